This is an optimization exercise on Yosys and OpenROAD, whose aim is small area, not a production implementation.
At most, simulation tests tie the RTL to the original design; equivalence was not proved.
The runs stand in the order in which they began. Some may have run side by side, so a run need not build on the results above it, and the first need not be the original design.
Not every run is shown, and edits may drop behaviour that the tests do not exercise.
For runs 1 to 7, only the layout was checked, not whether the RTL still works.
Power and IR drop assume default switching activity. The flow treats the clock pin as an ideal source, which a real chip does not have.

===== design/flow/config.mk =====
export PLATFORM = sky130hd
export DESIGN_NAME = caq_port
export DESIGN_NICKNAME = caq_port
export VERILOG_FILES = /design/flow/design.v
export SDC_FILE = /design/flow/constraint.sdc
export NUM_CORES = 4
export LEC_CHECK = 0
export CAP_MARGIN = 20
export CORE_MARGIN = 2
export CORE_UTILIZATION = 40
export PLACE_DENSITY = 0.6
export SLEW_MARGIN = 20

===== design/flow/design.v =====
module caq_filt (
    input  wire        clk,
    input  wire        clr,         
    input  wire        bit_en,      
    input  wire        bit_in,
    input  wire [2:0]  osr_code,    
    input  wire [1:0]  cosr_code,   
    input  wire [7:0]  stuck_len,   
    output reg  [25:0] r3,          
    output reg  [10:0] r2,          
    output wire        ok,          
    output wire        ready,       
    output reg         stuck
);
    localparam HLEN = 768;
    reg [HLEN:1] hist;              
    reg [25:0]   i1;                
    reg [25:0]   i2;
    reg [10:0]   cnt;               
    reg [10:0]   j1;
    reg [8:0]    run;               
    reg          last;
    reg          have_last;
    reg t1, t2, t3;
    always @(*) begin
        case (osr_code)
            3'd0:    begin t1 = hist[16];  t2 = hist[32];  t3 = hist[48];  end
            3'd1:    begin t1 = hist[32];  t2 = hist[64];  t3 = hist[96];  end
            3'd2:    begin t1 = hist[64];  t2 = hist[128]; t3 = hist[192]; end
            3'd3:    begin t1 = hist[128]; t2 = hist[256]; t3 = hist[384]; end
            default: begin t1 = hist[256]; t2 = hist[512]; t3 = hist[768]; end
        endcase
    end
    reg c1, c2;
    always @(*) begin
        case (cosr_code)
            2'd0:    begin c1 = hist[4];  c2 = hist[8];  end
            2'd1:    begin c1 = hist[8];  c2 = hist[16]; end
            2'd2:    begin c1 = hist[16]; c2 = hist[32]; end
            default: begin c1 = hist[32]; c2 = hist[64]; end
        endcase
    end
    reg [10:0] need3;
    always @(*) begin
        case (osr_code)
            3'd0:    need3 = 11'd48;
            3'd1:    need3 = 11'd96;
            3'd2:    need3 = 11'd192;
            3'd3:    need3 = 11'd384;
            default: need3 = 11'd768;
        endcase
    end
    wire [6:0] need2 = 7'd8 << cosr_code;
    assign ok    = (cnt >= need3) && !stuck;
    assign ready = (cnt >= {4'd0, need2});
    wire changed   = !have_last || (bit_in != last);
    wire unstick   = changed && stuck;
    wire [8:0] run_n = changed ? 9'd1 : (run == 9'd256 ? run : run + 9'd1);
    wire [HLEN:1] h  = unstick ? {HLEN{1'b0}} : hist;
    wire          a1 = unstick ? 1'b0 : t1;
    wire          a2 = unstick ? 1'b0 : t2;
    wire          a3 = unstick ? 1'b0 : t3;
    wire          b1 = unstick ? 1'b0 : c1;
    wire          b2 = unstick ? 1'b0 : c2;
    wire [25:0]   i1_o = unstick ? 26'd0 : i1;
    wire [25:0]   i2_o = unstick ? 26'd0 : i2;
    wire [25:0]   i3_o = unstick ? 26'd0 : r3;
    wire [10:0]   j1_o = unstick ? 11'd0 : j1;
    wire [10:0]   j2_o = unstick ? 11'd0 : r2;
    wire [10:0]   cnt_o = unstick ? 11'd0 : cnt;
    wire signed [3:0] d3 = $signed({3'b000, bit_in}) - $signed({2'b00, a1, 1'b0}) - $signed({3'b000, a1})
                         + $signed({2'b00, a2, 1'b0}) + $signed({3'b000, a2}) - $signed({3'b000, a3});
    wire signed [2:0] d2 = $signed({2'b00, bit_in}) - $signed({1'b0, b1, 1'b0}) + $signed({2'b00, b2});
    wire [25:0] i1_n = i1_o + {{22{d3[3]}}, d3};
    wire [25:0] i2_n = i2_o + i1_n;
    wire [25:0] i3_n = i3_o + i2_n;
    wire [10:0] j1_n = j1_o + {{8{d2[2]}}, d2};
    wire [10:0] j2_n = j2_o + j1_n;
    always @(posedge clk) begin
        if (clr) begin
            hist      <= {HLEN{1'b0}};
            i1        <= 26'd0;
            i2        <= 26'd0;
            r3        <= 26'd0;
            j1        <= 11'd0;
            r2        <= 11'd0;
            cnt       <= 11'd0;
            run       <= 9'd0;
            last      <= 1'b0;
            have_last <= 1'b0;
            stuck     <= 1'b0;
        end else if (bit_en) begin
            hist      <= {h[HLEN-1:1], bit_in};
            i1        <= i1_n;
            i2        <= i2_n;
            r3        <= i3_n;
            j1        <= j1_n;
            r2        <= j2_n;
            cnt       <= (cnt_o == 11'd768) ? cnt_o : cnt_o + 11'd1;
            run       <= run_n;
            last      <= bit_in;
            have_last <= 1'b1;
            if (unstick)
                stuck <= 1'b0;
            else if (run_n > {1'b0, stuck_len})
                stuck <= 1'b1;
        end
    end
endmodule
module caq_phase_conv (
    input  wire [25:0]        r3,
    input  wire [10:0]        r2,
    input  wire [2:0]         osr_code,
    input  wire [1:0]         cosr_code,
    input  wire               ready,
    input  wire signed [15:0] ofs,
    input  wire [15:0]        gain,
    input  wire signed [15:0] th_hi,
    input  wire signed [15:0] th_lo,
    output reg  signed [15:0] val,
    output reg                sat,
    output wire               hi,
    output wire               lo
);
    reg signed [28:0] t;
    reg signed [31:0] xs;
    always @(*) begin
        case (osr_code)
            3'd0:    t = $signed({2'b00, r3, 1'b0}) - 29'sd4096;
            3'd1:    t = $signed({2'b00, r3, 1'b0}) - 29'sd32768;
            3'd2:    t = $signed({2'b00, r3, 1'b0}) - 29'sd262144;
            3'd3:    t = $signed({2'b00, r3, 1'b0}) - 29'sd2097152;
            default: t = $signed({2'b00, r3, 1'b0}) - 29'sd16777216;
        endcase
        case (osr_code)
            3'd0:    xs = t <<< 3;
            3'd1:    xs = t;
            3'd2:    xs = t >>> 3;
            3'd3:    xs = t >>> 6;
            default: xs = t >>> 9;
        endcase
    end
    wire               s1 = (xs > 32'sd32767) || (xs < -32'sd32768);
    wire signed [15:0] x  = (xs > 32'sd32767) ? 16'sd32767 :
                            (xs < -32'sd32768) ? -16'sd32768 : xs[15:0];
    wire signed [16:0] dx = x - ofs;
    wire signed [33:0] pr = dx * $signed({1'b0, gain});
    wire signed [33:0] ps = pr >>> 14;
    wire               s2 = (ps > 34'sd32767) || (ps < -34'sd32768);
    always @(*) begin
        sat = s1 || s2;
        if (ps > 34'sd32767)
            val = 16'sd32767;
        else if (ps < -34'sd32768)
            val = -16'sd32768;
        else
            val = ps[15:0];
    end
    reg signed [12:0] t2;
    reg signed [24:0] cs;
    always @(*) begin
        case (cosr_code)
            2'd0:    t2 = $signed({1'b0, r2, 1'b0}) - 13'sd16;
            2'd1:    t2 = $signed({1'b0, r2, 1'b0}) - 13'sd64;
            2'd2:    t2 = $signed({1'b0, r2, 1'b0}) - 13'sd256;
            default: t2 = $signed({1'b0, r2, 1'b0}) - 13'sd1024;
        endcase
        case (cosr_code)
            2'd0:    cs = t2 <<< 11;
            2'd1:    cs = t2 <<< 9;
            2'd2:    cs = t2 <<< 7;
            default: cs = t2 <<< 5;
        endcase
    end
    wire signed [15:0] cv = (cs > 25'sd32767) ? 16'sd32767 :
                            (cs < -25'sd32768) ? -16'sd32768 : cs[15:0];
    assign hi = ready && (cv >= th_hi);
    assign lo = ready && (cv <= th_lo);
endmodule
module caq_dsv_conv (
    input  wire [25:0] r3,
    input  wire [10:0] r2,
    input  wire [2:0]  osr_code,
    input  wire [1:0]  cosr_code,
    input  wire        ready,
    input  wire [15:0] th_hi,
    input  wire [15:0] th_lo,
    output wire [15:0] val,
    output wire        sat,
    output wire        hi,
    output wire        lo
);
    reg [29:0] us;
    always @(*) begin
        case (osr_code)
            3'd0:    us = {4'd0, r3} << 4;
            3'd1:    us = {4'd0, r3} << 1;
            3'd2:    us = {4'd0, r3} >> 2;
            3'd3:    us = {4'd0, r3} >> 5;
            default: us = {4'd0, r3} >> 8;
        endcase
    end
    assign sat = (us > 30'd65535);
    assign val = sat ? 16'hFFFF : us[15:0];
    reg [22:0] cs;
    always @(*) begin
        case (cosr_code)
            2'd0:    cs = {12'd0, r2} << 12;
            2'd1:    cs = {12'd0, r2} << 10;
            2'd2:    cs = {12'd0, r2} << 8;
            default: cs = {12'd0, r2} << 6;
        endcase
    end
    wire [15:0] cu = (cs > 23'd65535) ? 16'hFFFF : cs[15:0];
    assign hi = ready && (cu >= th_hi);
    assign lo = ready && (cu <= th_lo);
endmodule
module caq_port (
    input  wire        clk,
    input  wire        rst,
    input  wire        restart,
    input  wire        en_a,
    input  wire        en_b,
    input  wire        en_v,
    input  wire [2:0]  osr,
    input  wire [1:0]  cosr,
    input  wire [1:0]  pair,
    input  wire [2:0]  dosr,
    input  wire [1:0]  dcosr,
    input  wire [7:0]  stuck_len,
    input  wire [15:0] ofs_a,
    input  wire [15:0] gain_a,
    input  wire [15:0] ofs_b,
    input  wire [15:0] gain_b,
    input  wire [15:0] th_hi_a,
    input  wire [15:0] th_lo_a,
    input  wire [15:0] th_hi_b,
    input  wire [15:0] th_lo_b,
    input  wire [15:0] th_hi_v,
    input  wire [15:0] th_lo_v,
    input  wire        ds_en,
    input  wire        ds_a,
    input  wire        ds_b,
    input  wire        ds_v,
    input  wire        strobe,
    output reg         valid_a,
    output reg         valid_b,
    output reg         valid_v,
    output reg         hi_a,
    output reg         lo_a,
    output reg         hi_b,
    output reg         lo_b,
    output reg         hi_v,
    output reg         lo_v,
    output reg         stuck_a,
    output reg         stuck_b,
    output reg         stuck_v,
    output wire [15:0] u,
    output reg  [15:0] lat_ia,
    output reg  [15:0] lat_ib,
    output reg  [15:0] lat_ic,
    output reg  [15:0] lat_u,
    output reg         lat_va,
    output reg         lat_vb,
    output reg         lat_vc,
    output reg         lat_vu,
    output reg         lat_sat
);
    wire clr = rst || restart;
    wire [25:0] r3_a, r3_b, r3_v;
    wire [10:0] r2_a, r2_b, r2_v;
    wire        ok_a, ok_b, ok_v;
    wire        rdy_a, rdy_b, rdy_v;
    wire        fst_a, fst_b, fst_v;
    caq_filt u_fa (
        .clk(clk), .clr(clr), .bit_en(ds_en && en_a), .bit_in(ds_a),
        .osr_code(osr), .cosr_code(cosr), .stuck_len(stuck_len),
        .r3(r3_a), .r2(r2_a), .ok(ok_a), .ready(rdy_a), .stuck(fst_a));
    caq_filt u_fb (
        .clk(clk), .clr(clr), .bit_en(ds_en && en_b), .bit_in(ds_b),
        .osr_code(osr), .cosr_code(cosr), .stuck_len(stuck_len),
        .r3(r3_b), .r2(r2_b), .ok(ok_b), .ready(rdy_b), .stuck(fst_b));
    caq_filt u_fv (
        .clk(clk), .clr(clr), .bit_en(ds_en && en_v), .bit_in(ds_v),
        .osr_code(dosr), .cosr_code(dcosr), .stuck_len(stuck_len),
        .r3(r3_v), .r2(r2_v), .ok(ok_v), .ready(rdy_v), .stuck(fst_v));
    reg upd_a, upd_b, upd_v;
    always @(posedge clk) begin
        if (clr) begin
            upd_a <= 1'b0;
            upd_b <= 1'b0;
            upd_v <= 1'b0;
        end else begin
            upd_a <= ds_en && en_a;
            upd_b <= ds_en && en_b;
            upd_v <= ds_en && en_v;
        end
    end
    wire signed [15:0] cv_a, cv_b;
    wire [15:0]        cv_v;
    wire               cs_a, cs_b, cs_v;
    wire               chi_a, clo_a, chi_b, clo_b, chi_v, clo_v;
    caq_phase_conv u_ca (
        .r3(r3_a), .r2(r2_a), .osr_code(osr), .cosr_code(cosr), .ready(rdy_a),
        .ofs(ofs_a), .gain(gain_a), .th_hi(th_hi_a), .th_lo(th_lo_a),
        .val(cv_a), .sat(cs_a), .hi(chi_a), .lo(clo_a));
    caq_phase_conv u_cb (
        .r3(r3_b), .r2(r2_b), .osr_code(osr), .cosr_code(cosr), .ready(rdy_b),
        .ofs(ofs_b), .gain(gain_b), .th_hi(th_hi_b), .th_lo(th_lo_b),
        .val(cv_b), .sat(cs_b), .hi(chi_b), .lo(clo_b));
    caq_dsv_conv u_cv (
        .r3(r3_v), .r2(r2_v), .osr_code(dosr), .cosr_code(dcosr), .ready(rdy_v),
        .th_hi(th_hi_v), .th_lo(th_lo_v),
        .val(cv_v), .sat(cs_v), .hi(chi_v), .lo(clo_v));
    reg signed [15:0] val_a, val_b;
    reg [15:0]        val_v;
    reg               sat_a, sat_b, sat_v;
    always @(posedge clk) begin
        if (clr) begin
            val_a <= 16'sd0; sat_a <= 1'b0; valid_a <= 1'b0; hi_a <= 1'b0; lo_a <= 1'b0;
            stuck_a <= 1'b0;
        end else if (upd_a) begin
            val_a <= cv_a; sat_a <= cs_a; valid_a <= ok_a; hi_a <= chi_a; lo_a <= clo_a;
            stuck_a <= fst_a;
        end
    end
    always @(posedge clk) begin
        if (clr) begin
            val_b <= 16'sd0; sat_b <= 1'b0; valid_b <= 1'b0; hi_b <= 1'b0; lo_b <= 1'b0;
            stuck_b <= 1'b0;
        end else if (upd_b) begin
            val_b <= cv_b; sat_b <= cs_b; valid_b <= ok_b; hi_b <= chi_b; lo_b <= clo_b;
            stuck_b <= fst_b;
        end
    end
    always @(posedge clk) begin
        if (clr) begin
            val_v <= 16'd0; sat_v <= 1'b0; valid_v <= 1'b0; hi_v <= 1'b0; lo_v <= 1'b0;
            stuck_v <= 1'b0;
        end else if (upd_v) begin
            val_v <= cv_v; sat_v <= cs_v; valid_v <= ok_v; hi_v <= chi_v; lo_v <= clo_v;
            stuck_v <= fst_v;
        end
    end
    assign u = val_v;
    wire signed [15:0] ma = valid_a ? val_a : 16'sd0;
    wire signed [15:0] mb = valid_b ? val_b : 16'sd0;
    wire               sa = valid_a && sat_a;
    wire               sb = valid_b && sat_b;
    wire               vcm  = valid_a && valid_b;
    wire signed [17:0] nsum = -($signed({{2{ma[15]}}, ma}) + $signed({{2{mb[15]}}, mb}));
    wire               csat = vcm && ((nsum > 18'sd32767) || (nsum < -18'sd32768));
    wire signed [15:0] cmp  = !vcm ? 16'sd0 :
                              (nsum > 18'sd32767) ? 16'sd32767 :
                              (nsum < -18'sd32768) ? -16'sd32768 : nsum[15:0];
    reg [15:0] pa, pb, pc;
    reg        qa, qb, qc, xa, xb, xc;
    always @(*) begin
        case (pair)
            2'd0: begin    
                pa = ma;  qa = valid_a; xa = sa;
                pb = mb;  qb = valid_b; xb = sb;
                pc = cmp; qc = vcm;     xc = csat;
            end
            2'd1: begin    
                pa = cmp; qa = vcm;     xa = csat;
                pb = ma;  qb = valid_a; xb = sa;
                pc = mb;  qc = valid_b; xc = sb;
            end
            2'd2: begin    
                pa = mb;  qa = valid_b; xa = sb;
                pb = cmp; qb = vcm;     xb = csat;
                pc = ma;  qc = valid_a; xc = sa;
            end
            default: begin  
                pa = ma;    qa = valid_a; xa = sa;
                pb = mb;    qb = valid_b; xb = sb;
                pc = 16'd0; qc = 1'b0;    xc = 1'b0;
            end
        endcase
    end
    always @(posedge clk) begin
        if (rst) begin
            lat_ia <= 16'd0; lat_ib <= 16'd0; lat_ic <= 16'd0; lat_u <= 16'd0;
            lat_va <= 1'b0; lat_vb <= 1'b0; lat_vc <= 1'b0; lat_vu <= 1'b0;
            lat_sat <= 1'b0;
        end else if (strobe) begin
            lat_ia  <= pa;
            lat_ib  <= pb;
            lat_ic  <= pc;
            lat_u   <= valid_v ? val_v : 16'd0;
            lat_va  <= qa;
            lat_vb  <= qb;
            lat_vc  <= qc;
            lat_vu  <= valid_v;
            lat_sat <= xa || xb || xc || (valid_v && sat_v);
        end
    end
endmodule

===== design/flow/run.sh =====
#!/bin/bash
# synth_recipe.tcl (not shown) runs the flow's synth.tcl, then flattens the netlist and writes it again
# the make line also repeats each setting of config.mk as NAME=value (left out here)
make -C /OpenROAD-flow-scripts/flow DESIGN_CONFIG=/design/flow/config.mk WORK_HOME=/design/flow/orfs CLKGATE_MAP_FILE= SYNTH_SCRIPT=/design/flow/synth_recipe.tcl finish

===== design/flow/constraint.sdc =====
create_clock -name core_clock -period 14.0 [get_ports {clk}]
set_input_delay 2.8000 -clock core_clock [delete_from_list [all_inputs] [get_ports {clk}]]
set_output_delay 2.8000 -clock core_clock [all_outputs]
set_load 0.01 [all_outputs]

==> impl_metrics.ini, run 1 <==
[routing]
vias_per_cell = 5.15
vias = 118160
wl_per_cell_um = 15.7
drt_iter0_drc = 8507
drc_errors = 0
firstDrtPassIters = 8
routed_wirelength_um = 359000
ant_nets = 0

[cells_and_area]
design_area_um2 = 164000
finalNetCount = 19396
final_cells = 22944
drive_above_1_share = 0.0559
multi_input_area_um2 = 80600
syn_to_final_growth_pct = 12.6
seq_area_um2 = 56200
nFillCells = 35958

[setup_path]
crit_end = val_a[3]
worstSetupStartpointType = input pin
r2r-start = u_fb.r3[15]
worstPathRequired_ns = 14.82
arrival_ns = 14.12
r2r_setup_slack_ns = 1.68
worstRegToRegCells = 53
slowest_stage = fa_1
path_max_fanout = 25
path_class = input pin to register
cp_common_cell = buf_4
worst-path-buf-inv = 13
cp_num_cells = 52
worstSetupEndpointType = register
startpoint = osr[0]
cp_top_family = compound AO/OA/AOI/OAI gates
cpPeakStageDelay_ns = 0.68
reg2reg_to = val_b[14]

[synthesis]
ys_seq_elements = 2805
synthArstFlopShare = 0
ys.flop_type = dfxtp_1
post_synth_instance_area_um2 = 145000
synth.avg_cell_area_um2 = 8.02
syn_nets = 19640
ys.warnings.count = 4
synth_cell_types = 96
yosysSeqAreaShare = 0.386
syn_inst = 18139
synth_edf_count = 0

[worst_hold_path]
worstHoldPathType = register to register

[timing]
setup_viol = 0
max_freq_mhz = 75.2
period_share = 0.950
relSlewSlack = 0.249
post-route-min-period_ns = 13.30
tightest_slew_ns = 1.12
fin_skew_ns = 0.0753
hold_violations = 0
drv_slew = 0
whs_ns = 0.403
rsz0062_at_grt = no

[grt]
grt_max_degree = 219
grt_pass1_wl_um = 583000
grt_usage = 0.189
antenna_found_initial = 12
grt_pass1_vias = 109876
grt_overflow = 0

[cts]
cts-root-buf = clkbuf_16
h-tree-depth = 5
clk_pin_slew_worst_paths_ns = 0.06
clock_latency_ns = 0.92
cts_buffer_depth = 4
cts_tree = done
numCtsBuffers = 319
clkSinkCount = 2805
ctsHoldBuffers = 0

[floorplanning]
ios = 288
die_x_um = 607
die_h_um = 607
core_um2 = 362000
row_count = 221
die_area_um2 = 368000
initial_core_util = 0.401

[placed_design]
hpwl_um = 236000
port_buffers = 287
dp.cells = 22367
place_area_um2 = 153000
gp_congestion = 0.892

[pwr]
vdd_ir_drop_max_v = 0.00135
leakagePower_nw = 62.1
powerDensity_nw_per_um2 = 237

[job]
maxCapViolations = 0

[status]
status = no timing/DRC/antenna violations
==> kinds of logic (layout without fill, tap and decap cells) <==
| family | count (synthesis) | in the layout | share of synthesized area |
|---|---|---|---|
| and+or+nand+nor | 6922 | 6922 | 0.200 |
| AOI/OAI and AO/OA | 4222 | 4222 | 0.175 |
| DFF | 2805 | 2805 | 0.386 |
| buffers and inverters | 2346 | 2352 | 0.0607 |
| adders and majority gates | 1310 | 1310 | 0.142 |
| xor gates and xnor gates | 421 | 421 | 0.0255 |
| muxes | 113 | 113 | 0.0105 |
| other | 0 | 5 | 0 |
==> flip-flops by register name, indices dropped and copies added, names as in the netlist, 16 cells and up <==
signal     count
val_v         16
u_fv.r3       26
u_fa.i1       26
val_a         16
lat_ib        16
u_fb.r3       26
u_fa.i2       26
val_b         16
u_fb.hist    768
lat_ic        16
u_fv.hist    768
u_fb.i2       26
lat_ia        16
u_fv.i1       26
lat_u         16
u_fv.i2       26
u_fa.r3       26
u_fb.i1       26
u_fa.hist    768
==> through the flow <==
stage / power [mW] / setup slack [ns] / util / setup TNS, ns
CTS: 39.4 / 0.486 / 0.452 / 0
detailed placement: 30.6 / -0.408 / 0.422 / -8.47
floorplan: 23.0 / 0.0140 / - / 0
global placement: 30.6 / -0.317 / 0.422 / -6.01
global route: 42.6 / 0.00446 / 0.452 / 0
finish: 38.8 / 0.697 / 0.452 / 0
==> per-layer routing <==
metal / share of wire / vias to the layer above / global-route usage
met4: 0.035 / 4 / 0.0670
li1: - / 59737 / -
met1: 0.47 / 55808 / 0.259
met5: 0.000070 / - / 0
met3: 0.046 / 588 / 0.0266
met2: 0.45 / 2023 / 0.303
==> cells in the final DEF, fill, tap and decap left out, drive strengths merged, types with 22 or more instances in the layout <==
cell type	netlist	routed
o21bai	53	53
nor4	34	34
o22ai	28	28
nand2b	70	70
a221o	30	30
fa	567	567
a31oi	78	78
nand3	195	195
nor3	115	115
a21o	162	162
o211ai	29	29
dfxtp	2805	2805
and3	35	35
mux2	25	25
a221oi	44	44
nand4	56	56
a211oi	76	76
a21boi	32	32
nor4bb	25	25
clkinv	5	71
mux4	29	29
inv	1114	1130
clkdlybuf4s50	0	280
or3	33	33
xnor2	314	314
o21a	76	76
clkbuf	1153	454
mux2i	59	59
a22oi	813	813
bufinv	0	22
nand2	4304	4304
a311oi	23	23
nor2b	111	111
o21ai	394	394
a21oi	2212	2212
xor2	106	106
and2	524	524
buf	74	382
nor2	1335	1335
ha	743	743
==> Yosys cell counts, types with 59 or more instances <==
master | n | area, µm²
a31oi_1 | 77 | 482
clkbuf_1 | 1153 | 4330
a21o_1 | 162 | 1220
o21a_1 | 76 | 571
fa_1 | 567 | 11400
ha_1 | 743 | 9300
nand2_1 | 4304 | 16200
buf_1 | 67 | 251
o21ai_0 | 382 | 1910
xor2_1 | 106 | 928
nand2b_1 | 70 | 438
and2_1 | 522 | 3270
a21oi_1 | 2212 | 11100
nand3_1 | 195 | 976
a211oi_1 | 76 | 571
nor3_1 | 114 | 571
a22oi_1 | 813 | 6100
xnor2_1 | 314 | 2750
mux2i_1 | 59 | 591
nor2_1 | 1335 | 5010
nor2b_1 | 111 | 694
dfxtp_1 | 2805 | 56200
inv_1 | 1114 | 4180
==> power by group <==
part           internal [mW]  leakage, nW  switching (mW)
logic                   10.4         34.2            11.9
clock network           5.04         5.27            3.44
registers               8.00         22.6          0.0255
==> worst register-to-register path, delay by kind of cell (launching register included) <==
kind,cells,cell delay [ns]
AO/OA/AOI/OAI,26,5.22
adder cells (fa/ha/maj),9,3.96
buffers and inverters,11,1.40
AND/OR/NAND/NOR,6,1.05
flip-flops,1,0.42
XOR/XNOR,1,0.14
==> cell type report <==
cell class	count	share of cell area
timing repair buffer	662	0.0366
multi-input combinational	12988	0.492
inverter	1119	0.0257
antenna	5	0.0000764
clock buffer	454	0.0567
clock inverter	117	0.00888
sequential	2805	0.343
tap	4794	0.0366
==> how the worst min path moves through the flow <==
| stage | cells past startpoint | slack [ns] | end | from |
|---|---|---|---|---|
| after floorplan | 2 | 0.42 | u_fb.i1[20] | u_fb.i1[20] |
| after global placement | 1 | 0.43 | u_fb.i2[24] | u_fb.i2[24] |
| after detailed placement | 1 | 0.43 | u_fb.i2[24] | u_fb.i2[24] |
| after CTS | 2 | 0.39 | u_fb.hist[176] | u_fb.hist[175] |
| after global routing | 2 | 0.41 | u_fb.hist[500] | u_fb.hist[499] |
| final | 2 | 0.40 | u_fb.hist[176] | u_fb.hist[175] |
==> repair_timing <==
item | CTS | global route
setup buffers | 0 | 1
endpoints found under the setup margin | 0 | 33
gates resized for setup | 0 | 21
==> run 2, diff against run 1 <==
==> design/flow/design.v (replaced) <==
module caq_filt #(
    parameter DLY = 0
) (
    input  wire        clk,
    input  wire        clr,         
    input  wire        take,        
    input  wire        bit_in,
    input  wire [2:0]  osr_code,    
    input  wire [1:0]  cosr_code,   
    input  wire [7:0]  stuck_len,   
    input  wire [4:0]  tap,         
    output reg  [24:0] r3,          
    output reg  [10:0] r2,          
    output wire [10:0] r2_n,        
    output wire        ok,          
    output wire        ready,       
    output reg         stuck,
    output reg         last         
);
    reg signed [10:0] i1;           
    reg signed [17:0] i2;           
    reg signed [6:0]  j1;           
    reg [9:0]         cnt;          
    reg [7:0]         rem;          
    reg ge1, ge2, ge3;
    always @(*) begin
        case (osr_code)
            3'd0:    begin ge1 = cnt >= 10'd16;  ge2 = cnt >= 10'd32;  ge3 = cnt >= 10'd48;  end
            3'd1:    begin ge1 = cnt >= 10'd32;  ge2 = cnt >= 10'd64;  ge3 = cnt >= 10'd96;  end
            3'd2:    begin ge1 = cnt >= 10'd64;  ge2 = cnt >= 10'd128; ge3 = cnt >= 10'd192; end
            3'd3:    begin ge1 = cnt >= 10'd128; ge2 = cnt >= 10'd256; ge3 = cnt >= 10'd384; end
            default: begin ge1 = cnt >= 10'd256; ge2 = cnt >= 10'd512; ge3 = cnt >= 10'd768; end
        endcase
    end
    reg gc1, gc2;
    always @(*) begin
        case (cosr_code)
            2'd0:    begin gc1 = cnt >= 10'd4;  gc2 = cnt >= 10'd8;  end
            2'd1:    begin gc1 = cnt >= 10'd8;  gc2 = cnt >= 10'd16; end
            2'd2:    begin gc1 = cnt >= 10'd16; gc2 = cnt >= 10'd32; end
            default: begin gc1 = cnt >= 10'd32; gc2 = cnt >= 10'd64; end
        endcase
    end
    assign ok    = ge3 && !stuck;
    assign ready = gc2;
    wire changed = (cnt == 10'd0) || (bit_in != last);
    wire unstick = changed && stuck;
    wire [4:0] tm = tap & {ge1, ge2, ge3, gc1, gc2};
    wire [9:0] cnt_o = unstick ? 10'd0 : cnt;
    always @(posedge clk) begin
        if (clr) begin
            cnt   <= 10'd0;
            stuck <= 1'b0;
        end else if (take) begin
            cnt   <= (cnt_o == 10'd768) ? cnt_o : cnt_o + 10'd1;
            if (unstick)
                stuck <= 1'b0;
            else if (!changed && rem == 8'd0)
                stuck <= 1'b1;
        end
    end
    always @(posedge clk) begin
        if (take) begin
            last <= bit_in;
            rem  <= changed ? stuck_len - 8'd1 : rem - 8'd1;
        end
    end
    wire        s_en;                   
    wire        s_b;                    
    wire        s_un;                   
    wire [4:0]  s_t;                    
    generate
        if (DLY == 0) begin : g_now
            assign s_en = take;
            assign s_b  = bit_in;
            assign s_un = unstick;
            assign s_t  = tm;
        end else begin : g_dly
            reg       d_en, d_un;
            reg [4:0] d_t;
            always @(posedge clk) begin
                if (clr)
                    d_en <= 1'b0;
                else
                    d_en <= take;
                d_un <= unstick;
                d_t  <= tm;
            end
            assign s_en = d_en;
            assign s_b  = last;
            assign s_un = d_un;
            assign s_t  = d_t;
        end
    endgenerate
    wire a1 = s_t[4] && !s_un;
    wire a2 = s_t[3] && !s_un;
    wire a3 = s_t[2] && !s_un;
    wire b1 = s_t[1] && !s_un;
    wire b2 = s_t[0] && !s_un;
    wire signed [3:0] d3 = $signed({3'b000, s_b}) - $signed({2'b00, a1, a1})
                         + $signed({2'b00, a2, a2}) - $signed({3'b000, a3});
    wire signed [2:0] d2 = $signed({2'b00, s_b}) - $signed({1'b0, b1, 1'b0}) + $signed({2'b00, b2});
    wire signed [10:0] i1_o = s_un ? 11'sd0 : i1;
    wire signed [17:0] i2_o = s_un ? 18'sd0 : i2;
    wire        [24:0] i3_o = s_un ? 25'd0  : r3;
    wire signed [6:0]  j1_o = s_un ? 7'sd0  : j1;
    wire        [10:0] j2_o = s_un ? 11'd0  : r2;
    wire [10:0] i1_n;
    wire [17:0] i2_n;
    wire [24:0] i3_n;
    wire [6:0]  j1_n;
    wire [10:0] j2_n;
    generate
        if (DLY == 0) begin : g_fast
            assign i1_n = i1_o + {{7{d3[3]}}, d3};
            assign i2_n = i2_o + {{7{i1_n[10]}}, i1_n};
            assign i3_n = i3_o + {{7{i2_n[17]}}, i2_n};
        end else begin : g_slow
            caq_add #(11) u_i1 (.a(i1_o), .b({{7{d3[3]}}, d3}), .s(i1_n));
            caq_add #(18) u_i2 (.a(i2_o), .b({{7{i1_n[10]}}, i1_n}), .s(i2_n));
            caq_add #(25) u_i3 (.a(i3_o), .b({{7{i2_n[17]}}, i2_n}), .s(i3_n));
        end
    endgenerate
    caq_add #(7)  u_j1 (.a(j1_o), .b({{4{d2[2]}}, d2}), .s(j1_n));
    caq_add #(11) u_j2 (.a(j2_o), .b({{4{j1_n[6]}}, j1_n}), .s(j2_n));
    assign r2_n = j2_n;
    always @(posedge clk) begin
        if (clr) begin
            i1 <= 11'sd0;
            i2 <= 18'sd0;
            r3 <= 25'd0;
            j1 <= 7'sd0;
            r2 <= 11'd0;
        end else if (s_en) begin
            i1 <= i1_n;
            i2 <= i2_n;
            r3 <= i3_n;
            j1 <= j1_n;
            r2 <= j2_n;
        end
    end
endmodule
module caq_add #(
    parameter W = 8
) (
    input  wire [W-1:0] a,
    input  wire [W-1:0] b,
    output wire [W-1:0] s
);
    wire [W:0] c;
    assign c[0] = 1'b0;
    genvar k;
    generate
        for (k = 0; k < W; k = k + 1) begin : g_bit
            assign s[k]   = a[k] ^ b[k] ^ c[k];
            assign c[k+1] = (a[k] & b[k]) | (a[k] & c[k]) | (b[k] & c[k]);
        end
    endgenerate
endmodule
module caq_ring (
    input  wire        clk,
    input  wire [63:0] wen,         
    input  wire        wd,
    input  wire [5:0]  rsel_d,      
    input  wire [5:0]  rsel_c,      
    output wire        out_d,
    output wire        out_c
);
    reg  [767:0] h;
    wire [63:0]  head;
    genvar r;
    generate
        for (r = 0; r < 64; r = r + 1) begin : g_ring
            always @(posedge clk)
                h[r*12 +: 12] <= {h[r*12 +: 11], wen[r] ? wd : h[r*12 + 11]};
            assign head[r] = h[r*12 + 11];
        end
    endgenerate
    assign out_d = head[rsel_d];
    assign out_c = head[rsel_c];
endmodule
module caq_scale (
    input  wire [24:0] r3,
    input  wire [2:0]  osr_code,
    output reg  [15:0] u,
    output reg         sat
);
    always @(*) begin
        case (osr_code)
            3'd0:    begin sat = r3[12]; u = {r3[11:0], 4'd0}; end
            3'd1:    begin sat = r3[15]; u = {r3[14:0], 1'b0}; end
            3'd2:    begin sat = r3[18]; u = r3[17:2];         end
            3'd3:    begin sat = r3[21]; u = r3[20:5];         end
            default: begin sat = r3[24]; u = r3[23:8];         end
        endcase
        if (sat)
            u = 16'hFFFF;
    end
endmodule
module caq_cal (
    input  wire [15:0]        u,        
    input  wire signed [15:0] ofs,
    input  wire [15:0]        gain,
    output reg  signed [15:0] val,
    output wire               sat
);
    wire signed [16:0] x  = $signed({1'b0, u}) - 17'sd32768;
    wire signed [16:0] dx = x - ofs;
    wire signed [33:0] pr = dx * $signed({1'b0, gain});
    wire signed [19:0] ps = pr[33:14];
    wire               hi = !ps[19] && (ps[18:15] != 4'd0);
    wire               lo =  ps[19] && (ps[18:15] != 4'hF);
    assign sat = hi || lo;
    always @(*) begin
        if (hi)
            val = 16'sh7FFF;
        else if (lo)
            val = -16'sh8000;
        else
            val = ps[15:0];
    end
endmodule
module caq_cmp (
    input  wire [10:0] r2,
    input  wire [1:0]  cosr_code,
    input  wire        ready,
    input  wire [15:0] th_hi,
    input  wire [15:0] th_lo,
    output wire        hi,
    output wire        lo
);
    reg [15:0] cu;
    reg        sat;
    always @(*) begin
        case (cosr_code)
            2'd0:    begin sat = r2[4];  cu = {r2[3:0], 12'd0}; end
            2'd1:    begin sat = r2[6];  cu = {r2[5:0], 10'd0}; end
            2'd2:    begin sat = r2[8];  cu = {r2[7:0], 8'd0};  end
            default: begin sat = r2[10]; cu = {r2[9:0], 6'd0};  end
        endcase
        if (sat)
            cu = 16'hFFFF;
    end
    wire ge_hi, ge_lo;
    caq_ge u_hi (.a(cu), .b(th_hi), .ge(ge_hi));
    caq_ge u_lo (.a(th_lo), .b(cu), .ge(ge_lo));
    assign hi = ready && ge_hi;
    assign lo = ready && ge_lo;
endmodule
module caq_ge (
    input  wire [15:0] a,
    input  wire [15:0] b,
    output wire        ge
);
    wire [16:0] c;
    assign c[0] = 1'b1;
    genvar k;
    generate
        for (k = 0; k < 16; k = k + 1) begin : g_bit
            assign c[k+1] = (a[k] & ~b[k]) | (a[k] & c[k]) | (~b[k] & c[k]);
        end
    endgenerate
    assign ge = c[16];
endmodule
module caq_port (
    input  wire        clk,
    input  wire        rst,
    input  wire        restart,
    input  wire        en_a,
    input  wire        en_b,
    input  wire        en_v,
    input  wire [2:0]  osr,
    input  wire [1:0]  cosr,
    input  wire [1:0]  pair,
    input  wire [2:0]  dosr,
    input  wire [1:0]  dcosr,
    input  wire [7:0]  stuck_len,
    input  wire [15:0] ofs_a,
    input  wire [15:0] gain_a,
    input  wire [15:0] ofs_b,
    input  wire [15:0] gain_b,
    input  wire [15:0] th_hi_a,
    input  wire [15:0] th_lo_a,
    input  wire [15:0] th_hi_b,
    input  wire [15:0] th_lo_b,
    input  wire [15:0] th_hi_v,
    input  wire [15:0] th_lo_v,
    input  wire        ds_en,
    input  wire        ds_a,
    input  wire        ds_b,
    input  wire        ds_v,
    input  wire        strobe,
    output reg         valid_a,
    output reg         valid_b,
    output reg         valid_v,
    output reg         hi_a,
    output reg         lo_a,
    output reg         hi_b,
    output reg         lo_b,
    output reg         hi_v,
    output reg         lo_v,
    output reg         stuck_a,
    output reg         stuck_b,
    output reg         stuck_v,
    output wire [15:0] u,
    output reg  [15:0] lat_ia,
    output reg  [15:0] lat_ib,
    output reg  [15:0] lat_ic,
    output wire [15:0] lat_u,
    output reg         lat_va,
    output reg         lat_vb,
    output reg         lat_vc,
    output wire        lat_vu,
    output wire        lat_sat
);
    wire clr  = rst || restart;
    wire take = ds_en && !clr;
    reg  [3:0] hs;                  
    reg  [3:0] ws;                  
    reg  [5:0] wr;                  
    reg        pw;                  
    wire [3:0] ws_n = !take ? ws : (ws == 4'd11) ? 4'd0 : ws + 4'd1;
    wire [5:0] wr_n = (take && ws == 4'd11) ? wr + 6'd1 : wr;
    wire [3:0] e_o = (ws >= hs) ? ws - hs : ws + 4'd12 - hs;
    wire [3:0] e   = (ws_n >= hs) ? ws_n - hs : ws_n + 4'd12 - hs;
    wire       bw  = ws_n < e;
    always @(posedge clk) begin
        if (rst)
            hs <= 4'd0;
        else
            hs <= (hs == 4'd11) ? 4'd0 : hs + 4'd1;
    end
    always @(posedge clk) begin
        if (clr) begin
            ws <= 4'd0;
            wr <= 6'd0;
            pw <= 1'b0;
        end else begin
            ws <= ws_n;
            wr <= wr_n;
            if (take)
                pw <= 1'b1;
            else if (e_o == 4'd0)
                pw <= 1'b0;
        end
    end
    wire [63:0] wen = (pw && e_o == 4'd0) ? (64'd1 << wr) : 64'd0;
    function [5:0] kr1(input [2:0] c);
        case (c)
            3'd0: kr1 = 6'd1;  3'd1: kr1 = 6'd2;  3'd2: kr1 = 6'd5;
            3'd3: kr1 = 6'd10; default: kr1 = 6'd21;
        endcase
    endfunction
    function [5:0] kr2(input [2:0] c);
        case (c)
            3'd0: kr2 = 6'd2;  3'd1: kr2 = 6'd5;  3'd2: kr2 = 6'd10;
            3'd3: kr2 = 6'd21; default: kr2 = 6'd42;
        endcase
    endfunction
    function [5:0] kr3(input [2:0] c);
        case (c)
            3'd0: kr3 = 6'd3;  3'd1: kr3 = 6'd7;  3'd2: kr3 = 6'd15;
            3'd3: kr3 = 6'd31; default: kr3 = 6'd63;
        endcase
    endfunction
    function [5:0] kc1(input [1:0] c);
        case (c)
            2'd0: kc1 = 6'd0; 2'd1: kc1 = 6'd0; 2'd2: kc1 = 6'd1; default: kc1 = 6'd2;
        endcase
    endfunction
    function [5:0] kc2(input [1:0] c);
        case (c)
            2'd0: kc2 = 6'd0; 2'd1: kc2 = 6'd1; 2'd2: kc2 = 6'd2; default: kc2 = 6'd5;
        endcase
    endfunction
    wire e3  = (e == 4'd11);
    wire e37 = (e == 4'd3) || (e == 4'd7);
    wire p1  = e37 && (e[2] == osr[0]);     
    wire p2  = e37 && (e[2] != osr[0]);
    wire v1  = e37 && (e[2] == dosr[0]);
    wire v2  = e37 && (e[2] != dosr[0]);
    wire pc1 = e37 && (e[2] == cosr[0]);    
    wire pc2 = e37 && (e[2] != cosr[0]);
    wire vc1 = e37 && (e[2] == dcosr[0]);
    wire vc2 = e37 && (e[2] != dcosr[0]);
    wire [5:0] rs_pd = wr_n - {5'd0, bw} - (e3 ? kr3(osr)  : p1 ? kr1(osr)  : kr2(osr));
    wire [5:0] rs_vd = wr_n - {5'd0, bw} - (e3 ? kr3(dosr) : v1 ? kr1(dosr) : kr2(dosr));
    wire [5:0] rs_pc = wr_n - {5'd0, bw} - (pc1 ? kc1(cosr)  : kc2(cosr));
    wire [5:0] rs_vc = wr_n - {5'd0, bw} - (vc1 ? kc1(dcosr) : kc2(dcosr));
    wire od_a, oc_a, od_b, oc_b, od_v, oc_v;
    wire last_a, last_b, last_v;
    caq_ring u_ha (.clk(clk), .wen(wen), .wd(last_a), .rsel_d(rs_pd), .rsel_c(rs_pc),
                   .out_d(od_a), .out_c(oc_a));
    caq_ring u_hb (.clk(clk), .wen(wen), .wd(last_b), .rsel_d(rs_pd), .rsel_c(rs_pc),
                   .out_d(od_b), .out_c(oc_b));
    caq_ring u_hv (.clk(clk), .wen(wen), .wd(last_v), .rsel_d(rs_vd), .rsel_c(rs_vc),
                   .out_d(od_v), .out_c(oc_v));
    reg [4:0] tq_a, tq_b, tq_v;
    always @(posedge clk) begin
        tq_a <= {p1 ? od_a : tq_a[4], p2 ? od_a : tq_a[3], e3 ? od_a : tq_a[2],
                 pc1 ? oc_a : tq_a[1], pc2 ? oc_a : tq_a[0]};
        tq_b <= {p1 ? od_b : tq_b[4], p2 ? od_b : tq_b[3], e3 ? od_b : tq_b[2],
                 pc1 ? oc_b : tq_b[1], pc2 ? oc_b : tq_b[0]};
        tq_v <= {v1 ? od_v : tq_v[4], v2 ? od_v : tq_v[3], e3 ? od_v : tq_v[2],
                 vc1 ? oc_v : tq_v[1], vc2 ? oc_v : tq_v[0]};
    end
    wire [24:0] r3_a, r3_b, r3_v;
    wire [10:0] r2_a, r2_b, r2_v, r2n_a, r2n_b, r2n_v;
    wire        ok_a, ok_b, ok_v;
    wire        rdy_a, rdy_b, rdy_v;
    wire        fst_a, fst_b, fst_v;
    caq_filt #(.DLY(0)) u_fa (
        .clk(clk), .clr(clr), .take(take && en_a), .bit_in(ds_a),
        .osr_code(osr), .cosr_code(cosr), .stuck_len(stuck_len), .tap(tq_a),
        .r3(r3_a), .r2(r2_a), .r2_n(r2n_a), .ok(ok_a), .ready(rdy_a), .stuck(fst_a),
        .last(last_a));
    caq_filt #(.DLY(1)) u_fb (
        .clk(clk), .clr(clr), .take(take && en_b), .bit_in(ds_b),
        .osr_code(osr), .cosr_code(cosr), .stuck_len(stuck_len), .tap(tq_b),
        .r3(r3_b), .r2(r2_b), .r2_n(r2n_b), .ok(ok_b), .ready(rdy_b), .stuck(fst_b),
        .last(last_b));
    caq_filt #(.DLY(1)) u_fv (
        .clk(clk), .clr(clr), .take(take && en_v), .bit_in(ds_v),
        .osr_code(dosr), .cosr_code(dcosr), .stuck_len(stuck_len), .tap(tq_v),
        .r3(r3_v), .r2(r2_v), .r2_n(r2n_v), .ok(ok_v), .ready(rdy_v), .stuck(fst_v),
        .last(last_v));
    reg upd_a, upd_b, upd_v, upd2_b;
    always @(posedge clk) begin
        if (clr) begin
            upd_a  <= 1'b0;
            upd_b  <= 1'b0;
            upd_v  <= 1'b0;
            upd2_b <= 1'b0;
        end else begin
            upd_a  <= ds_en && en_a;
            upd_b  <= ds_en && en_b;
            upd_v  <= ds_en && en_v;
            upd2_b <= upd_b;
        end
    end
    reg [2:0] osr_q, dosr_q;
    always @(posedge clk) begin
        osr_q  <= osr;
        dosr_q <= dosr;
    end
    wire [15:0] us_p, us_v;
    wire        ss_p, ss_v;
    wire signed [15:0] cal;
    wire        cs;
    caq_scale u_sp (.r3(upd2_b ? r3_b : r3_a), .osr_code(osr_q), .u(us_p), .sat(ss_p));
    caq_cal   u_cl (.u(us_p), .ofs(upd2_b ? ofs_b : ofs_a), .gain(upd2_b ? gain_b : gain_a),
                    .val(cal), .sat(cs));
    caq_scale u_sv (.r3(r3_v), .osr_code(dosr_q), .u(us_v), .sat(ss_v));
    wire        sat_p = cs || ss_p;
    wire chi_a, clo_a, chi_b, clo_b, chi_v, clo_v;
    caq_cmp u_ka (.r2(r2_a), .cosr_code(cosr), .ready(rdy_a),
                  .th_hi(th_hi_a ^ 16'h8000), .th_lo(th_lo_a ^ 16'h8000), .hi(chi_a), .lo(clo_a));
    caq_cmp u_kb (.r2(r2n_b), .cosr_code(cosr), .ready(rdy_b),
                  .th_hi(th_hi_b ^ 16'h8000), .th_lo(th_lo_b ^ 16'h8000), .hi(chi_b), .lo(clo_b));
    caq_cmp u_kv (.r2(r2n_v), .cosr_code(dcosr), .ready(rdy_v),
                  .th_hi(th_hi_v), .th_lo(th_lo_v), .hi(chi_v), .lo(clo_v));
    reg signed [15:0] val_a, val_b;
    reg               sat_a, sat_b;
    always @(posedge clk) begin
        if (clr) begin
            val_a <= 16'sd0; sat_a <= 1'b0; valid_a <= 1'b0; hi_a <= 1'b0; lo_a <= 1'b0;
            stuck_a <= 1'b0;
        end else if (upd_a) begin
            val_a <= cal; sat_a <= sat_p; valid_a <= ok_a; hi_a <= chi_a; lo_a <= clo_a;
            stuck_a <= fst_a;
        end
    end
    always @(posedge clk) begin
        if (clr) begin
            valid_b <= 1'b0; hi_b <= 1'b0; lo_b <= 1'b0; stuck_b <= 1'b0;
        end else if (upd_b) begin
            valid_b <= ok_b; hi_b <= chi_b; lo_b <= clo_b; stuck_b <= fst_b;
        end
    end
    always @(posedge clk) begin
        if (clr) begin
            val_b <= 16'sd0; sat_b <= 1'b0;
        end else if (upd2_b) begin
            val_b <= cal; sat_b <= sat_p;
        end
    end
    always @(posedge clk) begin
        if (clr) begin
            valid_v <= 1'b0; hi_v <= 1'b0; lo_v <= 1'b0; stuck_v <= 1'b0;
        end else if (upd_v) begin
            valid_v <= ok_v; hi_v <= chi_v; lo_v <= clo_v; stuck_v <= fst_v;
        end
    end
    assign u = us_v;
    wire signed [15:0] cur_b = upd2_b ? cal : val_b;
    wire               cur_sb = upd2_b ? sat_p : sat_b;
    reg signed [15:0] la, lb;       
    reg [15:0]        lu;
    reg               lva, lvb, lsa, lsb, lvu, lsu;
    reg [1:0]         lpr;
    always @(posedge clk) begin
        if (rst) begin
            la <= 16'sd0; lb <= 16'sd0; lu <= 16'd0;
            lva <= 1'b0; lvb <= 1'b0; lsa <= 1'b0; lsb <= 1'b0; lvu <= 1'b0; lsu <= 1'b0;
            lpr <= 2'd0;
        end else if (strobe) begin
            la  <= valid_a ? val_a : 16'sd0;
            lb  <= valid_b ? cur_b : 16'sd0;
            lu  <= valid_v ? us_v : 16'd0;
            lva <= valid_a;
            lvb <= valid_b;
            lsa <= valid_a && sat_a;
            lsb <= valid_b && cur_sb;
            lvu <= valid_v;
            lsu <= valid_v && ss_v;
            lpr <= pair;
        end
    end
    wire               vcm  = lva && lvb;
    wire signed [17:0] nsum = -($signed({{2{la[15]}}, la}) + $signed({{2{lb[15]}}, lb}));
    wire               csat = vcm && ((nsum > 18'sd32767) || (nsum < -18'sd32768));
    wire signed [15:0] cmp  = !vcm ? 16'sd0 :
                              (nsum > 18'sd32767) ? 16'sd32767 :
                              (nsum < -18'sd32768) ? -16'sd32768 : nsum[15:0];
    always @(*) begin
        case (lpr)
            2'd0: begin    
                lat_ia = la;  lat_va = lva;
                lat_ib = lb;  lat_vb = lvb;
                lat_ic = cmp; lat_vc = vcm;
            end
            2'd1: begin    
                lat_ia = cmp; lat_va = vcm;
                lat_ib = la;  lat_vb = lva;
                lat_ic = lb;  lat_vc = lvb;
            end
            2'd2: begin    
                lat_ia = lb;  lat_va = lvb;
                lat_ib = cmp; lat_vb = vcm;
                lat_ic = la;  lat_vc = lva;
            end
            default: begin  
                lat_ia = la;    lat_va = lva;
                lat_ib = lb;    lat_vb = lvb;
                lat_ic = 16'd0; lat_vc = 1'b0;
            end
        endcase
    end
    assign lat_u   = lu;
    assign lat_vu  = lvu;
    assign lat_sat = lsa || lsb || (csat && lpr != 2'd3) || lsu;
endmodule
==> impl_metrics.ini, run 2 <==
[cells_and_area]
design_area_um2 = 109000
finalNetCount = 8945
reg_top3 = u_ha.h (768), u_hb.h (768), u_hv.h (768)
most-common-layout-cells = dfxtp_1 (2,689), inv_1 (569), nor2_1 (517)
syn_to_final_growth_pct = 16.0
layout.cells.most_common = dfxtp_1
drive_above_1_share = 0.112

[routing]
wl_per_cell_um = 18.5
drt_iter0_drc = 3466
vias = 55310
firstDrtPassIters = 6
routed_wirelength_um = 210000
vias_per_cell = 4.86
ant_nets = 0
drc_errors = 0

[synthesis]
syn_inst = 7714
yosysTopAreaCellShare = 0.572
synth_edf_count = 42
syn_nets = 8632
ys.flop_type = dfxtp_1
ys.warnings.count = 7
synth.avg_cell_area_um2 = 12.2
synth_cell_types = 93
synthArstFlopShare = 0
post_synth_instance_area_um2 = 94400
ys_top_cells_by_count = dfxtp_1 (2,694), inv_1 (570), nor2_1 (521)
yosysSeqAreaShare = 0.585
yosysMostFrequentCell = dfxtp_1
yosysTopAreaCell = dfxtp_1
synth_area_leaders = dfxtp_1 (57%), fa_1 (9.2%), ha_1 (3.9%)
ys_seq_elements = 2736

[timing]
max_freq_mhz = 77.1
period_share = 0.926
drv_slew = 0
relSlewSlack = 0.187
tightest_slew_ns = 1.22
post-route-min-period_ns = 12.97
finalSetupTns_ns = 0
hold_violations = 0
fin_skew_ns = 0.111
setup_viol = 0
rsz0062_at_grt = no

[cts]
cts_setup_buffers = 0
ctsHoldBuffers = 0
clk_pin_slew_worst_paths_ns = 0.07
cts_buffer_depth = 3
cts_tree = done
clock_latency_ns = 0.91
cts-root-buf = clkbuf_16
numCtsBuffers = 240
clkSinkCount = 2736
cts_resized = 0
h-tree-depth = 4

[placed_design]
port_buffers = 287
gp_congestion = 0.874
hpwl_um = 150000
place_area_um2 = 101000

[floorplanning]
die_h_um = 490
initial_core_util = 0.402
row_count = 178
die_x_um = 490
core_um2 = 235000
ios = 288
die_area_um2 = 240000

[worst_hold_path]
worstHoldPathType = register to register

[grt]
grt_usage = 0.176
grt_max_degree = 88
antenna_found_initial = 16
grt_pass1_wl_um = 327000
grt_overflow = 0
grt_pass1_vias = 55733

[status]
status = no timing/DRC/antenna violations

[setup_path]
worstSetupStartpointType = register
cpPeakStageDelay_ns = 0.65
path_max_fanout = 27
cp_common_cell = fa_1
path_class = register to register
worstPathRequired_ns = 14.66
arrival_ns = 13.62
worstSetupEndpointType = register
slowest_stage = dfxtp_2

[job]
maxCapViolations = 0
## run 2: cell count changes in the layout (fill, tap and decap cells not counted), moves of 425 or more
cell     before  now
nand2_1    4298  448
a21oi_1    2209  218
nor2_1     1332  517
a22oi_1     813   50
inv_1      1113  569
ha_1        743  289
and2_1      519   94
## run 2: cell families (layout without fill, tap and decap cells)
kind of cell / Yosys count / count (layout) / synth area share
AO/OA/AOI/OAI: 937 / 937 / 0.0668
XOR/XNOR: 195 / 195 / 0.0191
adder cells (fa/ha/maj): 742 / 742 / 0.132
buffers and inverters: 875 / 1392 / 0.0350
flip-flops: 2736 / 2736 / 0.585
multiplexers: 530 / 530 / 0.0762
other: 0 / 5 / 0
AND/OR/NAND/NOR: 1699 / 1699 / 0.0855
## run 2: layout make-up
cell class,count,area (µm²)
clock buffers,324,6820
inverters,575,2160
multi-input cells,4103,35900
diodes,5,12.5
fillers,20916,126000
well taps,3150,3940
flip-flops and latches,2736,55200
repair buffers,371,3490
clock inverters,122,1830
## run 2: worst paths after layout
path | startpoint | to | slack [ns] | cells after the start
setup reg to reg | u_fv.g_dly.d_un | u_fv.r3[24] | 1.03 | 37
setup / recovery | u_fv.g_dly.d_un | u_fv.r3[24] | 1.03 | 37
hold reg to reg | u_hb.h[379] | u_hb.h[380] | 0.22 | 0
hold / removal | u_hb.h[379] | u_hb.h[380] | 0.22 | 0
## run 2: stage by stage
step / hold slack (ns) / util / cells / worst slack [ns]
2_1_floorplan: 0.310 / - / 7714 / 1.28
3_3_place_gp: 0.310 / 0.429 / 10934 / 0.554
3_5_place_dp: 0.312 / 0.429 / 10934 / 0.401
4_1_cts: 0.206 / 0.466 / 11380 / 1.09
5_1_grt: 0.196 / 0.466 / 11384 / 0.502
6_report: 0.216 / 0.466 / 11386 / 1.03
## run 2: routing by layer
metal / GRT usage / routed length [µm]
met2: 0.286 / 97500
met3: 0.0263 / 9770
met5: 0 / 0
met1: 0.235 / 95000
met4: 0.0691 / 8150
## run 2: worst max-delay path, delay by kind of cell (launching register included)
kind,cells,cell delay [ns]
AOI/OAI and AO/OA,2,0.30
xor gates and xnor gates,1,0.20
adders and majority gates,28,11.14
buffers and inverters,4,0.24
DFF,1,0.65
and+or+nand+nor,2,0.26
Power of run 2 is not shown: default switching activity piles up to over one toggle a cycle in this logic, so the estimate is an artifact.
==> run 3, diff against run 2 <==
--- a/design/flow/design.v
+++ b/design/flow/design.v
@@ -19,5 +19,5 @@
 );
-    reg signed [10:0] i1;           
-    reg signed [17:0] i2;           
-    reg signed [6:0]  j1;           
+    reg [10:0]        i1;           
+    reg [17:0]        i2;           
+    reg [6:0]         j1;           
     reg [9:0]         cnt;          
@@ -102,7 +102,11 @@
     wire signed [2:0] d2 = $signed({2'b00, s_b}) - $signed({1'b0, b1, 1'b0}) + $signed({2'b00, b2});
-    wire signed [10:0] i1_o = s_un ? 11'sd0 : i1;
-    wire signed [17:0] i2_o = s_un ? 18'sd0 : i2;
-    wire        [24:0] i3_o = s_un ? 25'd0  : r3;
-    wire signed [6:0]  j1_o = s_un ? 7'sd0  : j1;
-    wire        [10:0] j2_o = s_un ? 11'd0  : r2;
+    wire k = !(s_en && s_un);
+    wire g = s_en;
+    wire [10:0] i1_o = i1 & {11{k}};
+    wire [17:0] i2_o = i2 & {18{k}};
+    wire [24:0] i3_o = r3 & {25{k}};
+    wire [6:0]  j1_o = j1 & {7{k}};
+    wire [10:0] j2_o = r2 & {11{k}};
+    wire [3:0]  d3g  = d3 & {4{g}};
+    wire [2:0]  d2g  = d2 & {3{g}};
     wire [10:0] i1_n;
@@ -114,13 +118,13 @@
         if (DLY == 0) begin : g_fast
-            assign i1_n = i1_o + {{7{d3[3]}}, d3};
-            assign i2_n = i2_o + {{7{i1_n[10]}}, i1_n};
-            assign i3_n = i3_o + {{7{i2_n[17]}}, i2_n};
+            assign i1_n = i1_o + {{7{d3g[3]}}, d3g};
+            assign i2_n = i2_o + ({{7{i1_n[10]}}, i1_n} & {18{g}});
+            assign i3_n = i3_o + ({{7{i2_n[17]}}, i2_n} & {25{g}});
         end else begin : g_slow
-            caq_add #(11) u_i1 (.a(i1_o), .b({{7{d3[3]}}, d3}), .s(i1_n));
-            caq_add #(18) u_i2 (.a(i2_o), .b({{7{i1_n[10]}}, i1_n}), .s(i2_n));
-            caq_add #(25) u_i3 (.a(i3_o), .b({{7{i2_n[17]}}, i2_n}), .s(i3_n));
+            caq_add #(11) u_i1 (.a(i1_o), .b({{7{d3g[3]}}, d3g}), .s(i1_n));
+            caq_add #(18) u_i2 (.a(i2_o), .b({{7{i1_n[10]}}, i1_n} & {18{g}}), .s(i2_n));
+            caq_add #(25) u_i3 (.a(i3_o), .b({{7{i2_n[17]}}, i2_n} & {25{g}}), .s(i3_n));
         end
     endgenerate
-    caq_add #(7)  u_j1 (.a(j1_o), .b({{4{d2[2]}}, d2}), .s(j1_n));
-    caq_add #(11) u_j2 (.a(j2_o), .b({{4{j1_n[6]}}, j1_n}), .s(j2_n));
+    caq_add #(7)  u_j1 (.a(j1_o), .b({{4{d2g[2]}}, d2g}), .s(j1_n));
+    caq_add #(11) u_j2 (.a(j2_o), .b({{4{j1_n[6]}}, j1_n} & {11{g}}), .s(j2_n));
     assign r2_n = j2_n;
@@ -128,8 +132,8 @@
         if (clr) begin
-            i1 <= 11'sd0;
-            i2 <= 18'sd0;
+            i1 <= 11'd0;
+            i2 <= 18'd0;
             r3 <= 25'd0;
-            j1 <= 7'sd0;
+            j1 <= 7'd0;
             r2 <= 11'd0;
-        end else if (s_en) begin
+        end else begin
             i1 <= i1_n;
@@ -206,8 +210,42 @@
 );
-    wire signed [16:0] x  = $signed({1'b0, u}) - 17'sd32768;
-    wire signed [16:0] dx = x - ofs;
-    wire signed [33:0] pr = dx * $signed({1'b0, gain});
-    wire signed [19:0] ps = pr[33:14];
-    wire               hi = !ps[19] && (ps[18:15] != 4'd0);
-    wire               lo =  ps[19] && (ps[18:15] != 4'hF);
+    wire [16:0] dx = {1'b0, u} + {~ofs[15], ~ofs} + 17'h18001;   
+    wire [33:0] row [0:17];
+    genvar j;
+    generate
+        for (j = 0; j < 16; j = j + 1) begin : g_r
+            assign row[j] = {18'd0, dx[15:0] & {16{gain[j]}}} << j;
+        end
+    endgenerate
+    assign row[16] = {2'b00, ~(gain & {16{dx[16]}}), 16'd0};
+    assign row[17] = 34'h3_0001_0000;
+    function [67:0] csa(input [33:0] a, input [33:0] b, input [33:0] c);
+        csa = {((a & b) | (a & c) | (b & c)) << 1, a ^ b ^ c};
+    endfunction
+    wire [67:0] l1a = csa(row[0], row[1], row[2]);
+    wire [67:0] l1b = csa(row[3], row[4], row[5]);
+    wire [67:0] l1c = csa(row[6], row[7], row[8]);
+    wire [67:0] l1d = csa(row[9], row[10], row[11]);
+    wire [67:0] l1e = csa(row[12], row[13], row[14]);
+    wire [67:0] l1f = csa(row[15], row[16], row[17]);
+    wire [67:0] l2a = csa(l1a[33:0], l1a[67:34], l1b[33:0]);
+    wire [67:0] l2b = csa(l1b[67:34], l1c[33:0], l1c[67:34]);
+    wire [67:0] l2c = csa(l1d[33:0], l1d[67:34], l1e[33:0]);
+    wire [67:0] l2d = csa(l1e[67:34], l1f[33:0], l1f[67:34]);
+    wire [67:0] l3a = csa(l2a[33:0], l2a[67:34], l2b[33:0]);
+    wire [67:0] l3b = csa(l2b[67:34], l2c[33:0], l2c[67:34]);
+    wire [67:0] l4a = csa(l3a[33:0], l3a[67:34], l3b[33:0]);
+    wire [67:0] l4b = csa(l3b[67:34], l2d[33:0], l2d[67:34]);
+    wire [67:0] l5a = csa(l4a[33:0], l4a[67:34], l4b[33:0]);
+    wire [67:0] l6a = csa(l5a[33:0], l5a[67:34], l4b[67:34]);
+    wire [33:0] sa = l6a[33:0], sb = l6a[67:34];
+    wire [14:0] lo_c;
+    assign lo_c[0] = 1'b0;
+    generate
+        for (j = 0; j < 14; j = j + 1) begin : g_lo
+            assign lo_c[j+1] = (sa[j] & sb[j]) | (sa[j] & lo_c[j]) | (sb[j] & lo_c[j]);
+        end
+    endgenerate
+    wire [19:0] ps = sa[33:14] + sb[33:14] + {19'd0, lo_c[14]};
+    wire        hi = !ps[19] && (ps[18:15] != 4'd0);
+    wire        lo =  ps[19] && (ps[18:15] != 4'hF);
     assign sat = hi || lo;
@@ -519,3 +557,5 @@
     wire               vcm  = lva && lvb;
-    wire signed [17:0] nsum = -($signed({{2{la[15]}}, la}) + $signed({{2{lb[15]}}, lb}));
+    wire [16:0]        psum;
+    caq_add #(17) u_ps (.a({la[15], la}), .b({lb[15], lb}), .s(psum));
+    wire signed [17:0] nsum = -$signed({psum[16], psum});
     wire               csat = vcm && ((nsum > 18'sd32767) || (nsum < -18'sd32768));
==> impl_metrics.ini, run 3 <==
[status]
status = no timing/DRC/antenna violations

[routing]
routed_wirelength_um = 201000
vias_per_cell = 4.81
drc_errors = 0
vias = 52137
wl_per_cell_um = 18.6
ant_nets = 0
firstDrtPassIters = 6
drt_iter0_drc = 3190

[cells_and_area]
drive_above_1_share = 0.116
multi_input_area_um2 = 32900
syn_to_final_growth_pct = 17.1
seq_area_um2 = 55200
layout.cells.most_common = dfxtp_1
most-common-layout-cells = dfxtp_1 (2,692), nor2_1 (696), fa_1 (383)
reg_top3 = u_ha.h (768), u_hb.h (768), u_hv.h (768)
finalNetCount = 8494
nFillCells = 19887

[cts]
clk_pin_slew_worst_paths_ns = 0.06
numCtsBuffers = 281
cts_tree = done
clock_latency_ns = 0.91
cts_setup_buffers = 0
cts_buffer_depth = 4
ctsHoldBuffers = 0
cts_resized = 0
cts-root-buf = clkbuf_16
clkSinkCount = 2736
h-tree-depth = 5

[floorplanning]
row_count = 174
core_um2 = 225000
ios = 288
die_area_um2 = 230000
initial_core_util = 0.403
die_h_um = 480
die_x_um = 480

[synthesis]
yosysTopAreaCell = dfxtp_1
synth_cell_types = 91
ys.flop_type = dfxtp_1
ys_top_cells_by_count = dfxtp_1 (2,694), nor2_1 (697), fa_1 (385)
synthArstFlopShare = 0
synth.avg_cell_area_um2 = 12.4
ys_seq_elements = 2736
post_synth_instance_area_um2 = 90500
yosysTopAreaCellShare = 0.596
ys.warnings.count = 7
yosysMostFrequentCell = dfxtp_1
yosysSeqAreaShare = 0.610
syn_inst = 7276
syn_nets = 8118
synth_area_leaders = dfxtp_1 (60%), fa_1 (8.5%), ha_1 (3.7%)
synth_edf_count = 42

[grt]
grt_max_degree = 87
grt_pass1_vias = 52673
grt_usage = 0.174
grt_overflow = 0
antenna_found_initial = 8
grt_pass1_wl_um = 310000

[setup_path]
worstSetupStartpointType = register
cpPeakStageDelay_ns = 0.56
path_class = register to register
worstPathRequired_ns = 14.76
worstRegToRegCells = 40
path_max_fanout = 10
cp_common_cell = fa_1
arrival_ns = 13.91
cp_top_family = adder cells
cp_num_cells = 40
worstSetupEndpointType = register
worst-path-buf-inv = 3
slowest_stage = fa_1

[job]
maxCapViolations = 0

[placed_design]
hpwl_um = 143000
gp_congestion = 0.876
port_buffers = 287

[timing]
max_freq_mhz = 76.0
relSlewSlack = 0.229
finalSetupTns_ns = 0
post-route-min-period_ns = 13.15
fin_skew_ns = 0.0944
setup_viol = 0
hold_violations = 0
drv_slew = 0
period_share = 0.939
tightest_slew_ns = 1.14
rsz0062_at_grt = no

[worst_hold_path]
min_path_cells = 0
worstHoldPathType = register to register
-- run 3: cell count changes in the layout (fill, tap and decap cells not counted), moves of 48 or more --
cell,previous run,this run
a211oi_1,128,30
and2_1,94,242
fa_1,431,383
inv_1,569,376
mux2i_1,178,101
nand2_1,448,324
nand3_1,133,84
nor2_1,517,696
-- run 3: through the flow --
stage | cells | util | hold slack, ns | cell area [µm²] | setup slack [ns]
floorplan | 7276 | - | 0.310 | 90500 | 1.21
global placement | 10361 | 0.431 | 0.310 | 96800 | 0.704
detailed placement | 10361 | 0.431 | 0.312 | 96800 | 0.628
CTS | 10840 | 0.471 | 0.262 | 106000 | 0.592
global route | 10841 | 0.471 | 0.268 | 106000 | 0.172
finish | 10843 | 0.471 | 0.248 | 106000 | 0.847
-- run 3: layer usage --
layer / vias up / track usage / routed length (µm)
met5: - / 0 / 13
met4: 2 / 0.0610 / 6280
met3: 371 / 0.0259 / 9220
met2: 1325 / 0.285 / 94300
met1: 25598 / 0.233 / 91300
li1: 24841 / - / -
-- run 3: logic make-up (layout without fill, tap and decap cells) --
group	count (synthesis)	in the layout	share of synthesized area
AOI/OAI and AO/OA	824	824	0.0577
xor gates and xnor gates	204	204	0.0202
adders and majority gates	673	673	0.124
buffers and inverters	666	1238	0.0278
DFF	2736	2736	0.610
muxes	441	441	0.0696
other	0	3	0
and+or+nand+nor	1732	1732	0.0905
-- run 3: area by class of cell --
class | count | share of cell area
multi-input cells | 3874 | 0.310
inverters | 382 | 0.0135
clock inverters | 95 | 0.0104
repair buffers | 377 | 0.0334
clock buffers | 384 | 0.0763
well taps | 2992 | 0.0353
flip-flops and latches | 2736 | 0.521
diodes | 3 | 0.0000708
-- run 3: worst reg2reg max path: cells and delay by family, from the launching register on --
family / cells / cell delay [ns]
XOR/XNOR: 6 / 1.09
flip-flops: 1 / 0.42
AND/OR/NAND/NOR: 5 / 0.99
buffers and inverters: 3 / 0.30
adder cells (fa/ha/maj): 26 / 10.31
-- run 3: final timing paths --
kind	end	start	slack, ns
max	u_fb.r3[24]	u_fb.g_dly.d_un	0.85
min	u_hv.h[82]	u_hv.h[81]	0.25
max reg2reg	u_fb.r3[24]	u_fb.g_dly.d_un	0.85
min reg2reg	u_hv.h[82]	u_hv.h[81]	0.25
Power of run 3 is not shown: the default activity estimate is doubtful for this run.
==> run 4, diff against run 3 <==
--- a/design/flow/design.v
+++ b/design/flow/design.v
@@ -1,3 +1,4 @@
 module caq_filt #(
-    parameter DLY = 0
+    parameter DLY = 0,
+    parameter CLR3 = 0              
 ) (
@@ -75,3 +76,3 @@
             assign s_b  = bit_in;
-            assign s_un = unstick;
+            assign s_un = unstick || (cnt == 10'd0);
             assign s_t  = tm;
@@ -85,3 +86,3 @@
                     d_en <= take;
-                d_un <= unstick;
+                d_un <= unstick || (cnt == 10'd0);
                 d_t  <= tm;
@@ -131,16 +132,20 @@
     always @(posedge clk) begin
-        if (clr) begin
-            i1 <= 11'd0;
-            i2 <= 18'd0;
-            r3 <= 25'd0;
-            j1 <= 7'd0;
-            r2 <= 11'd0;
-        end else begin
-            i1 <= i1_n;
-            i2 <= i2_n;
-            r3 <= i3_n;
-            j1 <= j1_n;
-            r2 <= j2_n;
-        end
+        i1 <= i1_n;
+        i2 <= i2_n;
+        j1 <= j1_n;
+        r2 <= j2_n;
     end
+    generate
+        if (CLR3) begin : g_clr3
+            always @(posedge clk) begin
+                if (clr)
+                    r3 <= 25'd0;
+                else
+                    r3 <= i3_n;
+            end
+        end else begin : g_keep3
+            always @(posedge clk)
+                r3 <= i3_n;
+        end
+    endgenerate
 endmodule
@@ -459,3 +464,3 @@
         .last(last_b));
-    caq_filt #(.DLY(1)) u_fv (
+    caq_filt #(.DLY(1), .CLR3(1)) u_fv (
         .clk(clk), .clr(clr), .take(take && en_v), .bit_in(ds_v),
==> impl_metrics.ini, run 4 <==
[setup_path]
worstRegToRegCells = 39
cp_common_cell = fa_1
cpPeakStageDelay_ns = 0.56
reg2reg_to = u_fv.r3[24]
r2r_setup_slack_ns = 0.87
worstSetupEndpointType = register
slowest_stage = fa_1
path_max_fanout = 8
worstPathRequired_ns = 14.75
r2r-start = u_fv.g_dly.d_un
arrival_ns = 13.87
path_class = register to register
worstSetupStartpointType = register

[cells_and_area]
syn_to_final_growth_pct = 16.7
reg_top3 = u_ha.h (768), u_hb.h (768), u_hv.h (768)
most-common-layout-cells = dfxtp_1 (2,693), nor2_1 (551), inv_1 (445)
layout.cells.most_common = dfxtp_1
finalNetCount = 8387
drive_above_1_share = 0.118

[timing]
post-route-min-period_ns = 13.13
setup_viol = 0
relSlewSlack = 0.287
finalSetupTns_ns = 0
period_share = 0.938
hold_violations = 0
drv_slew = 0
rsz0062_at_grt = no
tightest_slew_ns = 1.07
max_freq_mhz = 76.2
fin_skew_ns = 0.0791

[cts]
numCtsBuffers = 277
clkSinkCount = 2736
clk_pin_slew_worst_paths_ns = 0.06
clock_latency_ns = 0.89
cts_setup_buffers = 0
cts_tree = done
cts_buffer_depth = 4
ctsHoldBuffers = 0
cts-root-buf = clkbuf_16
h-tree-depth = 5
cts_resized = 0

[synthesis]
synthXorXnorAreaFrac = 0.0201
ys.flop_type = dfxtp_1
synthMuxAreaShare = 0.0712
ys_seq_elements = 2736
synth_compound_area_frac = 0.0581
yosysTopAreaCellShare = 0.598
synth.avg_cell_area_um2 = 12.6
synthSimpleGateAreaFrac = 0.0838
ys_top_cells_by_count = dfxtp_1 (2,694), nor2_1 (552), inv_1 (445)
yosysMostFrequentCell = dfxtp_1
synth_comb_area_leader = adder cells
synth_area_leaders = dfxtp_1 (60%), fa_1 (8.5%), ha_1 (3.7%)
synth_edf_count = 42
synth_cell_types = 105
syn_inst = 7172
ys.warnings.count = 8
synthAdderAreaFrac = 0.125
syn_nets = 8014
post_synth_instance_area_um2 = 90200
synthArstFlopShare = 0
yosysTopAreaCell = dfxtp_1
yosysSeqAreaShare = 0.612

[grt]
grt_max_degree = 69
grt-busiest-layer = met2
grt_pass1_wl_um = 303000
gr-usage-met2 = 0.269
met3_usage = 0.0286
grt_usage = 0.169
grt_overflow = 0
grt_use_met1 = 0.232
grt_pass1_vias = 52127
antenna_found_initial = 4

[worst_hold_path]
min_path_cells = 0
worstHoldPathType = register to register
min-delay-start = u_ha.h[478]
hold_end = u_ha.h[479]

[placed_design]
hpwl_um = 137000
gp_congestion = 0.878
port_buffers = 287

[routing]
ant_nets = 0
drt_iter0_drc = 3261
vias = 51237
firstDrtPassIters = 7
wl_per_cell_um = 18.1
drc_errors = 0
vias_per_cell = 4.78
routed_wirelength_um = 194000

[floorplanning]
die_h_um = 479
die_area_um2 = 229000
die_x_um = 479
row_count = 174
core_um2 = 224000
ios = 288
initial_core_util = 0.402

[job]
maxCapViolations = 0

[status]
status = no timing/DRC/antenna violations
## run 4: changes by cell type after synthesis, sizes merged, moves of 15 or more
| cell | delta |
|---|---|
| nand2 | +41 |
| a31oi | +18 |
| o21ai | -48 |
| o31ai | +15 |
| nor2 | -144 |
| clkbuf | -25 |
| nor3 | +30 |
| and2 | -42 |
| inv | +68 |
| a211oi | +20 |
| nand2b | -35 |
## run 4: critical path, delay by kind of cell (launching register included)
family | cells | cell delay, ns
xor+xnor | 6 | 0.97
fa+ha+maj | 26 | 10.36
buf+inv | 2 | 0.10
flops | 1 | 0.38
simple gates | 5 | 1.22
## run 4: kinds of logic after synthesis
family          count (synthesis)
xor+xnor                      200
flops                        2736
simple gates                 1585
compound gates                810
mux                           450
fa+ha+maj                     672
buf+inv                       719
## run 4: through the flow
| step | hold WS, ns | cell area, µm² | worst slack, ns | cells | utilization |
|---|---|---|---|---|---|
| after CTS | 0.295 | 105000 | 0.748 | 10725 | 0.469 |
| after global placement | 0.310 | 96400 | 0.977 | 10256 | 0.429 |
| after floorplan | 0.310 | 90200 | 1.39 | 7172 | - |
| after global routing | 0.288 | 105000 | 0.159 | 10727 | 0.469 |
| after detailed placement | 0.312 | 96400 | 0.726 | 10257 | 0.430 |
| final | 0.293 | 105000 | 0.875 | 10730 | 0.469 |
## run 4: final cells by class
type / count / area (µm²)
multi-input combinational: 3717 / 32400
clock inverter: 89 / 871
sequential: 2736 / 55200
inverter: 448 / 1680
antenna: 4 / 10.0
tap: 2992 / 3740
fill: 19799 / 119000
clock buffer: 379 / 7980
timing repair buffer: 365 / 3450
## run 4: how the worst max path moves through the flow
| stage | start | endpoint | slack (ns) | depth (start not counted) |
|---|---|---|---|---|
| 5_1_grt | u_fv.g_dly.d_un | u_fv.r3[24] | 0.16 | 39 |
| 3_5_place_dp | u_fv.g_dly.d_un | u_fv.r3[24] | 0.73 | 39 |
| 3_3_place_gp | ofs_b[2] | val_b[1] | 0.98 | 38 |
| 4_1_cts | u_fv.g_dly.d_un | u_fv.r3[24] | 0.75 | 39 |
| 2_1_floorplan | u_fv.last | u_fv.r3[24] | 1.39 | 39 |
| 6_report | u_fv.g_dly.d_un | u_fv.r3[24] | 0.87 | 39 |
## run 4: per-layer routing
metal | vias to the layer above | routed length [µm]
met5 | - | 0
met4 | 0 | 6090
met3 | 350 | 9890
met2 | 1271 | 88000
met1 | 25082 | 90200
li1 | 24534 | -
Power of run 4 is not shown: the default activity estimate is doubtful for this run.
==> run 5, diff against run 4 <==
--- a/design/flow/config.mk
+++ b/design/flow/config.mk
@@ -9,4 +9,5 @@
 export CORE_MARGIN = 2
-export CORE_UTILIZATION = 40
-export PLACE_DENSITY = 0.6
+export CORE_UTILIZATION = 55
+export CTS_BUF_LIST = sky130_fd_sc_hd__clkbuf_8
+export PLACE_DENSITY = 0.7
 export SLEW_MARGIN = 20
==> impl_metrics.ini, run 5 <==
[status]
status = no timing/DRC/antenna violations

[worst_hold_path]
min-delay-start = u_hv.h[182]
worstHoldPathType = register to register

[synthesis]
syn_nets = 8014
yosysTopAreaCellShare = 0.598
yosysSeqAreaShare = 0.612
syn_inst = 7172
synthMuxAreaShare = 0.0712
synthAdderAreaFrac = 0.125
synth_compound_area_frac = 0.0581
synthSimpleGateAreaFrac = 0.0838
synthArstFlopShare = 0
synth_area_leaders = dfxtp_1 (60%), fa_1 (8.5%), ha_1 (3.7%)
ys.warnings.count = 8
yosysMostFrequentCell = dfxtp_1
synth_comb_area_leader = adder cells
post_synth_instance_area_um2 = 90200
synthXorXnorAreaFrac = 0.0201
synth_cell_types = 105
yosysTopAreaCell = dfxtp_1
ys.flop_type = dfxtp_1
ys_top_cells_by_count = dfxtp_1 (2,694), nor2_1 (552), inv_1 (445)
ys_seq_elements = 2736
synth_edf_count = 42
synth.avg_cell_area_um2 = 12.6

[floorplanning]
die_h_um = 409
row_count = 148
ios = 288
core_um2 = 163000
initial_core_util = 0.554
die_x_um = 409
die_area_um2 = 167000

[routing]
firstDrtPassIters = 7
vias_per_cell = 5.13
ant_nets = 0
drc_errors = 0
routed_wirelength_um = 192000
vias = 52067
wl_per_cell_um = 19.0
drt_iter0_drc = 3367

[timing]
drv_slew = 0
rsz0062_at_grt = no
hold_violations = 0
relSlewSlack = 0.243
max_freq_mhz = 76.0
finalSetupTns_ns = 0
post-route-min-period_ns = 13.16
period_share = 0.940
setup_viol = 0
tightest_slew_ns = 1.13
fin_skew_ns = 0.118

[grt]
grt_pass1_wl_um = 301000
grt_overflow = 0
grt_use_met1 = 0.304
grt_pass1_vias = 53564
antenna_found_initial = 6
gr-usage-met2 = 0.385
grt-busiest-layer = met2
grt_usage = 0.231
met3_usage = 0.0403
grt_max_degree = 71

[setup_path]
startpoint = u_fv.g_dly.d_un
worstPathRequired_ns = 14.84
path_class = register to register
r2r-start = u_fv.g_dly.d_un
cp_common_cell = fa_1
path_max_fanout = 8
worstSetupStartpointType = register
worstSetupEndpointType = register
slowest_stage = fa_1
arrival_ns = 14.00
cpPeakStageDelay_ns = 0.57

[placed_design]
port_buffers = 287
hpwl_um = 135000
gp_congestion = 0.910

[cts]
cts_tree = done
cts_resized = 0
cts-root-buf = clkbuf_8
clock_latency_ns = 1.06
numCtsBuffers = 399
cts_buffer_depth = 4
ctsHoldBuffers = 0
h-tree-depth = 5
clkSinkCount = 2736
clk_pin_slew_worst_paths_ns = 0.06
cts_setup_buffers = 0

[cells_and_area]
finalNetCount = 8506
drive_above_1_share = 0.132
syn_to_final_growth_pct = 14.7
reg_top3 = u_ha.h (768), u_hb.h (768), u_hv.h (768)
most-common-layout-cells = dfxtp_1 (2,693), inv_1 (579), nor2_1 (551)
layout.cells.most_common = dfxtp_1

[job]
maxCapViolations = 0
==> run 5: cell types whose count changed in the layout (fill, tap and decap cells not counted), moves of 5 or more <==
cell | previous run | this run
clkbuf_1 | 48 | 0
clkinv_2 | 52 | 43
clkinv_4 | 5 | 0
clkbuf_16 | 288 | 0
clkbuf_8 | 43 | 492
inv_1 | 445 | 579
==> run 5: through the flow <==
stage / instances / setup WS (ns) / util / hold WS (ns) / instance area (µm²)
finish: 10144 / 0.843 / 0.636 / 0.238 / 103000
global route: 10139 / 0.170 / 0.636 / 0.237 / 103000
CTS: 10135 / 0.778 / 0.636 / 0.230 / 103000
detailed placement: 9437 / 0.764 / 0.586 / 0.312 / 95400
global placement: 9436 / 1.03 / 0.586 / 0.310 / 95400
floorplan: 7172 / 1.39 / - / 0.310 / 90200
==> run 5: worst max-delay path: cells and delay by family (launching register included) <==
| family | cells | cell delay (ns) |
|---|---|---|
| simple gates | 5 | 1.22 |
| flops | 1 | 0.37 |
| fa+ha+maj | 26 | 10.36 |
| xor+xnor | 6 | 0.99 |
| buf+inv | 2 | 0.11 |
==> run 5: worst paths after layout <==
check	end	depth (start not counted)	slack [ns]
min reg2reg	u_hv.h[183]	0	0.24
max reg2reg	u_fv.r3[24]	39	0.84
max	u_fv.r3[24]	39	0.84
min	u_hv.h[183]	0	0.24
==> run 5: final cells by class <==
cell class / count / area (µm²)
Tap cell: 2175 / 2720
Multi-Input combinational cell: 3717 / 32300
Sequential cell: 2736 / 55200
Timing Repair Buffer: 362 / 3430
Inverter: 448 / 1680
Clock inverter: 206 / 1320
Antenna cell: 8 / 20.0
Clock buffer: 492 / 6770
Fill cell: 12104 / 59300
==> run 5: kinds of logic after synthesis <==
family | after synthesis
xor gates and xnor gates | 200
DFF | 2736
AOI/OAI and AO/OA | 810
adders and majority gates | 672
buffers and inverters | 719
muxes | 450
and+or+nand+nor | 1585
==> run 5: per-layer routing <==
layer  vias up  share of wire
met3       395          0.050
met4         6          0.031
met2      1401           0.48
met1     25403           0.44
li1      24862              -
met5         -        0.00027
Power of run 5 is not shown: the default activity estimate is doubtful for this run.
==> run 6, diff against run 5 <==
==> design/flow/flow/run.sh (new file) <==
#!/bin/bash
# Layout: the standard flow (standard.sh: ORFS synthesis to finish), with
# clock tree synthesis told not to add dummy loads and to cluster up to 30 sinks per buffer.
# The full output of the run goes to standard.log in this folder.
set -euo pipefail
export CTS_ARGS="-sink_clustering_enable -repair_clock_nets -dont_use_dummy_load -sink_clustering_size 30 -sink_clustering_max_diameter 100"
bash standard.sh finish > standard.log 2>&1
==> design/flow/standard.sh (new file) <==
#!/bin/bash
# synth_recipe.tcl (not shown) runs the flow's synth.tcl, then flattens the netlist and writes it again
# the make line also repeats each setting of config.mk as NAME=value (left out here)
make -C /OpenROAD-flow-scripts/flow DESIGN_CONFIG=/design/flow/config.mk WORK_HOME=/design/flow/orfs CLKGATE_MAP_FILE= SYNTH_SCRIPT=/design/flow/synth_recipe.tcl "${@:-finish}"
--- a/design/flow/config.mk
+++ b/design/flow/config.mk
@@ -10,3 +10,2 @@
 export CORE_UTILIZATION = 55
-export CTS_BUF_LIST = sky130_fd_sc_hd__clkbuf_8
 export PLACE_DENSITY = 0.7
removed: design/flow/run.sh
==> impl_metrics.ini, run 6 <==
[setup_path]
worstRegToRegCells = 39
arrival_ns = 13.77
cp_common_cell = fa_1
cpPeakStageDelay_ns = 0.56
r2r_setup_slack_ns = 0.82
worstPathRequired_ns = 14.59
path_max_fanout = 8
worstSetupStartpointType = register
slowest_stage = fa_1
reg2reg_to = u_fv.r3[24]
r2r-start = u_fv.g_dly.d_un
path_class = register to register
cp_top_family = adder cells
startpoint = u_fv.g_dly.d_un
worstSetupEndpointType = register
worst-path-buf-inv = 2

[floorplanning]
initial_core_util = 0.554
row_count = 148
die_area_um2 = 167000
die_h_um = 409
core_um2 = 163000
die_x_um = 409
ios = 288

[synthesis]
synth_cell_types = 105
synth_edf_count = 42
yosysMostFrequentCell = dfxtp_1
ys_top_cells_by_count = dfxtp_1 (2,694), nor2_1 (552), inv_1 (445)
syn_inst = 7172
syn_nets = 8014
yosysTopAreaCellShare = 0.598
ys.flop_type = dfxtp_1
yosysTopAreaCell = dfxtp_1
ys_seq_elements = 2736
yosysSeqAreaShare = 0.612
post_synth_instance_area_um2 = 90200
synth_area_leaders = dfxtp_1 (60%), fa_1 (8.5%), ha_1 (3.7%)
synthArstFlopShare = 0
ys.warnings.count = 8
synth.avg_cell_area_um2 = 12.6

[cts]
cts_tree = done
clk_pin_slew_worst_paths_ns = 0.11
ctsHoldBuffers = 0
clkSinkCount = 2736
cts_buffer_depth = 3
cts_resized = 0
numCtsBuffers = 104
clock_latency_ns = 0.76
h-tree-depth = 3
cts_setup_buffers = 0
cts-root-buf = clkbuf_16

[cells_and_area]
reg_top3 = u_ha.h (768), u_hb.h (768), u_hv.h (768)
finalNetCount = 8211
seq_area_um2 = 55200
most-common-layout-cells = dfxtp_1 (2,693), nor2_1 (551), inv_1 (445)
drive_above_1_share = 0.0804
layout.cells.most_common = dfxtp_1
nFillCells = 12670
syn_to_final_growth_pct = 8.57
multi_input_area_um2 = 32300

[routing]
firstDrtPassIters = 6
vias = 50039
wl_per_cell_um = 19.4
routed_wirelength_um = 185000
ant_nets = 0
vias_per_cell = 5.24
drt_iter0_drc = 3520
drc_errors = 0

[timing]
period_share = 0.941
finalSetupTns_ns = 0
drv_slew = 0
max_freq_mhz = 75.9
tightest_slew_ns = 1.08
hold_violations = 0
rsz0062_at_grt = no
post-route-min-period_ns = 13.18
setup_viol = 0
relSlewSlack = 0.274
fin_skew_ns = 0.116

[placed_design]
hpwl_um = 135000
gp_congestion = 0.910
port_buffers = 287

[grt]
grt_pass1_wl_um = 288000
grt_usage = 0.221
grt_max_degree = 71
antenna_found_initial = 3
grt_overflow = 0
grt_pass1_vias = 49975

[worst_hold_path]
min_path_cells = 0
min-delay-start = u_ha.h[207]
hold_end = u_ha.h[208]
worstHoldPathType = register to register

[status]
status = no timing/DRC/antenna violations

[job]
maxCapViolations = 0
[run 6: cell types whose count changed in the layout (fill, tap and decap cells not counted), sizes merged]
cell,before,now
clkbuf,493,105
inv,585,445
clkinv,48,3
bufinv,16,0
diode,8,1
clkinvlp,5,0
[run 6: worst register-to-register path: cells and delay by family (launching register included)]
family	cells	cell delay, ns
adder cells (fa/ha/maj)	26	10.37
AND/OR/NAND/NOR	5	1.22
XOR/XNOR	6	1.00
flip-flops	1	0.39
buffers and inverters	2	0.11
[run 6: worst max-delay path by stage]
| stage | slack (ns) | cells after the start | end |
|---|---|---|---|
| 2_1_floorplan | 1.39 | 39 | u_fv.r3[24] |
| 3_3_place_gp | 1.03 | 38 | val_b[0] |
| 3_5_place_dp | 0.76 | 38 | val_b[0] |
| 4_1_cts | 0.77 | 39 | u_fv.r3[24] |
| 5_1_grt | 0.16 | 39 | u_fv.r3[24] |
| 6_report | 0.82 | 39 | u_fv.r3[24] |
[run 6: cell families after synthesis]
kind of cell | share of synthesized area
compound gates | 0.0581
xor+xnor | 0.0201
fa+ha+maj | 0.125
buf+inv | 0.0305
flops | 0.612
mux | 0.0712
simple gates | 0.0838
[run 6: final cells by class]
class / count / area share
Sequential cell: 2736 / 0.563
Multi-Input combinational cell: 3717 / 0.330
Timing Repair Buffer: 362 / 0.0350
Tap cell: 2175 / 0.0278
Clock buffer: 104 / 0.0266
Inverter: 448 / 0.0172
Antenna cell: 1 / 0.0000255
[run 6: through the flow]
stage / hold slack (ns) / util / instance area, µm² / worst slack [ns] / std cells
after floorplan: 0.310 / - / 90200 / 1.39 / 7172
after global placement: 0.310 / 0.586 / 95400 / 1.03 / 9436
after detailed placement: 0.312 / 0.586 / 95400 / 0.764 / 9437
after CTS: 0.264 / 0.602 / 98000 / 0.768 / 9541
after global routing: 0.258 / 0.602 / 98000 / 0.160 / 9542
final: 0.259 / 0.602 / 98000 / 0.819 / 9543
[run 6: layer usage]
| layer | routed length, µm | share of wire | GRT usage |
|---|---|---|---|
| met5 | 27 | 0.00015 | 0 |
| met4 | 5430 | 0.029 | 0.0620 |
| met1 | 83500 | 0.45 | 0.303 |
| met2 | 88300 | 0.48 | 0.371 |
| met3 | 8130 | 0.044 | 0.0277 |
Power of run 6 is not shown: the default activity estimate is doubtful for this run.
==> run 7, diff against run 6 <==
==> design/flow/run.sh (new file) <==
#!/bin/bash
# synth_recipe.tcl (not shown) runs the flow's synth.tcl, then flattens the netlist and writes it again
# the make line also repeats each setting of config.mk as NAME=value (left out here)
make -C /OpenROAD-flow-scripts/flow DESIGN_CONFIG=/design/flow/config.mk WORK_HOME=/design/flow/orfs CLKGATE_MAP_FILE= SYNTH_SCRIPT=/design/flow/synth_recipe.tcl finish
--- a/design/flow/config.mk
+++ b/design/flow/config.mk
@@ -10,2 +10,4 @@
 export CORE_UTILIZATION = 55
+export CTS_CLUSTER_DIAMETER = 100
+export CTS_CLUSTER_SIZE = 30
 export PLACE_DENSITY = 0.7
removed: design/flow/flow/run.sh
removed: design/flow/standard.sh
==> impl_metrics.ini, run 7 <==
[grt]
antenna_found_initial = 3
grt_pass1_wl_um = 289000
grt_overflow = 0
grt_pass1_vias = 50051
grt_usage = 0.222
grt_max_degree = 71

[setup_path]
worstSetupEndpointType = register
worstSetupStartpointType = register
r2r_setup_slack_ns = 0.82
cpPeakStageDelay_ns = 0.56
startpoint = u_fv.g_dly.d_un
path_class = register to register
worstRegToRegCells = 39
arrival_ns = 13.82
r2r-start = u_fv.g_dly.d_un
worstPathRequired_ns = 14.64
reg2reg_to = u_fv.r3[24]
path_max_fanout = 8
cp_common_cell = fa_1
slowest_stage = fa_1

[floorplanning]
die_x_um = 409
ios = 288
die_area_um2 = 167000
core_um2 = 163000
initial_core_util = 0.554
die_h_um = 409
row_count = 148

[cts]
clkSinkCount = 2736
cts_resized = 0
clk_pin_slew_worst_paths_ns = 0.12
numCtsBuffers = 104
cts-root-buf = clkbuf_16
ctsHoldBuffers = 0
clock_latency_ns = 0.76
h-tree-depth = 3
cts_tree = done
cts_setup_buffers = 0
cts_buffer_depth = 3

[routing]
routed_wirelength_um = 185000
vias_per_cell = 5.22
drt_iter0_drc = 3534
vias = 49998
wl_per_cell_um = 19.4
ant_nets = 0
firstDrtPassIters = 7
drc_errors = 0

[timing]
fin_skew_ns = 0.0495
max_freq_mhz = 75.9
drv_slew = 0
post-route-min-period_ns = 13.18
setup_viol = 0
relSlewSlack = 0.268
period_share = 0.941
finalSetupTns_ns = 0
tightest_slew_ns = 1.09
hold_violations = 0
rsz0062_at_grt = no

[cells_and_area]
seq_area_um2 = 55200
nFillCells = 12630
multi_input_area_um2 = 32300
reg_top3 = u_ha.h (768), u_hb.h (768), u_hv.h (768)
finalNetCount = 8211
drive_above_1_share = 0.0821
syn_to_final_growth_pct = 8.99
most-common-layout-cells = dfxtp_1 (2,693), nor2_1 (551), inv_1 (445)
layout.cells.most_common = dfxtp_1

[synthesis]
syn_inst = 7172
yosysTopAreaCellShare = 0.598
synth_cell_types = 105
synthAdderAreaFrac = 0.125
synthArstFlopShare = 0
yosysMostFrequentCell = dfxtp_1
yosysSeqAreaShare = 0.612
synth_area_leaders = dfxtp_1 (60%), fa_1 (8.5%), ha_1 (3.7%)
synthXorXnorAreaFrac = 0.0201
synthSimpleGateAreaFrac = 0.0838
post_synth_instance_area_um2 = 90200
syn_nets = 8014
synth_compound_area_frac = 0.0581
synth_comb_area_leader = adder cells
yosysTopAreaCell = dfxtp_1
ys.warnings.count = 8
synth.avg_cell_area_um2 = 12.6
synth_edf_count = 42
ys_top_cells_by_count = dfxtp_1 (2,694), nor2_1 (552), inv_1 (445)
synthMuxAreaShare = 0.0712
ys.flop_type = dfxtp_1
ys_seq_elements = 2736

[placed_design]
hpwl_um = 135000
port_buffers = 287
gp_congestion = 0.910

[status]
status = no timing/DRC/antenna violations

[worst_hold_path]
worstHoldPathType = register to register
min_path_cells = 0
min-delay-start = u_ha.h[207]
hold_end = u_ha.h[208]

[job]
maxCapViolations = 0
[run 7: cell counts after synthesis]
No cell type changed its count.
[run 7: logic make-up after synthesis]
| logic type | Yosys count |
|---|---|
| AO/OA/AOI/OAI | 810 |
| XOR/XNOR | 200 |
| adder cells (fa/ha/maj) | 672 |
| buffers and inverters | 719 |
| flip-flops | 2736 |
| multiplexers | 450 |
| AND/OR/NAND/NOR | 1585 |
[run 7: final cells by class]
| cell class | count | area share |
|---|---|---|
| antenna | 5 | 0.000127 |
| clock buffer | 119 | 0.0277 |
| clock inverter | 11 | 0.00253 |
| inverter | 448 | 0.0171 |
| multi-input combinational | 3717 | 0.329 |
| sequential | 2736 | 0.561 |
| tap | 2175 | 0.0277 |
| timing repair buffer | 362 | 0.0349 |
[run 7: how the worst max path moves through the flow]
stage	to	cells past startpoint
final	u_fv.r3[24]	39
after detailed placement	val_b[0]	38
after global placement	val_b[0]	38
after global routing	u_fv.r3[24]	39
after floorplan	u_fv.r3[24]	39
after CTS	u_fv.r3[24]	39
[run 7: metal layers]
metal	global-route usage	wire (µm)	up-vias
met2	0.370	88000	1178
met4	0.0636	5680	4
met3	0.0282	8130	257
li1	-	-	24015
met1	0.303	83600	24544
met5	0	25	-
[run 7: per-stage QoR]
| stage | hold WS (ns) | setup WS [ns] | instances | util | cell area, µm² |
|---|---|---|---|---|---|
| after floorplan | 0.310 | 1.39 | 7172 | - | 90200 |
| after global placement | 0.310 | 1.03 | 9436 | 0.586 | 95400 |
| after detailed placement | 0.312 | 0.764 | 9437 | 0.586 | 95400 |
| after CTS | 0.310 | 0.775 | 9567 | 0.604 | 98300 |
| after global routing | 0.304 | 0.165 | 9568 | 0.604 | 98300 |
| final | 0.306 | 0.825 | 9573 | 0.604 | 98400 |
[run 7: worst max-delay path: cells and delay by family (launching register included)]
family	cells	cell delay, ns
adder cells (fa/ha/maj)	26	10.37
XOR/XNOR	6	0.99
buffers and inverters	2	0.11
AND/OR/NAND/NOR	5	1.22
flip-flops	1	0.39
Power of run 7 is not shown: the default activity estimate is doubtful for this run.
==> run 8, diff against run 7 <==
--- a/design/flow/design.v
+++ b/design/flow/design.v
@@ -225,30 +225,5 @@
     assign row[17] = 34'h3_0001_0000;
-    function [67:0] csa(input [33:0] a, input [33:0] b, input [33:0] c);
-        csa = {((a & b) | (a & c) | (b & c)) << 1, a ^ b ^ c};
-    endfunction
-    wire [67:0] l1a = csa(row[0], row[1], row[2]);
-    wire [67:0] l1b = csa(row[3], row[4], row[5]);
-    wire [67:0] l1c = csa(row[6], row[7], row[8]);
-    wire [67:0] l1d = csa(row[9], row[10], row[11]);
-    wire [67:0] l1e = csa(row[12], row[13], row[14]);
-    wire [67:0] l1f = csa(row[15], row[16], row[17]);
-    wire [67:0] l2a = csa(l1a[33:0], l1a[67:34], l1b[33:0]);
-    wire [67:0] l2b = csa(l1b[67:34], l1c[33:0], l1c[67:34]);
-    wire [67:0] l2c = csa(l1d[33:0], l1d[67:34], l1e[33:0]);
-    wire [67:0] l2d = csa(l1e[67:34], l1f[33:0], l1f[67:34]);
-    wire [67:0] l3a = csa(l2a[33:0], l2a[67:34], l2b[33:0]);
-    wire [67:0] l3b = csa(l2b[67:34], l2c[33:0], l2c[67:34]);
-    wire [67:0] l4a = csa(l3a[33:0], l3a[67:34], l3b[33:0]);
-    wire [67:0] l4b = csa(l3b[67:34], l2d[33:0], l2d[67:34]);
-    wire [67:0] l5a = csa(l4a[33:0], l4a[67:34], l4b[33:0]);
-    wire [67:0] l6a = csa(l5a[33:0], l5a[67:34], l4b[67:34]);
-    wire [33:0] sa = l6a[33:0], sb = l6a[67:34];
-    wire [14:0] lo_c;
-    assign lo_c[0] = 1'b0;
-    generate
-        for (j = 0; j < 14; j = j + 1) begin : g_lo
-            assign lo_c[j+1] = (sa[j] & sb[j]) | (sa[j] & lo_c[j]) | (sb[j] & lo_c[j]);
-        end
-    endgenerate
-    wire [19:0] ps = sa[33:14] + sb[33:14] + {19'd0, lo_c[14]};
+    wire [33:0] pr = row[0] + row[1] + row[2] + row[3] + row[4] + row[5] + row[6] + row[7] + row[8]
+                   + row[9] + row[10] + row[11] + row[12] + row[13] + row[14] + row[15] + row[16] + row[17];
+    wire [19:0] ps = pr[33:14];
     wire        hi = !ps[19] && (ps[18:15] != 4'd0);
==> impl_metrics.ini, run 8 <==
[status]
status = no timing/DRC/antenna violations

[cells_and_area]
final_cells = 9601
insertedDiodeCount = 0
drive_above_1_share = 0.0858
finalNetCount = 8248
nFillCells = 12795
reg_top3 = u_ha.h (768), u_hb.h (768), u_hv.h (768)
syn_to_final_growth_pct = 9.27
design_area_um2 = 98300
multi_input_area_um2 = 32300
layout.cells.most_common = dfxtp_1
seq_area_um2 = 55200
most-common-layout-cells = dfxtp_1 (2,692), nor2_1 (502), nand2_1 (496)

[timing]
post-route-min-period_ns = 13.23
relSlewSlack = 0.265
max_freq_mhz = 75.6
worst_slack_ns = 0.774
tightest_slew_ns = 1.10
drv_slew = 0
rsz0062_at_grt = no
fin_skew_ns = 0.0589
period_share = 0.945
finalSetupTns_ns = 0
hold_violations = 0
setup_viol = 0

[setup_path]
r2r_setup_slack_ns = 0.77
worst-path-buf-inv = 2
cp_top_family = adder cells
worstPathRequired_ns = 14.59
path_max_fanout = 9
cpPeakStageDelay_ns = 0.57
cp_common_cell = fa_1
worstSetupStartpointType = register
slowest_stage = fa_1
cp_num_cells = 37
worstRegToRegCells = 37
path_class = register to register
arrival_ns = 13.81
worstSetupEndpointType = register

[cts]
clock_latency_ns = 0.77
numCtsBuffers = 104
cts_buffer_depth = 3
cts_tree = done
clkSinkCount = 2736
cts_setup_buffers = 0
clk_pin_slew_worst_paths_ns = 0.11
h-tree-depth = 3
cts-root-buf = clkbuf_16

[routing]
wl_per_cell_um = 19.7
routed_wirelength_um = 189000
drc_errors = 0
drt_iter0_drc = 3807
ant_nets = 0
vias = 50501
firstDrtPassIters = 10
vias_per_cell = 5.26

[floorplanning]
initial_core_util = 0.553
die_area_um2 = 167000
core_um2 = 163000
row_count = 148
die_x_um = 408
ios = 288
die_h_um = 408

[placed_design]
pre_cts_slack_ns = 0.0465
dp.cells = 9470
place_area_um2 = 95300
gp_congestion = 0.904
port_buffers = 287
hpwl_um = 140000

[grt]
antenna_found_initial = 4
grt_usage = 0.225
grt_overflow = 0
grt_max_degree = 71
grt_pass1_vias = 49454
grt_pass1_wl_um = 291000

[synthesis]
yosysTopAreaCellShare = 0.600
yosysMostFrequentCell = dfxtp_1
ys_seq_elements = 2736
ys_top_cells_by_count = dfxtp_1 (2,694), nor2_1 (503), nand2_1 (499)
post_synth_instance_area_um2 = 89900
synth_area_leaders = dfxtp_1 (60%), fa_1 (8.2%), ha_1 (4.0%)
yosysTopAreaCell = dfxtp_1
ys.flop_type = dfxtp_1
synth_edf_count = 42
synthArstFlopShare = 0
syn_nets = 8022
ys.warnings.count = 8
synth.avg_cell_area_um2 = 12.5
syn_inst = 7176
yosysSeqAreaShare = 0.614
synth_cell_types = 96

[pwr]
pwr-share-seq = 0.365
pwr-share-clk = 0.169
intPower_mw = 13.4
power.switching_mw = 8.25
leakagePower_nw = 40.0
p_comb_frac = 0.467
vdd_ir_drop_max_v = 0.000764
powerDensity_nw_per_um2 = 220
p_sw_frac = 0.381
finalPower_mw = 21.6

[job]
maxCapViolations = 0

[worst_hold_path]
worstHoldPathType = register to register
min_path_cells = 0
[run 8: logic make-up after synthesis]
group | count (synthesis) | share of synthesized area
multiplexers | 457 | 0.0716
XOR/XNOR | 211 | 0.0208
adder cells (fa/ha/maj) | 673 | 0.124
buffers and inverters | 676 | 0.0286
AND/OR/NAND/NOR | 1605 | 0.0827
flip-flops | 2736 | 0.614
AO/OA/AOI/OAI | 818 | 0.0588
[run 8: path summary, 6_finish.rpt]
path | startpoint | to
worst max register to register | u_fb.last | u_fb.r3[24]
worst max-delay path | u_fb.last | u_fb.r3[24]
worst min register to register | u_hv.h[146] | u_hv.h[147]
worst min-delay path | u_hv.h[146] | u_hv.h[147]
[run 8: power by group through the flow]
stage / Sequential, mW / Clock (mW) / Combinational (mW)
final: 7.89 / 3.65 / 10.1
after CTS: 7.89 / 3.75 / 10.1
after global routing: 7.90 / 4.01 / 11.4
after floorplan: 8.05 / 0 / 7.40
after global placement: 8.07 / 0 / 9.76
after detailed placement: 8.07 / 0 / 10.0
[run 8: metrics by stage]
step	util	hold slack [ns]
floorplan	-	0.310
CTS	0.604	0.297
global placement	0.586	0.310
finish	0.605	0.307
global route	0.605	0.304
detailed placement	0.586	0.312
[run 8: routing by layer]
layer	vias to the layer above	part of all wire	GRT usage
li1	24147	-	-
met1	24918	0.48	0.336
met2	1240	0.45	0.350
met3	192	0.050	0.0318
met4	4	0.018	0.0468
met5	-	0.00014	0
[run 8: final cells by class]
class,count,share of cell area
Clock buffer,111,0.0267
Clock inverter,19,0.00317
Inverter,416,0.0159
Multi-Input combinational cell,3764,0.328
Sequential cell,2736,0.562
Tap cell,2175,0.0277
Timing Repair Buffer,380,0.0365
[run 8: timing repair]
item / 4_1_cts / 5_1_grt
endpoints found under the setup margin: 0 / 14
hold buffers: 0 / 0
gates resized for setup: 0 / 4
==> run 9, diff against run 8 <==
--- a/design/flow/config.mk
+++ b/design/flow/config.mk
@@ -10,4 +10,4 @@
 export CORE_UTILIZATION = 55
-export CTS_CLUSTER_DIAMETER = 100
-export CTS_CLUSTER_SIZE = 30
+export CTS_CLUSTER_DIAMETER = 80
+export CTS_CLUSTER_SIZE = 24
 export PLACE_DENSITY = 0.7
==> impl_metrics.ini, run 9 <==
[setup_path]
worstPathRequired_ns = 14.72
worstSetupStartpointType = register
startpoint = u_fv.g_dly.d_un
r2r-start = u_fv.g_dly.d_un
worstRegToRegCells = 39
crit_end = u_fv.r3[24]
path_class = register to register
r2r_setup_slack_ns = 0.76
path_max_fanout = 8
worstSetupEndpointType = register
slowest_stage = fa_1
cp_num_cells = 39
cp_top_family = adder cells
arrival_ns = 13.96
reg2reg_to = u_fv.r3[24]
cp_common_cell = fa_1
cpPeakStageDelay_ns = 0.60
worst-path-buf-inv = 2

[timing]
max_freq_mhz = 75.5
drv_slew = 0
relSlewSlack = 0.261
tightest_slew_ns = 1.10
whs_ns = 0.306
post-route-min-period_ns = 13.24
period_share = 0.946
finalSetupTns_ns = 0
hold_violations = 0
rsz0062_at_grt = no
fin_skew_ns = 0.0416
setup_viol = 0

[cts]
clock_latency_ns = 0.80
h-tree-depth = 4
cts_buffer_depth = 3
clk_pin_slew_worst_paths_ns = 0.09
cts-root-buf = clkbuf_16
clkSinkCount = 2736
numCtsBuffers = 141
cts_tree = done

[synthesis]
yosysTopAreaCell = dfxtp_1
synth.avg_cell_area_um2 = 12.5
post_synth_instance_area_um2 = 89900
synth_area_leaders = dfxtp_1 (60%), fa_1 (8.2%), ha_1 (4.0%)
synth_cell_types = 96
ys_seq_elements = 2736
yosysMostFrequentCell = dfxtp_1
ys.warnings.count = 8
yosysSeqAreaShare = 0.614
ys.flop_type = dfxtp_1
ys_top_cells_by_count = dfxtp_1 (2,694), nor2_1 (503), nand2_1 (499)
synth_edf_count = 42
syn_inst = 7176
synthArstFlopShare = 0
syn_nets = 8022
yosysTopAreaCellShare = 0.600

[placed_design]
gp_congestion = 0.904
hpwl_um = 140000
dp.cells = 9470
place_area_um2 = 95300
port_buffers = 287

[grt]
antenna_found_initial = 7
grt_overflow = 0
grt_usage = 0.227
grt_pass1_vias = 50058
grt_pass1_wl_um = 293000
grt_max_degree = 71

[pwr]
leakagePower_nw = 40.6
finalPower_mw = 22.4
vdd_ir_drop_max_v = 0.000756
powerDensity_nw_per_um2 = 225

[floorplanning]
core_um2 = 163000
row_count = 148
die_h_um = 408
initial_core_util = 0.553
die_x_um = 408
die_area_um2 = 167000
ios = 288

[routing]
firstDrtPassIters = 8
met1Wirelength_um = 91300
vias_per_cell = 5.27
vias = 50891
drc_errors = 0
dr_wl_met3_um = 9850
met2WireLength_um = 85200
drt_iter0_drc = 3909
wl_per_cell_um = 19.7
routed_wirelength_um = 190000
ant_nets = 0
highest_layer = met5

[cells_and_area]
layout.cells.most_common = dfxtp_1
design_area_um2 = 99500
most-common-layout-cells = dfxtp_1 (2,691), nor2_1 (502), nand2_1 (497)
finalNetCount = 8285
reg_top3 = u_ha.h (768), u_hb.h (768), u_hv.h (768)
syn_to_final_growth_pct = 10.7
final_cells = 9661
drive_above_1_share = 0.0930
nFillCells = 12638

[status]
status = no timing/DRC/antenna violations

[worst_hold_path]
worstHoldPathType = register to register

[job]
maxCapViolations = 0
-- run 9: cell count changes in the layout (fill, tap and decap cells not counted), sizes merged --
| cell | previous run | this run |
|---|---|---|
| inv | 425 | 432 |
| diode | 0 | 2 |
| clkinvlp | 2 | 5 |
| clkbuf | 111 | 150 |
| clkinv | 8 | 16 |
| bufinv | 0 | 1 |
-- run 9: logic make-up after synthesis --
| family | count (synthesis) | share of synthesized area |
|---|---|---|
| and+or+nand+nor | 1605 | 0.0827 |
| AOI/OAI and AO/OA | 818 | 0.0588 |
| muxes | 457 | 0.0716 |
| DFF | 2736 | 0.614 |
| buffers and inverters | 676 | 0.0286 |
| adders and majority gates | 673 | 0.124 |
| xor gates and xnor gates | 211 | 0.0208 |
-- run 9: worst min-delay path by stage --
stage / start / end / cells past startpoint
2_1_floorplan: u_ha.h[99] / u_ha.h[100] / 0
3_3_place_gp: u_ha.h[377] / u_ha.h[378] / 0
3_5_place_dp: u_hb.h[394] / u_hb.h[395] / 0
4_1_cts: u_ha.h[346] / u_ha.h[347] / 0
5_1_grt: u_ha.h[20] / u_ha.h[21] / 0
6_report: u_hv.h[754] / u_hv.h[755] / 0
-- run 9: layout make-up --
type                            count  area, µm²  share of cell area
Sequential cell                  2736      55200               0.555
Antenna cell                        2       5.00           0.0000503
Clock inverter                     38        588             0.00591
Multi-Input combinational cell   3764      32300               0.324
Inverter                          416       1560              0.0157
Timing Repair Buffer              380       3590              0.0361
Clock buffer                      150       3600              0.0362
Tap cell                         2175       2720              0.0273
-- run 9: what timing repair did --
item / CTS / global route
hold endpoints to repair: 0 / 0
hold buffers: 0 / 0
resized for setup: 0 / 4
setup buffers: 0 / 0
setup endpoints to repair: 0 / 12
-- run 9: routing by layer --
| layer | up-vias | global-route usage |
|---|---|---|
| li1 | 24254 | - |
| met1 | 25079 | 0.337 |
| met2 | 1337 | 0.352 |
| met3 | 219 | 0.0356 |
| met4 | 2 | 0.0509 |
| met5 | - | 0 |
-- run 9: power by group --
part	switching, mW	internal [mW]	total (mW)
Sequential	0.0330	7.85	7.89
Clock	2.44	1.94	4.38
Combinational	5.96	4.14	10.1
-- run 9: stage by stage --
| step | utilization | setup WS (ns) |
|---|---|---|
| global placement | 0.586 | 0.190 |
| finish | 0.612 | 0.757 |
| detailed placement | 0.586 | 0.0465 |
| global route | 0.612 | 0.0296 |
| floorplan | - | 1.25 |
| CTS | 0.612 | 0.656 |
==> run 10, diff against run 9 <==
==> design/flow/flow/run.sh (new file) <==
#!/bin/bash
# Layout: the standard flow (standard.sh: ORFS synthesis to finish) with two
# changes to how the layout is made:
#  - clock tree synthesis adds no dummy loads and clusters up to 30 sinks
#    (at most 100 um apart) per leaf buffer;
#  - the buffer placed on every input and output port is buf_1.
# The full output of the run goes to standard.log in this folder.
set -euo pipefail
export CTS_ARGS="-sink_clustering_enable -repair_clock_nets -dont_use_dummy_load -sink_clustering_size 30 -sink_clustering_max_diameter 100"
export BUFFER_PORTS_ARGS="-buffer_cell sky130_fd_sc_hd__buf_1"
bash standard.sh finish > standard.log 2>&1
==> design/flow/standard.sh (new file) <==
#!/bin/bash
# synth_recipe.tcl (not shown) runs the flow's synth.tcl, then flattens the netlist and writes it again
# the make line also repeats each setting of config.mk as NAME=value (left out here)
make -C /OpenROAD-flow-scripts/flow DESIGN_CONFIG=/design/flow/config.mk WORK_HOME=/design/flow/orfs CLKGATE_MAP_FILE= SYNTH_SCRIPT=/design/flow/synth_recipe.tcl "${@:-finish}"
--- a/design/flow/config.mk
+++ b/design/flow/config.mk
@@ -10,4 +10,2 @@
 export CORE_UTILIZATION = 55
-export CTS_CLUSTER_DIAMETER = 80
-export CTS_CLUSTER_SIZE = 24
 export PLACE_DENSITY = 0.7
removed: design/flow/run.sh
==> impl_metrics.ini, run 10 <==
[synthesis]
synth_edf_count = 42
post_synth_instance_area_um2 = 89900
syn_nets = 8022
synth_compound_area_frac = 0.0588
synth.avg_cell_area_um2 = 12.5
synthSimpleGateAreaFrac = 0.0827
yosysMostFrequentCell = dfxtp_1
synthMuxAreaShare = 0.0716
yosysSeqAreaShare = 0.614
yosysTopAreaCell = dfxtp_1
synthArstFlopShare = 0
yosysTopAreaCellShare = 0.600
ys.flop_type = dfxtp_1
synthXorXnorAreaFrac = 0.0208
syn_inst = 7176
synth_area_leaders = dfxtp_1 (60%), fa_1 (8.2%), ha_1 (4.0%)
ys_top_cells_by_count = dfxtp_1 (2,694), nor2_1 (503), nand2_1 (499)
synthAdderAreaFrac = 0.124
synth_comb_area_leader = adder cells
ys_seq_elements = 2736
ys.warnings.count = 8
synth_cell_types = 96

[grt]
grt_usage = 0.223
grt_pass1_vias = 49585
grt_overflow = 0
grt_pass1_wl_um = 288000
grt_max_degree = 71
antenna_found_initial = 5

[placed_design]
port_buffers = 287
gp_congestion = 0.906
hpwl_um = 139000

[pwr]
pwr-share-clk = 0.163
leakagePower_nw = 39.1
power.switching_mw = 8.06
intPower_mw = 13.2
p_sw_frac = 0.379
vdd_ir_drop_max_v = 0.000801
powerDensity_nw_per_um2 = 221
p_comb_frac = 0.466
pwr-share-seq = 0.371

[cts]
cts_buffer_depth = 3
numCtsBuffers = 103
h-tree-depth = 3
clkSinkCount = 2736
clk_pin_slew_worst_paths_ns = 0.11
cts_resized = 0
cts_tree = done
ctsHoldBuffers = 0
cts-root-buf = clkbuf_16
clock_latency_ns = 0.77
cts_setup_buffers = 0

[cells_and_area]
multi_input_area_um2 = 32300
most-common-layout-cells = dfxtp_1 (2,693), nor2_1 (502), nand2_1 (497)
seq_area_um2 = 55200
nFillCells = 13074
finalNetCount = 8237
layout.cells.most_common = dfxtp_1
reg_top3 = u_ha.h (768), u_hb.h (768), u_hv.h (768)
drive_above_1_share = 0.0816
syn_to_final_growth_pct = 6.76

[setup_path]
worstPathRequired_ns = 14.65
cpPeakStageDelay_ns = 0.55
worstSetupStartpointType = register
cp_common_cell = fa_1
worstSetupEndpointType = register
slowest_stage = fa_1
worst-path-buf-inv = 2
path_max_fanout = 9
arrival_ns = 13.84
path_class = register to register
cp_top_family = adder cells

[timing]
rsz0062_at_grt = no
tightest_slew_ns = 1.15
post-route-min-period_ns = 13.19
relSlewSlack = 0.228
drv_slew = 0
finalSetupTns_ns = 0
fin_skew_ns = 0.0826
max_freq_mhz = 75.8
whs_ns = 0.267
period_share = 0.942
hold_violations = 0
setup_viol = 0

[floorplanning]
die_x_um = 408
ios = 288
die_h_um = 408
initial_core_util = 0.553
die_area_um2 = 167000
core_um2 = 163000
row_count = 148

[status]
status = no timing/DRC/antenna violations

[worst_hold_path]
worstHoldPathType = register to register

[routing]
vias = 50693
firstDrtPassIters = 6
vias_per_cell = 5.30
drt_iter0_drc = 3986
drc_errors = 0
ant_nets = 0
routed_wirelength_um = 188000
wl_per_cell_um = 19.6

[job]
maxCapViolations = 0
run 10: power by group through the flow:
stage,Combinational [mW],Clock (mW),Sequential (mW)
after floorplan,7.40,0,8.05
after global placement,9.65,0,8.07
after detailed placement,9.83,0,8.07
after CTS,9.93,3.55,7.89
after global routing,11.1,3.80,7.90
final,9.89,3.47,7.89
run 10: metal layers:
| layer | vias to the layer above | track usage | wire (µm) | part of all wire |
|---|---|---|---|---|
| li1 | 24089 | - | - | - |
| met1 | 25036 | 0.334 | 90500 | 0.48 |
| met2 | 1350 | 0.346 | 83700 | 0.45 |
| met3 | 212 | 0.0278 | 10100 | 0.054 |
| met4 | 6 | 0.0494 | 3490 | 0.019 |
| met5 | - | 0 | 41 | 0.00022 |
run 10: kinds of logic (layout without fill, tap and decap cells):
logic type	after synthesis	after routing
other cells	0	1
buf+inv	676	889
compound gates	818	818
fa+ha+maj	673	673
mux	457	457
xor+xnor	211	211
flops	2736	2736
simple gates	1605	1605
run 10: per-stage QoR:
step / total power, mW / setup WS, ns / area [µm²] / utilization / std cells
after floorplan: 15.5 / 1.25 / 89900 / - / 7176
after global routing: 22.8 / 0.0984 / 96000 / 0.591 / 9565
after global placement: 17.7 / 0.299 / 93400 / 0.575 / 9461
final: 21.3 / 0.812 / 96000 / 0.591 / 9565
after CTS: 21.4 / 0.702 / 96000 / 0.591 / 9564
after detailed placement: 17.9 / 0.0381 / 93400 / 0.575 / 9461
run 10: worst paths after layout:
kind	startpoint	endpoint	slack, ns	cells after the start
worst min register to register	u_ha.h[747]	u_ha.h[748]	0.27	0
worst max register to register	u_fv.last	u_fv.r3[24]	0.81	38
worst min-delay path	u_ha.h[747]	u_ha.h[748]	0.27	0
worst max-delay path	u_fv.last	u_fv.r3[24]	0.81	38
run 10: final cells by class:
type                            count  share of cell area
Sequential cell                  2736               0.575
Antenna cell                        1           0.0000261
Tap cell                         2175              0.0283
Clock buffer                      103              0.0268
Timing Repair Buffer              370              0.0177
Inverter                          416              0.0163
Multi-Input combinational cell   3764               0.336
==> run 11, diff against run 10 <==
==> design/flow/flow/run.sh (replaced) <==
#!/bin/bash
# Layout: the standard flow (standard.sh: ORFS synthesis to finish) with two
# changes to how the layout is made:
#  - clock tree synthesis adds no dummy loads and clusters up to 28 sinks
#    (at most 70 um apart) per leaf buffer;
#  - the buffer placed on every input and output port is buf_1.
# The full output of the run goes to standard.log in this folder.
set -euo pipefail
export CTS_ARGS="-sink_clustering_enable -repair_clock_nets -dont_use_dummy_load -sink_clustering_size 28 -sink_clustering_max_diameter 70"
export BUFFER_PORTS_ARGS="-buffer_cell sky130_fd_sc_hd__buf_1"
bash standard.sh finish > standard.log 2>&1
--- a/design/flow/config.mk
+++ b/design/flow/config.mk
@@ -9,4 +9,4 @@
 export CORE_MARGIN = 2
-export CORE_UTILIZATION = 55
-export PLACE_DENSITY = 0.7
+export CORE_UTILIZATION = 65
+export PLACE_DENSITY = 0.8
 export SLEW_MARGIN = 20
==> impl_metrics.ini, run 11 <==
[synthesis]
syn_inst = 7176
syn_nets = 8022
yosysMostFrequentCell = dfxtp_1
synth_area_leaders = dfxtp_1 (60%), fa_1 (8.2%), ha_1 (4.0%)
post_synth_instance_area_um2 = 89900
synthArstFlopShare = 0
yosysSeqAreaShare = 0.614
synth.avg_cell_area_um2 = 12.5
synth_cell_types = 96
yosysTopAreaCellShare = 0.600
yosysTopAreaCell = dfxtp_1
ys.warnings.count = 8
ys.flop_type = dfxtp_1
ys_top_cells_by_count = dfxtp_1 (2,694), nor2_1 (503), nand2_1 (499)
ys_seq_elements = 2736
synth_edf_count = 42

[placed_design]
dp.cells = 9081
gp_congestion = 0.935
place_area_um2 = 92900
pre_cts_slack_ns = 0.138
hpwl_um = 141000
port_buffers = 287

[floorplanning]
row_count = 136
die_area_um2 = 141000
initial_core_util = 0.654
die_x_um = 376
die_h_um = 376
core_um2 = 137000
ios = 288

[cells_and_area]
multi_input_area_um2 = 32200
nFillCells = 9156
finalNetCount = 8257
reg_top3 = u_ha.h (768), u_hb.h (768), u_hv.h (768)
seq_area_um2 = 55200
final_cells = 9207
design_area_um2 = 96000
layout.cells.most_common = dfxtp_1
drive_above_1_share = 0.0838
most-common-layout-cells = dfxtp_1 (2,693), nor2_1 (502), nand2_1 (496)
syn_to_final_growth_pct = 6.71

[cts]
numCtsBuffers = 119
cts_tree = done
ctsHoldBuffers = 0
clk_pin_slew_worst_paths_ns = 0.10
cts-root-buf = clkbuf_16
clock_latency_ns = 0.82
clkSinkCount = 2736
cts_buffer_depth = 3
h-tree-depth = 3

[grt]
grt_pass1_wl_um = 307000
antenna_found_initial = 12
grt_usage = 0.284
grt_pass1_vias = 52036
grt_overflow = 0
grt_max_degree = 71

[routing]
vias_per_cell = 5.63
ant_nets = 0
routed_wirelength_um = 202000
drt_iter0_drc = 4118
drc_errors = 0
vias = 51870
wl_per_cell_um = 21.9
firstDrtPassIters = 6

[setup_path]
worstSetupStartpointType = input pin
cp_common_cell = fa_1
path_max_fanout = 13
arrival_ns = 13.81
worstPathRequired_ns = 14.60
slowest_stage = fa_1
path_class = input pin to register
worstSetupEndpointType = register
cpPeakStageDelay_ns = 0.57

[timing]
finalSetupTns_ns = 0
tightest_slew_ns = 1.12
max_freq_mhz = 75.7
worst_slack_ns = 0.794
relSlewSlack = 0.235
fin_skew_ns = 0.159
drv_slew = 0
period_share = 0.943
setup_viol = 0
rsz0062_at_grt = no
hold_violations = 0
post-route-min-period_ns = 13.21

[job]
maxCapViolations = 0

[pwr]
powerDensity_nw_per_um2 = 227
vdd_ir_drop_max_v = 0.000826
leakagePower_nw = 39.3

[status]
status = no timing/DRC/antenna violations

[worst_hold_path]
worstHoldPathType = register to register
run 11: cell counts after synthesis:
Identical to the previous run, type by type.
run 11: kinds of logic after synthesis:
family          count (synthesis)  share of synthesized area
mux                           457                     0.0716
flops                        2736                      0.614
buf+inv                       676                     0.0286
compound gates                818                     0.0588
xor+xnor                      211                     0.0208
simple gates                 1605                     0.0827
fa+ha+maj                     673                      0.124
run 11: where the power goes:
group	internal, mW	switching (mW)	total, mW
Sequential	7.86	0.0331	7.89
Combinational	4.05	6.10	10.2
Clock	1.51	2.23	3.74
run 11: path summary, 6_finish.rpt:
path / from / cells past startpoint / slack (ns) / endpoint
max: ofs_b[0] / 43 / 0.79 / lb[10]
max reg2reg: u_fb.g_dly.d_un / 38 / 0.82 / u_fb.r3[24]
min: u_ha.h[758] / 0 / 0.22 / u_ha.h[759]
min reg2reg: u_ha.h[758] / 0 / 0.22 / u_ha.h[759]
run 11: per-stage QoR:
step	hold WS, ns	util	power, mW
6_report	0.224	0.698	21.8
5_1_grt	0.233	0.698	23.1
4_1_cts	0.228	0.698	21.8
3_5_place_dp	0.312	0.676	18.1
3_3_place_gp	0.310	0.676	17.8
2_1_floorplan	0.310	-	15.5
run 11: metal layers:
layer | share of wire | GRT usage | wire length (µm) | up-vias
li1 | - | - | - | 24140
met1 | 0.44 | 0.400 | 88800 | 25644
met2 | 0.47 | 0.465 | 95100 | 1745
met3 | 0.061 | 0.0377 | 12300 | 335
met4 | 0.026 | 0.0816 | 5340 | 6
met5 | 0.00018 | 0 | 36 | -
run 11: layout make-up:
| class | count | share of cell area |
|---|---|---|
| tap | 1794 | 0.0234 |
| multi-input combinational | 3764 | 0.336 |
| clock buffer | 119 | 0.0310 |
| timing repair buffer | 374 | 0.0183 |
| sequential | 2736 | 0.575 |
| antenna | 4 | 0.000104 |
| inverter | 416 | 0.0163 |
run 11: repair_timing:
item,CTS,global route
setup buffers,0,1
setup endpoints to repair,0,7
gates resized for setup,0,2
run 11: critical path: cells and delay by family:
kind	cells	cell delay, ns
fa+ha+maj	11	4.48
compound gates	17	4.01
simple gates	8	1.69
buf+inv	6	0.53
mux	1	0.26
==> run 12, diff against run 11 <==
==> design/flow/flow/run.sh (replaced) <==
#!/bin/bash
# Layout: the standard flow (standard.sh: ORFS synthesis to finish) with two
# changes to how the layout is made:
#  - clock tree synthesis adds no dummy loads and clusters up to 26 sinks
#    (at most 80 um apart) per leaf buffer;
#  - the buffer placed on every input and output port is buf_1.
# The full output of the run goes to standard.log in this folder.
set -euo pipefail
export CTS_ARGS="-sink_clustering_enable -repair_clock_nets -dont_use_dummy_load -sink_clustering_size 26 -sink_clustering_max_diameter 80"
export BUFFER_PORTS_ARGS="-buffer_cell sky130_fd_sc_hd__buf_1"
bash standard.sh finish > standard.log 2>&1
--- a/design/flow/config.mk
+++ b/design/flow/config.mk
@@ -9,4 +9,4 @@
 export CORE_MARGIN = 2
-export CORE_UTILIZATION = 65
-export PLACE_DENSITY = 0.8
+export CORE_UTILIZATION = 55
+export PLACE_DENSITY = 0.7
 export SLEW_MARGIN = 20
==> impl_metrics.ini, run 12 <==
[status]
status = no timing/DRC/antenna violations

[synthesis]
post_synth_instance_area_um2 = 89900
synth_edf_count = 42
syn_nets = 8022
synth_cell_types = 96
ys_top_cells_by_count = dfxtp_1 (2,694), nor2_1 (503), nand2_1 (499)
yosysTopAreaCell = dfxtp_1
synth.avg_cell_area_um2 = 12.5
yosysTopAreaCellShare = 0.600
syn_inst = 7176
yosysSeqAreaShare = 0.614
synthArstFlopShare = 0
yosysMostFrequentCell = dfxtp_1
ys.warnings.count = 8
synth_area_leaders = dfxtp_1 (60%), fa_1 (8.2%), ha_1 (4.0%)
ys_seq_elements = 2736
ys.flop_type = dfxtp_1

[cells_and_area]
design_area_um2 = 96700
drive_above_1_share = 0.0851
layout.cells.most_common = dfxtp_1
finalNetCount = 8265
multi_input_area_um2 = 32300
syn_to_final_growth_pct = 7.55
seq_area_um2 = 55200
nFillCells = 12960
fin_util = 0.595
most-common-layout-cells = dfxtp_1 (2,693), nor2_1 (502), nand2_1 (497)
final_cells = 9596
reg_top3 = u_ha.h (768), u_hb.h (768), u_hv.h (768)

[floorplanning]
row_count = 148
initial_core_util = 0.553
die_x_um = 408
die_h_um = 408
ios = 288
core_um2 = 163000
die_area_um2 = 167000

[setup_path]
reg2reg_to = u_fv.r3[24]
cp_common_cell = fa_1
path_class = register to register
worst-path-buf-inv = 2
slowest_stage = fa_1
worstPathRequired_ns = 14.66
worstRegToRegCells = 38
r2r_setup_slack_ns = 0.82
r2r-start = u_fv.last
path_max_fanout = 9
cp_top_family = adder cells
cpPeakStageDelay_ns = 0.55
worstSetupEndpointType = register
worstSetupStartpointType = register
arrival_ns = 13.84

[placed_design]
dp.cells = 9461
port_buffers = 287
hpwl_um = 139000
pre_cts_slack_ns = 0.0381
gp_congestion = 0.906
place_area_um2 = 93400

[cts]
cts_buffer_depth = 3
h-tree-depth = 4
numCtsBuffers = 131
cts_setup_buffers = 0
clock_latency_ns = 0.82
cts_resized = 0
clk_pin_slew_worst_paths_ns = 0.09
cts_tree = done
clkSinkCount = 2736
ctsHoldBuffers = 0
cts-root-buf = clkbuf_16

[worst_hold_path]
worstHoldPathType = register to register
min_path_cells = 0
hold_end = u_ha.h[274]
min-delay-start = u_ha.h[273]

[timing]
tightest_slew_ns = 1.12
rsz0062_at_grt = no
whs_ns = 0.272
worst_slack_ns = 0.824
post-route-min-period_ns = 13.18
period_share = 0.941
fin_skew_ns = 0.134
max_freq_mhz = 75.9
finalSetupTns_ns = 0
hold_violations = 0
setup_viol = 0
drv_slew = 0
relSlewSlack = 0.246

[routing]
vias_per_cell = 5.31
ant_nets = 0
routed_wirelength_um = 189000
vias = 50911
firstDrtPassIters = 8
drt_iter0_drc = 3894
wl_per_cell_um = 19.7
drc_errors = 0

[pwr]
leakagePower_nw = 39.4
vdd_ir_drop_max_v = 0.000792
finalPower_mw = 21.6
powerDensity_nw_per_um2 = 224

[job]
maxCapViolations = 0

[grt]
antenna_found_initial = 5
grt_pass1_wl_um = 290000
grt_pass1_vias = 49866
grt_max_degree = 71
grt_usage = 0.225
grt_overflow = 0
==> run 12: cell counts after synthesis <==
No cell type changed its count.
==> run 12: where the power goes <==
part | switching, mW | internal, mW | total (mW)
Combinational | 5.85 | 4.01 | 9.86
Clock | 2.21 | 1.67 | 3.89
Sequential | 0.0340 | 7.86 | 7.89
==> run 12: per-layer routing <==
| layer | up-vias | GRT usage | routed length [µm] |
|---|---|---|---|
| met5 | - | 0 | 41 |
| met2 | 1378 | 0.348 | 84300 |
| met4 | 6 | 0.0519 | 3730 |
| met3 | 238 | 0.0338 | 10200 |
| met1 | 25140 | 0.333 | 90700 |
| li1 | 24149 | - | - |
==> run 12: cells by family after synthesis <==
| group | Yosys count | share of synthesized area |
|---|---|---|
| flip-flops | 2736 | 0.614 |
| XOR/XNOR | 211 | 0.0208 |
| buffers and inverters | 676 | 0.0286 |
| adder cells (fa/ha/maj) | 673 | 0.124 |
| AND/OR/NAND/NOR | 1605 | 0.0827 |
| multiplexers | 457 | 0.0716 |
| AO/OA/AOI/OAI | 818 | 0.0588 |
==> run 12: worst max-delay path by stage <==
| stage | from | end | cells past startpoint |
|---|---|---|---|
| 6_report | u_fv.last | u_fv.r3[24] | 38 |
| 5_1_grt | upd2_b | lb[7] | 43 |
| 4_1_cts | u_fv.last | u_fv.r3[24] | 38 |
| 3_5_place_dp | ofs_b[0] | lb[7] | 43 |
| 3_3_place_gp | ofs_b[0] | lb[0] | 43 |
| 2_1_floorplan | ofs_b[0] | lb[10] | 41 |
==> run 12: area by class of cell <==
| class | count | area share |
|---|---|---|
| Tap cell | 2175 | 0.0281 |
| Clock buffer | 131 | 0.0339 |
| Multi-Input combinational cell | 3764 | 0.334 |
| Sequential cell | 2736 | 0.571 |
| Timing Repair Buffer | 370 | 0.0176 |
| Inverter | 416 | 0.0161 |
| Antenna cell | 4 | 0.000103 |

==> what the ideal ports hide <==
The results above use ideal ports. As a check the final layouts listed here were re-extracted and re-timed, cells and wires unchanged.
Step 1 sets driving cells, clkbuf_16 on the clock port and buf_2 on the other inputs (assumed; they add their load-dependent delay and slew).
Step 2, shift: input delay + t, output delay - t, t = (earliest + latest rising clock arrival at the registers) / 2. This alone moves slack from input paths to output paths.
Three values: ideal ports, drivers, drivers and shift; two values: the first two.
run	t (ns)	slack for setup (ns)	worst setup path at the end	clock arrival spread, ns	worst slew at a driven data input, ns
run 1	0.980	0.697 / 0.751 / -0.228	input to register	0.085 / 0.085	0.21
run 2	0.930	1.034 / 1.034 / 0.237	input to register	0.117 / 0.117	0.21
run 3	0.952	0.847 / 0.847 / 0.575	input to register	0.105 / 0.105	0.19
run 4	0.939	0.875 / 0.875 / 0.822	input to register	0.080 / 0.080	0.15
run 5	1.071	0.843 / 0.843 / 0.646	input to register	0.143 / 0.143	0.12
run 6	0.777	0.819 / 0.819 / 0.643	input to register	0.117 / 0.118	0.11
run 7	0.817	0.825 / 0.825 / 0.704	input to register	0.051 / 0.051	0.12
run 8	0.820	0.774 / 0.774 / 0.073	input to register	0.070 / 0.070	0.11
run 9	0.867	0.757 / 0.757 / 0.047	input to register	0.054 / 0.054	0.11
run 10	0.788	0.812 / 0.812 / 0.084	input to register	0.117 / 0.117	0.14
run 11	0.790	0.794 / 0.824 / 0.058	input to register	0.212 / 0.212	0.11
run 12	0.828	0.824 / 0.824 / 0.121	input to register	0.136 / 0.135	0.15
With both steps, setup timing fails in run 1, where it was met with ideal ports. For run 1, which loses most, drivers alone change the setup slack by +0.054 ns; drivers and shift together by -0.925 ns.
